From an optimization exercise on the open Yosys and OpenROAD flow, aimed at a short achievable clock period and few clock cycles; shortcuts taken in it are not production practice.
Only simulation tests tie the RTL to the original design; equivalence was not proved.
Order is by start time. A run may have started before the one above it ended, and the first run may already hold edits.
Not every run is shown, and edits may drop behaviour that the tests do not exercise.

## flow/design.v

```verilog
module ink_core (
    input  wire        clk,
    input  wire        rst,           
    input  wire [13:0] entry,         
    output wire [13:0] imem_addr,
    input  wire [31:0] imem_rdata,
    output reg         dmem_en,
    output reg  [3:0]  dmem_we,
    output reg  [13:0] dmem_addr,
    output reg  [31:0] dmem_wdata,
    input  wire [31:0] dmem_rdata,
    output reg         ep_req,
    output reg         ep_we,
    output reg  [13:0] ep_addr,
    output reg  [31:0] ep_wdata,
    input  wire        ep_ack,
    input  wire [31:0] ep_rdata,
    output wire        halted,
    output reg  [3:0]  fault_cause,
    output reg  [13:0] fault_pc
);
    localparam OP_R     = 6'h00;
    localparam OP_ADDI  = 6'h01;
    localparam OP_ANDI  = 6'h02;
    localparam OP_ORI   = 6'h03;
    localparam OP_XORI  = 6'h04;
    localparam OP_SHLI  = 6'h05;
    localparam OP_SHRI  = 6'h06;
    localparam OP_SARI  = 6'h07;
    localparam OP_LUI   = 6'h08;
    localparam OP_CMPI  = 6'h09;
    localparam OP_LW    = 6'h10;
    localparam OP_SW    = 6'h11;
    localparam OP_LB    = 6'h12;
    localparam OP_SB    = 6'h13;
    localparam OP_LDE   = 6'h14;
    localparam OP_STE   = 6'h15;
    localparam OP_BCC   = 6'h20;
    localparam OP_JAL   = 6'h21;
    localparam OP_JR    = 6'h22;
    localparam OP_CALL  = 6'h23;
    localparam OP_CALLR = 6'h24;
    localparam OP_RET   = 6'h25;
    localparam FN_ADD   = 6'h00;
    localparam FN_SUB   = 6'h01;
    localparam FN_AND   = 6'h02;
    localparam FN_OR    = 6'h03;
    localparam FN_XOR   = 6'h04;
    localparam FN_SHL   = 6'h05;
    localparam FN_SHR   = 6'h06;
    localparam FN_SAR   = 6'h07;
    localparam FN_MUL   = 6'h08;
    localparam FN_MULH  = 6'h09;
    localparam FN_MULHU = 6'h0A;
    localparam FN_DIV   = 6'h0B;
    localparam FN_DIVU  = 6'h0C;
    localparam FN_MIN   = 6'h0D;
    localparam FN_MAX   = 6'h0E;
    localparam C_ILLEGAL = 4'd4;
    localparam C_DADDR   = 4'd5;
    localparam C_EPADDR  = 4'd6;
    localparam C_OVERFL  = 4'd7;
    localparam C_UNDERFL = 4'd8;
    localparam C_PADDR   = 4'd9;
    localparam S_FETCH = 3'd0;
    localparam S_EXEC  = 3'd1;
    localparam S_LOAD  = 3'd2;
    localparam S_EP    = 3'd3;
    localparam S_DIV   = 3'd4;
    localparam S_HALT  = 3'd5;
    reg  [2:0]  state;
    reg  [13:0] pc;
    reg  [31:0] gr [1:15];
    reg         fn_, fz, fc, fv;
    reg  [14:0] stack [0:15];
    reg  [4:0]  depth;
    assign imem_addr = pc;
    assign halted    = (state == S_HALT);
    wire [31:0] ir   = imem_rdata;
    wire [5:0]  op   = ir[31:26];
    wire [3:0]  rd   = ir[25:22];
    wire [3:0]  ra   = ir[21:18];
    wire [3:0]  rb   = ir[17:14];
    wire [17:0] imm  = ir[17:0];
    wire [5:0]  fn   = ir[5:0];
    wire [3:0]  cond = ir[25:22];
    wire [31:0] a = (ra == 4'd0) ? 32'd0 : gr[ra];
    wire [31:0] b = (rb == 4'd0) ? 32'd0 : gr[rb];
    wire [31:0] d = (rd == 4'd0) ? 32'd0 : gr[rd];
    wire [31:0] imm_s = {{14{imm[17]}}, imm};
    wire [31:0] imm_z = {14'd0, imm};
    wire is_r     = (op == OP_R);
    wire is_ialu  = (op >= OP_ADDI) && (op <= OP_CMPI);
    wire is_mem   = (op >= OP_LW) && (op <= OP_SB);
    wire is_ep    = (op == OP_LDE) || (op == OP_STE);
    wire is_ctrl  = (op == OP_BCC) || (op == OP_JAL) || (op == OP_JR) ||
                    (op == OP_CALL) || (op == OP_CALLR) || (op == OP_RET);
    reg legal;
    always @* begin
        case (op)
            OP_R:                      legal = (fn <= FN_MAX) && (ir[13:6] == 8'd0);
            OP_ADDI, OP_ANDI, OP_ORI,
            OP_XORI:                   legal = 1'b1;
            OP_SHLI, OP_SHRI, OP_SARI: legal = (imm[17:5] == 13'd0);
            OP_LUI:                    legal = (ra == 4'd0);
            OP_CMPI:                   legal = (rd == 4'd0);
            OP_LW, OP_SW, OP_LB, OP_SB,
            OP_LDE, OP_STE:            legal = 1'b1;
            OP_BCC:                    legal = (ra == 4'd0) && (cond != 4'd15);
            OP_JAL, OP_CALL:           legal = 1'b1;
            OP_JR, OP_CALLR:           legal = (imm == 18'd0) && (rd == 4'd0);
            OP_RET:                    legal = (imm == 18'd0) && (rd == 4'd0) && (ra == 4'd0);
            default:                   legal = 1'b0;
        endcase
    end
    reg [31:0] opb;
    reg [5:0]  alu_fn;
    always @* begin
        opb    = b;
        alu_fn = fn;
        case (op)
            OP_ADDI: begin opb = imm_s;             alu_fn = FN_ADD; end
            OP_ANDI: begin opb = imm_z;             alu_fn = FN_AND; end
            OP_ORI:  begin opb = imm_z;             alu_fn = FN_OR;  end
            OP_XORI: begin opb = imm_z;             alu_fn = FN_XOR; end
            OP_SHLI: begin opb = {27'd0, imm[4:0]}; alu_fn = FN_SHL; end
            OP_SHRI: begin opb = {27'd0, imm[4:0]}; alu_fn = FN_SHR; end
            OP_SARI: begin opb = {27'd0, imm[4:0]}; alu_fn = FN_SAR; end
            OP_CMPI: begin opb = imm_s;             alu_fn = FN_SUB; end
            default: ;
        endcase
    end
    wire        is_sub  = (alu_fn == FN_SUB);
    wire [31:0] add_b   = is_sub ? ~opb : opb;
    wire [32:0] add_sum = {1'b0, a} + {1'b0, add_b} + {32'd0, is_sub};
    wire [31:0] add_r   = add_sum[31:0];
    wire        add_c   = add_sum[32];
    wire        add_v   = (a[31] ^ add_r[31]) & (add_b[31] ^ add_r[31]);
    wire        mul_sgn = (alu_fn == FN_MULH);
    wire signed [32:0] mul_a = {mul_sgn & a[31], a};
    wire signed [32:0] mul_b = {mul_sgn & opb[31], opb};
    wire signed [65:0] mul_p = mul_a * mul_b;
    wire lt_s = $signed(a) < $signed(opb);
    reg [31:0] alu_r;
    always @* begin
        case (alu_fn)
            FN_ADD, FN_SUB: alu_r = add_r;
            FN_AND:         alu_r = a & opb;
            FN_OR:          alu_r = a | opb;
            FN_XOR:         alu_r = a ^ opb;
            FN_SHL:         alu_r = a << opb[4:0];
            FN_SHR:         alu_r = a >> opb[4:0];
            FN_SAR:         alu_r = $signed(a) >>> opb[4:0];
            FN_MUL:         alu_r = mul_p[31:0];
            FN_MULH,
            FN_MULHU:       alu_r = mul_p[63:32];
            FN_MIN:         alu_r = lt_s ? a : opb;
            FN_MAX:         alu_r = lt_s ? opb : a;
            default:        alu_r = 32'd0;
        endcase
    end
    wire [31:0] ea        = a + imm_s;
    wire        word_acc  = (op == OP_LW) || (op == OP_SW);
    wire        dfault    = (ea[31:16] != 16'd0) || (word_acc && (ea[1:0] != 2'b00));
    wire        epfault   = (ea[31:14] != 18'd0);
    reg cond_ok;
    always @* begin
        case (cond)
            4'd0:    cond_ok = fz;
            4'd1:    cond_ok = !fz;
            4'd2:    cond_ok = fc;
            4'd3:    cond_ok = !fc;
            4'd4:    cond_ok = fn_;
            4'd5:    cond_ok = !fn_;
            4'd6:    cond_ok = fv;
            4'd7:    cond_ok = !fv;
            4'd8:    cond_ok = fc && !fz;
            4'd9:    cond_ok = !fc || fz;
            4'd10:   cond_ok = (fn_ == fv);
            4'd11:   cond_ok = (fn_ != fv);
            4'd12:   cond_ok = !fz && (fn_ == fv);
            4'd13:   cond_ok = fz || (fn_ != fv);
            default: cond_ok = 1'b1;
        endcase
    end
    wire [14:0] pc_inc  = {1'b0, pc} + 15'd1;
    wire [18:0] br_tgt  = {5'd0, pc} + {imm[17], imm};
    wire [26:0] j_tgt   = {13'd0, pc} + {ir[25], ir[25:0]};
    wire [3:0]  sp_top  = depth[3:0] - 4'd1;
    wire [14:0] ret_tgt = stack[sp_top];
    reg  [31:0] tgt;
    always @* begin
        case (op)
            OP_BCC:           tgt = cond_ok ? {{13{br_tgt[18]}}, br_tgt} : {17'd0, pc_inc};
            OP_JAL, OP_CALL:  tgt = {{5{j_tgt[26]}}, j_tgt};
            OP_JR, OP_CALLR:  tgt = a;
            OP_RET:           tgt = {17'd0, ret_tgt};
            default:          tgt = {17'd0, pc_inc};
        endcase
    end
    wire tgt_bad = (tgt[31:14] != 18'd0);
    reg [3:0] exc;
    always @* begin
        exc = 4'd0;
        if (!legal)
            exc = C_ILLEGAL;
        else if (!is_ctrl && pc == 14'h3FFF)
            exc = C_PADDR;
        else if (is_mem && dfault)
            exc = C_DADDR;
        else if (is_ep && epfault)
            exc = C_EPADDR;
        else if ((op == OP_CALL || op == OP_CALLR) && depth == 5'd16)
            exc = C_OVERFL;
        else if (op == OP_RET && depth == 5'd0)
            exc = C_UNDERFL;
        else if (is_ctrl && tgt_bad)
            exc = C_PADDR;
    end
    always @* begin
        dmem_en    = 1'b0;
        dmem_we    = 4'd0;
        dmem_addr  = ea[15:2];
        dmem_wdata = d;
        if (state == S_EXEC && is_mem && exc == 4'd0) begin
            dmem_en = 1'b1;
            case (op)
                OP_SW: dmem_we = 4'b1111;
                OP_SB: begin
                    dmem_we    = 4'b0001 << ea[1:0];
                    dmem_wdata = {4{d[7:0]}};
                end
                default: dmem_we = 4'd0;
            endcase
        end
    end
    reg  [31:0] dv_q;         
    reg  [31:0] dv_r;         
    reg  [31:0] dv_d;         
    reg  [4:0]  dv_cnt;
    reg         dv_neg;
    reg  [1:0]  ld_byte;
    wire        div_sgn  = (fn == FN_DIVU) ? 1'b0 : 1'b1;
    wire [31:0] a_mag    = (div_sgn && a[31]) ? -a : a;
    wire [31:0] b_mag    = (div_sgn && b[31]) ? -b : b;
    wire [32:0] dv_shift = {dv_r, dv_q[31]};
    wire [33:0] dv_diff  = {1'b0, dv_shift} - {2'b00, dv_d};
    wire        dv_ge    = !dv_diff[33];
    wire [31:0] dv_qn    = {dv_q[30:0], dv_ge};
    wire [31:0] dv_res   = dv_neg ? -dv_qn : dv_qn;
    integer i;
    always @(posedge clk) begin
        if (rst) begin
            state       <= S_FETCH;
            pc          <= entry;
            depth       <= 5'd0;
            fn_         <= 1'b0;
            fz          <= 1'b0;
            fc          <= 1'b0;
            fv          <= 1'b0;
            ep_req      <= 1'b0;
            fault_cause <= 4'd0;
            fault_pc    <= 14'd0;
            for (i = 1; i < 16; i = i + 1)
                gr[i] <= 32'd0;
        end else begin
            case (state)
                S_FETCH: state <= S_EXEC;
                S_EXEC: begin
                    if (exc != 4'd0) begin
                        fault_cause <= exc;
                        fault_pc    <= pc;
                        state       <= S_HALT;
                    end else if (is_r || is_ialu) begin
                        if (is_r && (fn == FN_DIV || fn == FN_DIVU)) begin
                            if (b == 32'd0 || (div_sgn && a == 32'h8000_0000 && b == 32'hFFFF_FFFF)) begin
                                if (rd != 4'd0)
                                    gr[rd] <= (b == 32'd0) ? 32'd0 : 32'h8000_0000;
                                fn_   <= (b != 32'd0);
                                fz    <= (b == 32'd0);
                                fv    <= 1'b1;
                                pc    <= pc + 14'd1;
                                state <= S_FETCH;
                            end else begin
                                dv_q   <= a_mag;
                                dv_r   <= 32'd0;
                                dv_d   <= b_mag;
                                dv_cnt <= 5'd0;
                                dv_neg <= div_sgn && (a[31] ^ b[31]);
                                state  <= S_DIV;
                            end
                        end else begin
                            if (op == OP_LUI) begin
                                if (rd != 4'd0)
                                    gr[rd] <= {imm, 14'd0};
                                fn_ <= imm[17];
                                fz  <= (imm == 18'd0);
                            end else begin
                                if (rd != 4'd0 && op != OP_CMPI)
                                    gr[rd] <= alu_r;
                                fn_ <= alu_r[31];
                                fz  <= (alu_r == 32'd0);
                                if (alu_fn == FN_ADD || alu_fn == FN_SUB) begin
                                    fc <= add_c;
                                    fv <= add_v;
                                end
                            end
                            pc    <= pc + 14'd1;
                            state <= S_FETCH;
                        end
                    end else if (is_mem) begin
                        ld_byte <= ea[1:0];
                        if (op == OP_LW || op == OP_LB) begin
                            state <= S_LOAD;
                        end else begin
                            pc    <= pc + 14'd1;
                            state <= S_FETCH;
                        end
                    end else if (is_ep) begin
                        ep_req   <= 1'b1;
                        ep_we    <= (op == OP_STE);
                        ep_addr  <= ea[13:0];
                        ep_wdata <= d;
                        state    <= S_EP;
                    end else begin
                        if (op == OP_JAL)
                            gr[15] <= {17'd0, pc_inc};
                        if (op == OP_CALL || op == OP_CALLR) begin
                            stack[depth[3:0]] <= pc_inc;
                            depth <= depth + 5'd1;
                        end
                        if (op == OP_RET)
                            depth <= depth - 5'd1;
                        pc    <= tgt[13:0];
                        state <= S_FETCH;
                    end
                end
                S_LOAD: begin
                    if (rd != 4'd0) begin
                        if (op == OP_LW)
                            gr[rd] <= dmem_rdata;
                        else
                            gr[rd] <= {24'd0, dmem_rdata[8*ld_byte +: 8]};
                    end
                    pc    <= pc + 14'd1;
                    state <= S_FETCH;
                end
                S_EP: begin
                    if (ep_ack) begin
                        ep_req <= 1'b0;
                        if (!ep_we && rd != 4'd0)
                            gr[rd] <= ep_rdata;
                        pc    <= pc + 14'd1;
                        state <= S_FETCH;
                    end
                end
                S_DIV: begin
                    dv_q   <= dv_qn;
                    dv_r   <= dv_ge ? dv_diff[31:0] : dv_shift[31:0];
                    dv_cnt <= dv_cnt + 5'd1;
                    if (dv_cnt == 5'd31) begin
                        if (rd != 4'd0)
                            gr[rd] <= dv_res;
                        fn_   <= dv_res[31];
                        fz    <= (dv_res == 32'd0);
                        fv    <= 1'b0;
                        pc    <= pc + 14'd1;
                        state <= S_FETCH;
                    end
                end
                default: state <= S_HALT;
            endcase
        end
    end
endmodule
```

## flow/run.sh

```bash
#!/bin/bash
# synth_recipe.tcl (not shown) runs the flow's synth.tcl, then flattens the netlist and writes it again
# the make line also repeats each setting of config.mk as NAME=value (left out here)
make -C /OpenROAD-flow-scripts/flow DESIGN_CONFIG=/design/flow/config.mk WORK_HOME=/design/flow/orfs CLKGATE_MAP_FILE= SYNTH_SCRIPT=/design/flow/synth_recipe.tcl finish
```

## flow/config.mk

```make
export PLATFORM = sky130hd
export DESIGN_NAME = ink_core
export DESIGN_NICKNAME = ink_core
export VERILOG_FILES = /design/flow/design.v
export SDC_FILE = /design/flow/constraint.sdc
export NUM_CORES = 4
export LEC_CHECK = 0
export CAP_MARGIN = 20
export CORE_MARGIN = 2
export CORE_UTILIZATION = 40
export SLEW_MARGIN = 20
```

## flow/constraint.sdc

```tcl
create_clock -name core_clock -period 16.0 [get_ports {clk}]
set_input_delay 3.2000 -clock core_clock [delete_from_list [all_inputs] [get_ports {clk}]]
set_output_delay 3.2000 -clock core_clock [all_outputs]
set_load 0.01 [all_outputs]
```

==> impl_metrics.json, run 1 <==
{
  "design.portCount": 245,
  "cts_hold_repair.buffers": 0,
  "synth_cell_type_count": 124,
  "grt_max_degree": 81,
  "cts_num_sinks": 948,
  "wirelength_um": 497000,
  "clk_path_buf_depth": 3,
  "core-area_sq_um": 259000,
  "grt_setup_unrepaired": "false",
  "port_buffers": 244,
  "synth.cell_area_sq_um": 104000,
  "drtIter0Drc": 10900,
  "dp_cells": 13900,
  "cts_tree": "done",
  "skew_ns": 0.140,
  "fp_rows": 187,
  "edff_count_synth": 917,
  "relSlewSlack": 0.129,
  "drv.max_cap_violation_count": 0,
  "min_period_over_period": 0.978,
  "setup_viol": 0,
  "worst_ep_required_time_ns": 16.64,
  "layout.area.seq_sq_um": 28200,
  "initial_core_util": 0.401,
  "wire_length_of_the_first_global_routing_pass_um": 692000,
  "cts-root-buf": "sky130_fd_sc_hd__clkbuf_16",
  "dieArea_sq_um": 264000,
  "route.detailed.drc": 0,
  "syn_area_per_cell_sq_um": 10.1,
  "post_cts.repair.setup_buffers": 0,
  "place_worst_setup_slack_ns": -0.370,
  "clock_latency_ns": 0.84,
  "die_width_um": 514,
  "cp_data_arrival_time_ns": 16.29,
  "synthesis.instances": 10300,
  "layout_common_cells": "sky130_fd_sc_hd__inv_1, sky130_fd_sc_hd__nor2_1, sky130_fd_sc_hd__nand2_1, sky130_fd_sc_hd__fa_1, sky130_fd_sc_hd__edfxtp_1",
  "highest-signal-layer": "met5",
  "grt_overflow": 0,
  "fin_cells": 14100,
  "layout.cells.most_common": "sky130_fd_sc_hd__inv_1",
  "hold_class": "flip-flop to flip-flop",
  "cts.clk_slew.worst_paths_ns": 0.07,
  "synthFlopType": "sky130_fd_sc_hd__edfxtp_1",
  "hold_violations": 0,
  "die_h_um": 514,
  "max_clock_freq_ghz": 0.0639,
  "critical_path.endpoint_type": "flip-flop",
  "critical_path_s_largest_stage_delay_ns": 0.81,
  "drive_above_1_share": 0.143,
  "final_antenna_net_count": 0,
  "layout.nets": 12200,
  "layout.filler_cells": 24400,
  "met1Wirelength_um": 177000,
  "post-dp-hpwl_um": 376000,
  "placedInstanceArea_sq_um": 114000,
  "met3RoutedLength_um": 52500,
  "cts-htree-levels": 3,
  "hold_slack_ns": 0.456,
  "outcome": "no timing/DRC/antenna violations",
  "layout_setup_ws_ns": 0.351,
  "detail_routed_net_length_per_standard_cell_um": 35.3,
  "synth_async_sr_flop_share": 0,
  "via_per_inst": 6.28,
  "via_count": 88400,
  "fin_crit_ns": 15.65,
  "grt_antenna_before_repair": 43,
  "multi_input_comb_area_sq_um": 68200,
  "cts-resized-gates": 0,
  "finalWeightedCongestion": 1.09,
  "met2WireLength_um": 224000,
  "area_growth_synth_to_finish_pct": 12.7,
  "synth-seq-area-share": 0.271,
  "worst_path_max_delay_cell": "sky130_fd_sc_hd__a2111oi_0",
  "ys.warnings.count": 1,
  "overall_fraction_of_global_route_tracks_in_use": 0.373,
  "timing_max_transition_violations_final": 0,
  "cts_made_buffers": 104,
  "detailedRoute.firstPassIterationCount": 6,
  "grt_pass1_vias": 89600,
  "type_of_the_worst_setup_path": "input port to flip-flop",
  "flip_flop_and_latch_count_after_synthesis": 948,
  "timing.critical_path.from_type": "input port",
  "layout.cell_area.non_filler_sq_um": 117000,
  "worst_slew_pin_tran_ns": 1.31,
  "critical_path.max_fanout": 65
}
## state kept, by name, indices dropped and copies added, names as in the netlist, 2 cells and up
register     cells
gr             512
stack          240
dv_d            32
dv_q            32
dv_r            32
ep_wdata        32
ep_addr         14
fault_pc        14
pc              14
depth            5
dv_cnt           5
fault_cause      4
state            3
ld_byte          2
## logic make-up (layout without fill, tap and decap cells)
kind of cell / after synthesis / after routing / share of synthesized area
buffers and inverters: 2100 / 2453 / 0.0812
other: 1 / 59 / 0.0000360
adders and majority gates: 1561 / 1561 / 0.269
xor gates and xnor gates: 260 / 260 / 0.0219
muxes: 716 / 716 / 0.128
and+or+nand+nor: 3139 / 3139 / 0.129
DFF: 948 / 948 / 0.271
AOI/OAI and AO/OA: 1532 / 1532 / 0.0994
## synthesized netlist by cell type (17+ instances only)
library cell / instances / area share
sky130_fd_sc_hd__a211oi_1: 72 / 0.0052
sky130_fd_sc_hd__a31oi_1: 50 / 0.0030
sky130_fd_sc_hd__nor2b_1: 43 / 0.0026
sky130_fd_sc_hd__buf_6: 20 / 0.0022
sky130_fd_sc_hd__or3_1: 37 / 0.0022
sky130_fd_sc_hd__buf_4: 60 / 0.0043
sky130_fd_sc_hd__a21o_1: 86 / 0.0062
sky130_fd_sc_hd__nand4_1: 65 / 0.0039
sky130_fd_sc_hd__o31ai_1: 31 / 0.0022
sky130_fd_sc_hd__a222oi_1: 21 / 0.0020
sky130_fd_sc_hd__o211ai_1: 64 / 0.0046
sky130_fd_sc_hd__a22o_1: 19 / 0.0016
sky130_fd_sc_hd__clkbuf_1: 425 / 0.015
sky130_fd_sc_hd__or4_1: 17 / 0.0012
sky130_fd_sc_hd__a21oi_1: 403 / 0.019
sky130_fd_sc_hd__o2111ai_1: 21 / 0.0018
sky130_fd_sc_hd__xnor2_1: 186 / 0.016
sky130_fd_sc_hd__o22a_1: 19 / 0.0016
sky130_fd_sc_hd__buf_2: 108 / 0.0052
sky130_fd_sc_hd__o22ai_1: 77 / 0.0046
sky130_fd_sc_hd__inv_1: 1376 / 0.050
sky130_fd_sc_hd__a221oi_1: 41 / 0.0035
sky130_fd_sc_hd__nand2b_1: 61 / 0.0037
sky130_fd_sc_hd__buf_1: 85 / 0.0031
sky130_fd_sc_hd__o21ai_0: 259 / 0.012
sky130_fd_sc_hd__dfxtp_1: 31 / 0.0060
sky130_fd_sc_hd__nor2_1: 1238 / 0.045
sky130_fd_sc_hd__and2_1: 55 / 0.0033
sky130_fd_sc_hd__o21bai_1: 27 / 0.0019
sky130_fd_sc_hd__fa_1: 1130 / 0.22
sky130_fd_sc_hd__mux2_2: 55 / 0.0060
sky130_fd_sc_hd__o221ai_1: 23 / 0.0019
sky130_fd_sc_hd__xor2_1: 74 / 0.0062
sky130_fd_sc_hd__a22oi_1: 36 / 0.0026
sky130_fd_sc_hd__ha_1: 431 / 0.052
sky130_fd_sc_hd__and3_1: 41 / 0.0025
sky130_fd_sc_hd__edfxtp_1: 917 / 0.26
sky130_fd_sc_hd__nor3_1: 129 / 0.0062
sky130_fd_sc_hd__nand2_1: 1208 / 0.044
sky130_fd_sc_hd__mux2i_1: 170 / 0.016
sky130_fd_sc_hd__mux4_2: 484 / 0.10
sky130_fd_sc_hd__o21a_1: 35 / 0.0025
sky130_fd_sc_hd__o21ai_1: 25 / 0.0012
sky130_fd_sc_hd__nand3_1: 113 / 0.0054
sky130_fd_sc_hd__nor4_1: 45 / 0.0027
## stage by stage
stage	setup TNS (ns)	util
after floorplan	0	-
after global placement	-1.81	0.438
after detailed placement	-2.49	0.438
after CTS	0	0.452
after global routing	0	0.452
final	0	0.452
## worst paths after layout
path,slack (ns),startpoint,cells after the start,endpoint
hold reg to reg,0.46,fault_cause[2],2,fault_cause[2]
setup / recovery,0.35,imem_rdata[14],42,fz
setup reg to reg,3.39,gr[13][0],40,fz
hold / removal,0.46,fault_cause[2],2,fault_cause[2]
## worst max-delay path, delay by kind of cell
kind	cells	cell delay, ns
simple gates	9	1.68
fa+ha+maj	10	4.05
buf+inv	12	2.38
mux	2	1.21
compound gates	9	3.52
## area by class of cell
cell class	count	share of cell area
multi-input cells	7240	0.582
flip-flops and latches	948	0.240
repair buffers	866	0.0665
inverters	1397	0.0447
well taps	3402	0.0363
clock buffers	120	0.0227
clock inverters	70	0.00701
diodes	27	0.000576
## routing by layer
layer / global-route usage / vias up
met4: 0.266 / 22
met2: 0.581 / 5807
met5: 0 / -
met1: 0.451 / 45400
li1: - / 35700
met3: 0.0967 / 1454
Testbench counts, summed over its fixed seeds: cycles 131,178.
Power of run 1 is not shown: the default activity estimate is doubtful for this run.
==> run 2: changes to the inputs <==
==> flow/design.v (replaced) <==
module ink_core (
    input  wire        clk,
    input  wire        rst,           
    input  wire [13:0] entry,         
    output wire [13:0] imem_addr,
    input  wire [31:0] imem_rdata,
    output wire        dmem_en,
    output wire [3:0]  dmem_we,
    output reg  [13:0] dmem_addr,
    output reg  [31:0] dmem_wdata,
    input  wire [31:0] dmem_rdata,
    output wire        ep_req,
    output reg         ep_we,
    output reg  [13:0] ep_addr,
    output reg  [31:0] ep_wdata,
    input  wire        ep_ack,
    input  wire [31:0] ep_rdata,
    output reg         halted,
    output reg  [3:0]  fault_cause,
    output reg  [13:0] fault_pc
);
    localparam OP_R     = 6'h00;
    localparam OP_ADDI  = 6'h01;
    localparam OP_ANDI  = 6'h02;
    localparam OP_ORI   = 6'h03;
    localparam OP_XORI  = 6'h04;
    localparam OP_SHLI  = 6'h05;
    localparam OP_SHRI  = 6'h06;
    localparam OP_SARI  = 6'h07;
    localparam OP_LUI   = 6'h08;
    localparam OP_CMPI  = 6'h09;
    localparam OP_LW    = 6'h10;
    localparam OP_SW    = 6'h11;
    localparam OP_LB    = 6'h12;
    localparam OP_SB    = 6'h13;
    localparam OP_LDE   = 6'h14;
    localparam OP_STE   = 6'h15;
    localparam OP_BCC   = 6'h20;
    localparam OP_JAL   = 6'h21;
    localparam OP_JR    = 6'h22;
    localparam OP_CALL  = 6'h23;
    localparam OP_CALLR = 6'h24;
    localparam OP_RET   = 6'h25;
    localparam FN_ADD   = 6'h00;
    localparam FN_SUB   = 6'h01;
    localparam FN_AND   = 6'h02;
    localparam FN_OR    = 6'h03;
    localparam FN_XOR   = 6'h04;
    localparam FN_SHL   = 6'h05;
    localparam FN_SHR   = 6'h06;
    localparam FN_SAR   = 6'h07;
    localparam FN_MUL   = 6'h08;
    localparam FN_MULH  = 6'h09;
    localparam FN_MULHU = 6'h0A;
    localparam FN_DIV   = 6'h0B;
    localparam FN_DIVU  = 6'h0C;
    localparam FN_MIN   = 6'h0D;
    localparam FN_MAX   = 6'h0E;
    localparam C_ILLEGAL = 4'd4;
    localparam C_DADDR   = 4'd5;
    localparam C_EPADDR  = 4'd6;
    localparam C_OVERFL  = 4'd7;
    localparam C_UNDERFL = 4'd8;
    localparam C_PADDR   = 4'd9;
    integer i;
    reg  [31:0] gr [1:15];
    reg  [31:0] zres;             
    reg         fc, fv;
    reg  [14:0] stack [0:15];
    reg  [4:0]  depth;
    wire        fn_ = zres[31];
    wire        fz  = (zres == 32'd0);
    wire [3:0]  sp_top = depth[3:0] - 4'd1;
    wire [14:0] tos = stack[sp_top];
    reg  [13:0] fpc;              
    reg         dvalid;           
    reg  [13:0] dpc;
    reg         skid_v;           
    reg  [31:0] skid;
    reg         dbp;              
    reg  [13:0] dbp_tgt;          
    reg         btb_v   [0:15];
    reg  [9:0]  btb_tag [0:15];
    reg  [13:0] btb_tgt [0:15];
    reg         btb_ret [0:15];   
    wire        f_hit = btb_v[fpc[3:0]] && (btb_tag[fpc[3:0]] == fpc[13:4]);
    wire [13:0] f_tgt = btb_ret[fpc[3:0]] ? tos[13:0] : btb_tgt[fpc[3:0]];
    reg         ev;               
    reg  [31:0] eir;
    reg  [13:0] epc;
    reg         epred;            
    reg  [13:0] eptgt;            
    reg  [15:1] pend;             
    reg         m_ld, m_lb;
    reg  [3:0]  m_rd;
    reg  [1:0]  m_lane;
    reg         w_ld, w_lb;
    reg  [3:0]  w_rd;
    reg  [1:0]  w_lane;
    reg         ep_ld;            
    reg  [3:0]  ep_rd;
    reg         ep_wb;            
    reg  [31:0] ep_data;
    reg         fault_pend;
    reg         dmem_en_r, e_bad, ep_req_r, ep_bad;
    reg  [3:0]  dmem_we_r;
    assign dmem_en = dmem_en_r && !e_bad;
    assign dmem_we = e_bad ? 4'd0 : dmem_we_r;
    assign ep_req  = ep_req_r && !ep_bad;
    reg         x0_v, x0_hi, x0_live;
    reg  [3:0]  x0_rd;
    reg         x1_v, x1_hi, x1_live;
    reg  [3:0]  x1_rd;
    reg         x2_v, x2_hi, x2_live;
    reg  [3:0]  x2_rd;
    assign imem_addr = fpc;
    wire [5:0]  op   = eir[31:26];
    wire [3:0]  rd   = eir[25:22];
    wire [3:0]  ra   = eir[21:18];
    wire [3:0]  rb   = eir[17:14];
    wire [17:0] imm  = eir[17:0];
    wire [5:0]  fn   = eir[5:0];
    wire [3:0]  cond = eir[25:22];
    reg  [15:1] ra_oh, rb_oh, rd_oh;
    reg         fa, fb, fd;
    reg  [31:0] er;
    reg  [31:0] ea_q, eb_q, ed_q;
    integer j;
    wire [31:0] gl [1:15];            
    wire [31:0] a = fa ? er : ea_q;
    wire [31:0] b = fb ? er : eb_q;
    wire [31:0] d = fd ? er : ed_q;
    wire [31:0] imm_s = {{14{imm[17]}}, imm};
    wire [31:0] imm_z = {14'd0, imm};
    wire is_r     = (op == OP_R);
    wire is_ialu  = (op >= OP_ADDI) && (op <= OP_CMPI);
    wire is_mem   = (op >= OP_LW) && (op <= OP_SB);
    wire is_load  = (op == OP_LW) || (op == OP_LB);
    wire is_ep    = (op == OP_LDE) || (op == OP_STE);
    wire is_bcc   = (op == OP_BCC);
    wire is_jal   = (op == OP_JAL);
    wire is_jr    = (op == OP_JR);
    wire is_call  = (op == OP_CALL);
    wire is_callr = (op == OP_CALLR);
    wire is_ret   = (op == OP_RET);
    wire is_ctrl  = is_bcc || is_jal || is_jr || is_call || is_callr || is_ret;
    wire is_mul   = is_r && (fn == FN_MUL || fn == FN_MULH || fn == FN_MULHU);
    wire is_div   = is_r && (fn == FN_DIV || fn == FN_DIVU);
    reg legal;
    always @* begin
        case (op)
            OP_R:                      legal = (fn <= FN_MAX) && (eir[13:6] == 8'd0);
            OP_ADDI, OP_ANDI, OP_ORI,
            OP_XORI:                   legal = 1'b1;
            OP_SHLI, OP_SHRI, OP_SARI: legal = (imm[17:5] == 13'd0);
            OP_LUI:                    legal = (ra == 4'd0);
            OP_CMPI:                   legal = (rd == 4'd0);
            OP_LW, OP_SW, OP_LB, OP_SB,
            OP_LDE, OP_STE:            legal = 1'b1;
            OP_BCC:                    legal = (ra == 4'd0) && (cond != 4'd15);
            OP_JAL, OP_CALL:           legal = 1'b1;
            OP_JR, OP_CALLR:           legal = (imm == 18'd0) && (rd == 4'd0);
            OP_RET:                    legal = (imm == 18'd0) && (rd == 4'd0) && (ra == 4'd0);
            default:                   legal = 1'b0;
        endcase
    end
    wire uses_ra  = is_r || (is_ialu && op != OP_LUI) || is_mem || is_ep || is_jr || is_callr;
    wire uses_rb  = is_r;
    wire uses_rd  = (op == OP_SW) || (op == OP_SB) || (op == OP_STE) ||
                    is_r || (is_ialu && op != OP_CMPI) || is_load || (op == OP_LDE);
    wire flag_pend = (x0_v && x0_live) || (x1_v && x1_live) || (x2_v && x2_live) ||
                     (dv_ph != 2'd0 && (dv_nz || dv_vl));
    wire dv_block  = is_div && (dv_ph != 2'd0);      
    wire [15:1] pnd = pend;
    wire hazard = (uses_ra && |(pnd & ra_oh)) || (uses_rb && |(pnd & rb_oh)) ||
                  (uses_rd && |(pnd & rd_oh)) || (is_jal && pnd[15]) ||
                  (is_bcc && flag_pend);
    wire ep_block = is_ep && ep_req_r;
    wire stall = hazard || ep_block || dv_block || fault_pend;
    reg [31:0] opb;
    reg [5:0]  alu_fn;
    always @* begin
        opb    = b;
        alu_fn = fn;
        case (op)
            OP_ADDI: begin opb = imm_s;             alu_fn = FN_ADD; end
            OP_ANDI: begin opb = imm_z;             alu_fn = FN_AND; end
            OP_ORI:  begin opb = imm_z;             alu_fn = FN_OR;  end
            OP_XORI: begin opb = imm_z;             alu_fn = FN_XOR; end
            OP_SHLI: begin opb = {27'd0, imm[4:0]}; alu_fn = FN_SHL; end
            OP_SHRI: begin opb = {27'd0, imm[4:0]}; alu_fn = FN_SHR; end
            OP_SARI: begin opb = {27'd0, imm[4:0]}; alu_fn = FN_SAR; end
            OP_CMPI: begin opb = imm_s;             alu_fn = FN_SUB; end
            default: ;
        endcase
    end
    wire        is_sub  = (alu_fn == FN_SUB);
    wire [31:0] add_b   = is_sub ? ~opb : opb;
    wire [32:0] add_sum = {1'b0, a} + {1'b0, add_b} + {32'd0, is_sub};
    wire [31:0] add_r   = add_sum[31:0];
    wire        add_c   = add_sum[32];
    wire        add_v   = (a[31] ^ add_r[31]) & (add_b[31] ^ add_r[31]);
    wire        lt_s    = $signed(a) < $signed(opb);
    reg [31:0] alu_r;
    always @* begin
        case (alu_fn)
            FN_ADD, FN_SUB: alu_r = add_r;
            FN_AND:         alu_r = a & opb;
            FN_OR:          alu_r = a | opb;
            FN_XOR:         alu_r = a ^ opb;
            FN_SHL:         alu_r = a << opb[4:0];
            FN_SHR:         alu_r = a >> opb[4:0];
            FN_SAR:         alu_r = $signed(a) >>> opb[4:0];
            FN_MIN:         alu_r = lt_s ? a : opb;
            FN_MAX:         alu_r = lt_s ? opb : a;
            default:        alu_r = 32'd0;
        endcase
    end
    reg  [31:0] mop_a, mop_b;
    reg         mop_sgn;
    wire        mul_sgn = (fn == FN_MULH);
    wire [32:0] ma33    = {mop_sgn & mop_a[31], mop_a};
    wire [33:0] mb34    = {mop_sgn & mop_b[31], mop_sgn & mop_b[31], mop_b};
    wire [63:0] ma64    = {{31{ma33[32]}}, ma33};
    wire [63:0] pp [0:17];
    wire [16:0] negs;
    genvar g;
    generate
        for (g = 0; g < 17; g = g + 1) begin : booth
            wire [2:0]  grp  = {mb34[2*g+1], mb34[2*g], (g == 0) ? 1'b0 : mb34[2*g-1]};
            wire        one  = grp[1] ^ grp[0];
            wire        two  = (grp == 3'b011) || (grp == 3'b100);
            wire        neg  = grp[2] & ~(grp[1] & grp[0]);
            wire [63:0] mag  = two ? {ma64[62:0], 1'b0} : (one ? ma64 : 64'd0);
            wire [63:0] sel  = neg ? ~mag : mag;
            assign pp[g] = sel << (2 * g);
            assign negs[g] = neg;
        end
        for (g = 0; g < 64; g = g + 1) begin : negrow
            if (g % 2 == 0 && g < 34)
                assign pp[17][g] = negs[g / 2];
            else
                assign pp[17][g] = 1'b0;
        end
    endgenerate
    wire [63:0] l1 [0:11];
    wire [63:0] l2 [0:7];
    wire [63:0] l3 [0:5];
    wire [63:0] l4 [0:3];
    wire [63:0] l5 [0:2];
    wire [63:0] l6 [0:1];
    generate
        for (g = 0; g < 6; g = g + 1) begin : csa1
            assign l1[2*g]   = pp[3*g] ^ pp[3*g+1] ^ pp[3*g+2];
            assign l1[2*g+1] = ((pp[3*g] & pp[3*g+1]) | (pp[3*g] & pp[3*g+2]) |
                                (pp[3*g+1] & pp[3*g+2])) << 1;
        end
        for (g = 0; g < 4; g = g + 1) begin : csa2
            assign l2[2*g]   = l1[3*g] ^ l1[3*g+1] ^ l1[3*g+2];
            assign l2[2*g+1] = ((l1[3*g] & l1[3*g+1]) | (l1[3*g] & l1[3*g+2]) |
                                (l1[3*g+1] & l1[3*g+2])) << 1;
        end
        for (g = 0; g < 2; g = g + 1) begin : csa3
            assign l3[2*g]   = l2[3*g] ^ l2[3*g+1] ^ l2[3*g+2];
            assign l3[2*g+1] = ((l2[3*g] & l2[3*g+1]) | (l2[3*g] & l2[3*g+2]) |
                                (l2[3*g+1] & l2[3*g+2])) << 1;
        end
        assign l3[4] = l2[6];
        assign l3[5] = l2[7];
    endgenerate
    reg  [63:0] mr [0:5];
    generate
        for (g = 0; g < 2; g = g + 1) begin : csa4
            assign l4[2*g]   = mr[3*g] ^ mr[3*g+1] ^ mr[3*g+2];
            assign l4[2*g+1] = ((mr[3*g] & mr[3*g+1]) | (mr[3*g] & mr[3*g+2]) |
                                (mr[3*g+1] & mr[3*g+2])) << 1;
        end
        assign l5[0] = l4[0] ^ l4[1] ^ l4[2];
        assign l5[1] = ((l4[0] & l4[1]) | (l4[0] & l4[2]) | (l4[1] & l4[2])) << 1;
        assign l5[2] = l4[3];
        assign l6[0] = l5[0] ^ l5[1] ^ l5[2];
        assign l6[1] = ((l5[0] & l5[1]) | (l5[0] & l5[2]) | (l5[1] & l5[2])) << 1;
    endgenerate
    reg  [63:0] mul_s, mul_c;
    wire [63:0] mul_p   = mul_s + mul_c;
    wire [31:0] mul_res = x2_hi ? mul_p[63:32] : mul_p[31:0];
    reg  [31:0] dv_r;             
    reg  [31:0] dv_b;             
    reg  [33:0] dv_b3;            
    reg  [31:0] dv_q;             
    reg  [5:0]  dv_m;             
    reg         dv_neg, dv_zero, dv_ovf;
    reg  [1:0]  dv_ph;            
    reg  [3:0]  dv_rd;
    reg         dv_nz, dv_vl;     
    wire        div_sgn  = (fn == FN_DIV);
    wire [31:0] a_mag    = (div_sgn && a[31]) ? -a : a;
    wire [31:0] b_mag    = (div_sgn && b[31]) ? -b : b;
    function [5:0] clz32(input [31:0] v);
        integer k;
        begin
            clz32 = 6'd32;
            for (k = 0; k < 32; k = k + 1)
                if (v[k])
                    clz32 = 6'd31 - k[5:0];
        end
    endfunction
    wire [5:0]  lz_r   = clz32(dv_r);
    wire [5:0]  lz_b   = clz32(dv_b);
    wire [6:0]  dv_n   = {1'b0, lz_b} - {1'b0, lz_r};     
    wire        dv_q0  = dv_n[6];
    wire [4:0]  dv_sh  = dv_q0 ? 5'd0 : dv_n[4:0];      
    wire [33:0] dv_3b  = {2'b00, dv_b} + {1'b0, dv_b, 1'b0};
    wire [33:0] dv_3bs = dv_3b << dv_sh;
    wire [34:0] sd1    = {3'b000, dv_r} - {4'b0000, dv_b[31:1]};
    wire [34:0] sd2    = {3'b000, dv_r} - {3'b000, dv_b};
    wire [34:0] sd3    = {3'b000, dv_r} - {1'b0, dv_b3};
    wire        ge1    = !sd1[34];
    wire        ge2    = !sd2[34];
    wire        ge3    = !sd3[34];
    wire        dv_two = (dv_m != 6'd0);                  
    wire        dv_last = (dv_m <= 6'd1);
    wire [31:0] div_fin = dv_neg ? -dv_q : dv_q;
    wire [31:0] div_res = (dv_ph == 2'd1) ? {dv_ovf, 31'd0} : div_fin;
    wire        div_v   = (dv_ph == 2'd1) && (dv_zero || dv_ovf);
    wire        div_fin_now = (dv_ph == 2'd3) || (dv_ph == 2'd1 && (dv_zero || dv_ovf));
    wire e_go     = ev && !stall;             
    wire e_done   = e_go;                     
    wire advance  = !ev || e_done;
    wire [31:0] ea        = a + imm_s;
    wire        word_acc  = (op == OP_LW) || (op == OP_SW);
    wire        dfault    = (ea[31:16] != 16'd0) || (word_acc && (ea[1:0] != 2'b00));
    wire        epfault   = (ea[31:14] != 18'd0);
    reg cond_ok;
    always @* begin
        case (cond)
            4'd0:    cond_ok = fz;
            4'd1:    cond_ok = !fz;
            4'd2:    cond_ok = fc;
            4'd3:    cond_ok = !fc;
            4'd4:    cond_ok = fn_;
            4'd5:    cond_ok = !fn_;
            4'd6:    cond_ok = fv;
            4'd7:    cond_ok = !fv;
            4'd8:    cond_ok = fc && !fz;
            4'd9:    cond_ok = !fc || fz;
            4'd10:   cond_ok = (fn_ == fv);
            4'd11:   cond_ok = (fn_ != fv);
            4'd12:   cond_ok = !fz && (fn_ == fv);
            4'd13:   cond_ok = fz || (fn_ != fv);
            default: cond_ok = 1'b1;
        endcase
    end
    wire [14:0] pc_inc  = {1'b0, epc} + 15'd1;
    wire [18:0] br_tgt  = {5'd0, epc} + {imm[17], imm};
    wire [26:0] j_tgt   = {13'd0, epc} + {eir[25], eir[25:0]};
    reg  [31:0] tgt;
    always @* begin
        case (op)
            OP_BCC:           tgt = cond_ok ? {{13{br_tgt[18]}}, br_tgt} : {17'd0, pc_inc};
            OP_JAL, OP_CALL:  tgt = {{5{j_tgt[26]}}, j_tgt};
            OP_JR, OP_CALLR:  tgt = a;
            OP_RET:           tgt = {17'd0, tos};
            default:          tgt = {17'd0, pc_inc};
        endcase
    end
    wire tgt_bad = (tgt[31:14] != 18'd0);
    reg [3:0] exc;
    always @* begin
        exc = 4'd0;
        if (!legal)
            exc = C_ILLEGAL;
        else if (!is_ctrl && epc == 14'h3FFF)
            exc = C_PADDR;
        else if (is_mem && dfault)
            exc = C_DADDR;
        else if (is_ep && epfault)
            exc = C_EPADDR;
        else if ((is_call || is_callr) && depth == 5'd16)
            exc = C_OVERFL;
        else if (is_ret && depth == 5'd0)
            exc = C_UNDERFL;
        else if (is_ctrl && tgt_bad)
            exc = C_PADDR;
    end
    wire e_fault = e_go && (exc != 4'd0);
    reg        e_mis;
    reg [13:0] e_tgt;
    always @* begin
        e_mis = 1'b0;
        e_tgt = tgt[13:0];
        case (op)
            OP_BCC:          e_mis = (cond_ok != epred);
            OP_JAL, OP_CALL: e_mis = !epred;
            OP_JR, OP_CALLR: e_mis = !epred || (eptgt != a[13:0]);
            OP_RET:          e_mis = !epred || (eptgt != tos[13:0]);
            default:         e_mis = epred;
        endcase
    end
    wire e_redirect = e_done && e_mis;
    wire e_flags = (is_r && !is_mul && !is_div) || is_ialu;    
    wire e_cv    = (is_r && (fn == FN_ADD || fn == FN_SUB)) || op == OP_ADDI || op == OP_CMPI;
    reg [31:0] e_res;
    always @* begin
        if (op == OP_LUI)
            e_res = {imm, 14'd0};
        else if (is_jal)
            e_res = {17'd0, pc_inc};
        else
            e_res = alu_r;
    end
    wire       e_we  = e_done && (((is_r && !is_mul && !is_div) || (is_ialu && op != OP_CMPI)) ?
                                  (rd != 4'd0) : is_jal);
    wire       e_fw  = e_done && e_flags;                  
    wire       claim_nz = e_done && (is_r || is_ialu);
    wire       claim_v  = e_done && (e_cv || is_div);
    wire [3:0] e_wrd = is_jal ? 4'd15 : rd;
    wire [31:0] din     = skid_v ? skid : imem_rdata;
    wire [5:0]  dop     = din[31:26];
    wire        d_ret   = (dop == OP_RET);
    wire        d_pred  = (dop == OP_JAL) || (dop == OP_CALL) || d_ret ||
                          ((dop == OP_BCC) && (din[17] || din[25:22] == 4'd14));
    wire [13:0] d_dir   = dpc + din[13:0];
    wire [15:0] d_ra_oh = 16'd1 << din[21:18];
    wire [15:0] d_rb_oh = 16'd1 << din[17:14];
    wire [15:0] d_rd_oh = 16'd1 << din[25:22];
    reg  [31:0] d_a, d_b, d_d;
    always @* begin
        d_a = 32'd0;
        d_b = 32'd0;
        d_d = 32'd0;
        for (j = 1; j < 16; j = j + 1) begin
            d_a = d_a | (gl[j] & {32{d_ra_oh[j]}});
            d_b = d_b | (gl[j] & {32{d_rb_oh[j]}});
            d_d = d_d | (gl[j] & {32{d_rd_oh[j]}});
        end
    end
    wire [13:0] d_tgt   = d_ret ? tos[13:0] : d_dir;
    wire        d_hold  = dvalid && !advance;
    wire        d_redir = dvalid && advance && d_pred && !dbp && !e_redirect;
    wire [31:0] w_data = w_lb ? {24'd0, dmem_rdata[8*w_lane +: 8]} : dmem_rdata;
    always @(posedge clk) begin
        if (rst) begin
            fpc     <= entry;
            dvalid  <= 1'b0;
            skid_v  <= 1'b0;
            dpc     <= entry;
            skid    <= 32'd0;
            ev      <= 1'b0;
            dbp     <= 1'b0;
            dbp_tgt <= 14'd0;
            for (i = 0; i < 16; i = i + 1)
                btb_v[i] <= 1'b0;
            eir     <= 32'd0;
            ra_oh   <= 15'd0;
            rb_oh   <= 15'd0;
            rd_oh   <= 15'd0;
            fa      <= 1'b0;
            fb      <= 1'b0;
            fd      <= 1'b0;
            epc     <= 14'd0;
            epred   <= 1'b0;
            eptgt   <= 14'd0;
        end else begin
            if (e_redirect)
                fpc <= e_tgt;
            else if (d_hold)
                fpc <= fpc;
            else if (d_redir)
                fpc <= d_tgt;
            else if (f_hit)
                fpc <= f_tgt;
            else
                fpc <= fpc + 14'd1;
            if (!d_hold) begin
                dpc     <= fpc;
                dbp     <= f_hit;
                dbp_tgt <= f_tgt;
            end
            if (e_redirect) begin
                dvalid <= 1'b0;
                skid_v <= 1'b0;
            end else if (d_hold) begin
                dvalid <= 1'b1;
                skid_v <= 1'b1;
                skid   <= din;
            end else begin
                dvalid <= !d_redir;
                skid_v <= 1'b0;
            end
            if (e_done && is_ctrl) begin
                btb_v[epc[3:0]]   <= !(is_bcc && !cond_ok);
                btb_tag[epc[3:0]] <= epc[13:4];
                btb_tgt[epc[3:0]] <= tgt[13:0];
                btb_ret[epc[3:0]] <= is_ret;
            end
            if (advance) begin
                ev    <= dvalid && !e_redirect;
                eir   <= din;
                ra_oh <= d_ra_oh[15:1];
                rb_oh <= d_rb_oh[15:1];
                rd_oh <= d_rd_oh[15:1];
                fa    <= e_we && (e_wrd == din[21:18]);
                fb    <= e_we && (e_wrd == din[17:14]);
                fd    <= e_we && (e_wrd == din[25:22]);
                ea_q  <= d_a;
                eb_q  <= d_b;
                ed_q  <= d_d;
                epc   <= dpc;
                epred <= d_pred || dbp;
                eptgt <= dbp ? dbp_tgt : d_tgt;
            end else begin
                if (sn_a) begin
                    fa   <= 1'b0;
                    ea_q <= sn_a_v;
                end
                if (sn_b) begin
                    fb   <= 1'b0;
                    eb_q <= sn_b_v;
                end
                if (sn_d) begin
                    fd   <= 1'b0;
                    ed_q <= sn_d_v;
                end
            end
        end
    end
    always @(posedge clk) begin
        mop_a   <= a;
        mop_b   <= b;
        mop_sgn <= mul_sgn;
        for (i = 0; i < 6; i = i + 1)
            mr[i] <= l3[i];
        mul_s <= l6[0];
        mul_c <= l6[1];
        if (is_div && dv_ph == 2'd0) begin
            dv_r    <= a_mag;
            dv_b    <= b_mag;
            dv_q    <= 32'd0;
            dv_neg  <= div_sgn && (a[31] ^ b[31]);
            dv_zero <= (b == 32'd0);
            dv_ovf  <= div_sgn && (a == 32'h8000_0000) && (b == 32'hFFFF_FFFF);
            dv_rd   <= rd;
        end
        case (dv_ph)
            2'd1: begin
                dv_b  <= dv_b << dv_sh;
                dv_b3 <= dv_3bs >> 1;
                dv_m  <= {1'b0, dv_sh};
            end
            2'd2: begin
                if (dv_two) begin
                    if (ge3) begin
                        dv_r <= sd3[31:0];
                        dv_q <= {dv_q[29:0], 2'b11};
                    end else if (ge2) begin
                        dv_r <= sd2[31:0];
                        dv_q <= {dv_q[29:0], 2'b10};
                    end else if (ge1) begin
                        dv_r <= sd1[31:0];
                        dv_q <= {dv_q[29:0], 2'b01};
                    end else
                        dv_q <= {dv_q[29:0], 2'b00};
                end else begin
                    if (ge2)
                        dv_r <= sd2[31:0];
                    dv_q <= {dv_q[30:0], ge2};
                end
                dv_b  <= dv_b >> 2;
                dv_b3 <= dv_b3 >> 2;
                dv_m  <= dv_m - 6'd2;
            end
            default: ;
        endcase
    end
    generate
        for (g = 1; g < 16; g = g + 1) begin : glw
            assign gl[g] = (w_ld && w_rd == g)           ? w_data  :
                           (ep_wb && ep_rd == g)         ? ep_data :
                           (x2_v && x2_rd == g)          ? mul_res :
                           (div_fin_now && dv_rd == g)   ? div_res : gr[g];
        end
    endgenerate
    reg  [32:0] sn_av, sn_bv, sn_dv;
    always @* begin
        sn_av = 33'd0;
        sn_bv = 33'd0;
        sn_dv = 33'd0;
        if (div_fin_now && dv_rd == ra) sn_av = {1'b1, div_res};
        if (x2_v && x2_rd == ra)        sn_av = {1'b1, mul_res};
        if (ep_wb && ep_rd == ra)       sn_av = {1'b1, ep_data};
        if (w_ld && w_rd == ra)         sn_av = {1'b1, w_data};
        if (div_fin_now && dv_rd == rb) sn_bv = {1'b1, div_res};
        if (x2_v && x2_rd == rb)        sn_bv = {1'b1, mul_res};
        if (ep_wb && ep_rd == rb)       sn_bv = {1'b1, ep_data};
        if (w_ld && w_rd == rb)         sn_bv = {1'b1, w_data};
        if (div_fin_now && dv_rd == rd) sn_dv = {1'b1, div_res};
        if (x2_v && x2_rd == rd)        sn_dv = {1'b1, mul_res};
        if (ep_wb && ep_rd == rd)       sn_dv = {1'b1, ep_data};
        if (w_ld && w_rd == rd)         sn_dv = {1'b1, w_data};
        if (ra == 4'd0) sn_av = 33'd0;
        if (rb == 4'd0) sn_bv = 33'd0;
        if (rd == 4'd0) sn_dv = 33'd0;
    end
    wire        sn_a = sn_av[32], sn_b = sn_bv[32], sn_d = sn_dv[32];
    wire [31:0] sn_a_v = sn_av[31:0], sn_b_v = sn_bv[31:0], sn_d_v = sn_dv[31:0];
    always @(posedge clk) begin
        if (rst) begin
            for (i = 1; i < 16; i = i + 1)
                gr[i] <= 32'd0;
            zres  <= 32'd1;
            fc    <= 1'b0;
            fv    <= 1'b0;
            depth <= 5'd0;
            for (i = 0; i < 16; i = i + 1)
                stack[i] <= 15'd0;
        end else begin
            if (e_we)
                er <= e_res;
            for (i = 1; i < 16; i = i + 1) begin
                if (e_we && e_wrd == i)
                    gr[i] <= e_res;
                else
                    gr[i] <= gl[i];
            end
            if (x2_v && x2_live && !claim_nz)
                zres <= mul_res;
            if (div_fin_now && dv_nz && !claim_nz)
                zres <= div_res;
            if (div_fin_now && dv_vl && !claim_v)
                fv <= div_v;
            if (e_fw) begin
                zres <= e_res;
                if (e_cv) begin
                    fc <= add_c;
                    fv <= add_v;
                end
            end
            if (e_done && (is_call || is_callr)) begin
                stack[depth[3:0]] <= pc_inc;
                depth <= depth + 5'd1;
            end
            if (e_done && is_ret)
                depth <= depth - 5'd1;
        end
    end
    wire       iss_ld  = e_done && is_load && rd != 4'd0;
    wire       iss_mul = e_done && is_mul;
    wire       iss_div = e_done && is_div;
    wire       iss_lde = e_done && (op == OP_LDE) && rd != 4'd0;
    wire [15:0] set_p  = (iss_ld || iss_lde || iss_mul || iss_div) ? (16'd1 << rd) : 16'd0;
    wire [15:0] clr_p  = ((w_ld) ? (16'd1 << w_rd) : 16'd0) | ((ep_wb) ? (16'd1 << ep_rd) : 16'd0) |
                         ((x2_v) ? (16'd1 << x2_rd) : 16'd0) |
                         ((div_fin_now) ? (16'd1 << dv_rd) : 16'd0);
    always @(posedge clk) begin
        if (rst) begin
            dmem_en_r   <= 1'b0;
            dmem_we_r   <= 4'd0;
            e_bad       <= 1'b0;
            ep_bad      <= 1'b0;
            dmem_addr   <= 14'd0;
            dmem_wdata  <= 32'd0;
            m_ld        <= 1'b0;
            w_ld        <= 1'b0;
            x0_v        <= 1'b0;
            x0_live     <= 1'b0;
            x1_v        <= 1'b0;
            x2_v        <= 1'b0;
            x1_live     <= 1'b0;
            x2_live     <= 1'b0;
            dv_ph       <= 2'd0;
            dv_nz       <= 1'b0;
            dv_vl       <= 1'b0;
            pend        <= 15'd0;
            ep_req_r    <= 1'b0;
            ep_we       <= 1'b0;
            ep_addr     <= 14'd0;
            ep_wdata    <= 32'd0;
            ep_ld       <= 1'b0;
            ep_wb       <= 1'b0;
            fault_pend  <= 1'b0;
            halted      <= 1'b0;
            fault_cause <= 4'd0;
            fault_pc    <= 14'd0;
        end else begin
            dmem_en_r <= e_done && is_mem;
            dmem_we_r <= 4'd0;
            e_bad     <= (exc != 4'd0);
            if (e_done && is_mem) begin
                dmem_addr <= ea[15:2];
                case (op)
                    OP_SW: begin
                        dmem_we_r  <= 4'b1111;
                        dmem_wdata <= d;
                    end
                    OP_SB: begin
                        dmem_we_r  <= 4'b0001 << ea[1:0];
                        dmem_wdata <= {4{d[7:0]}};
                    end
                    default: ;
                endcase
            end
            m_ld   <= iss_ld;
            m_rd   <= rd;
            m_lb   <= (op == OP_LB);
            m_lane <= ea[1:0];
            w_ld   <= m_ld;
            w_rd   <= m_rd;
            w_lb   <= m_lb;
            w_lane <= m_lane;
            pend   <= (pend & ~clr_p[15:1]) | set_p[15:1];
            x0_v    <= iss_mul;
            x0_rd   <= rd;
            x0_hi   <= (fn != FN_MUL);
            x0_live <= 1'b1;
            x1_v    <= x0_v;
            x1_rd   <= x0_rd;
            x1_hi   <= x0_hi;
            x1_live <= x0_live && !claim_nz;
            x2_v    <= x1_v;
            x2_rd   <= x1_rd;
            x2_hi   <= x1_hi;
            x2_live <= x1_live && !claim_nz;
            case (dv_ph)
                2'd0: if (iss_div) dv_ph <= 2'd1;
                2'd1: dv_ph <= (dv_zero || dv_ovf) ? 2'd0 : 2'd2;
                2'd2: if (dv_last) dv_ph <= 2'd3;
                default: dv_ph <= 2'd0;
            endcase
            if (iss_div) begin
                dv_nz <= 1'b1;
                dv_vl <= 1'b1;
            end else begin
                if (claim_nz) dv_nz <= 1'b0;
                if (claim_v)  dv_vl <= 1'b0;
            end
            ep_wb <= 1'b0;
            if (ep_req && ep_ack) begin
                ep_req_r <= 1'b0;
                ep_ld  <= 1'b0;
                if (ep_ld) begin
                    ep_data <= ep_rdata;
                    ep_wb   <= 1'b1;
                end
            end
            if (e_done && is_ep) begin
                ep_req_r <= 1'b1;
                ep_bad   <= (exc != 4'd0);
                ep_we    <= (op == OP_STE);
                ep_addr  <= ea[13:0];
                ep_wdata <= d;
                ep_ld    <= (op == OP_LDE) && rd != 4'd0;
                ep_rd    <= rd;
            end
            if (!fault_pend) begin
                fault_cause <= exc;
                fault_pc    <= epc;
            end
            if (e_fault)
                fault_pend <= 1'b1;
            if (fault_pend && !(ep_req && !ep_ack))
                halted <= 1'b1;
        end
    end
endmodule
==> flow/flow/run.sh (new file) <==
#!/bin/bash
# Standard layout (standard.sh, standard synthesis unchanged), with
# ORFS's timing repair asked to leave a setup margin, so that the repair
# shortens the achieved period instead of stopping at the clock constraint.
set -euo pipefail
export SETUP_SLACK_MARGIN=${SETUP_SLACK_MARGIN:-11}
cp standard.sh standard_sh_copy.txt
bash standard.sh > standard_sh.log 2>&1
==> flow/standard.sh (new file) <==
#!/bin/bash
# synth_recipe.tcl (not shown) runs the flow's synth.tcl, then flattens the netlist and writes it again
# the make line also repeats each setting of config.mk as NAME=value (left out here)
make -C /OpenROAD-flow-scripts/flow DESIGN_CONFIG=/design/flow/config.mk WORK_HOME=/design/flow/orfs CLKGATE_MAP_FILE= SYNTH_SCRIPT=/design/flow/synth_recipe.tcl "${@:-finish}"
--- a/flow/config.mk
+++ b/flow/config.mk
@@ -7,5 +7,7 @@
 export LEC_CHECK = 0
 export CAP_MARGIN = 20
 export CORE_MARGIN = 2
-export CORE_UTILIZATION = 40
+export CORE_UTILIZATION = 25
+export MIN_ROUTING_LAYER = met2
+export PLACE_DENSITY = 0.45
 export SLEW_MARGIN = 20
removed: flow/run.sh
==> run 2 against run 1 <==
The flow now stops in global routing (5_1_grt). Area after synthesis grew 73%. Synthesized cell count rose by 110%.
==> impl_metrics.json, run 2 <==
{
  "leading_post_synthesis_cells_by_cell_area": "sky130_fd_sc_hd__edfxtp_1, sky130_fd_sc_hd__dfxtp_1, sky130_fd_sc_hd__fa_1",
  "cts-root-buf": "sky130_fd_sc_hd__clkbuf_16",
  "synth.cell_area_sq_um": 180000,
  "grt_pass1_vias": 377000,
  "ys.warnings.count": 3,
  "cts-htree-levels": 5,
  "synth_async_sr_flop_share": 0,
  "flip_flop_and_latch_count_after_synthesis": 2309,
  "haltStage": "global routing (5_1_grt)",
  "placedInstanceArea_sq_um": 207000,
  "synth_top_area_frac": 0.163,
  "syn_area_per_cell_sq_um": 8.27,
  "error_line": "[ERROR GRT-0116] Global routing finished with congestion. Check the congestion regions in the DRC Viewer.",
  "cts_made_buffers": 310,
  "die_width_um": 853,
  "synthFlopType": "sky130_fd_sc_hd__dfxtp_1",
  "clk_path_buf_depth": 4,
  "synth_cell_type_count": 113,
  "fp_rows": 311,
  "most_repeated_cell_in_the_gate_level_netlist_after_synthesis": "sky130_fd_sc_hd__nor2_1",
  "port_buffers": 244,
  "post-dp-hpwl_um": 1720000,
  "synth-seq-area-share": 0.311,
  "wire_length_of_the_first_global_routing_pass_um": 3510000,
  "finalWeightedCongestion": 1.62,
  "outcome": "did not finish",
  "grt_overflow": 50900,
  "initial_core_util": 0.251,
  "design.portCount": 245,
  "synthesis.instances": 21800,
  "edff_count_synth": 979,
  "cts_num_sinks": 2309,
  "synth_commonest_cells": "sky130_fd_sc_hd__nor2_1, sky130_fd_sc_hd__nand2_1, sky130_fd_sc_hd__a21oi_1",
  "grt_max_degree": 70,
  "cts_hold_repair.buffers": 0,
  "synth_top_area_cell": "sky130_fd_sc_hd__edfxtp_1",
  "die_h_um": 853,
  "overall_fraction_of_global_route_tracks_in_use": 1.07
}
## run 2: per-layer routing
| layer | GRT usage | GRT overflow |
|---|---|---|
| met5 | 1.04 | 2749 |
| met3 | 1.24 | 33600 |
| met4 | 0.930 | 4343 |
| met2 | 1.01 | 10300 |
| met1 | - | - |
## run 2: cells by family after synthesis
kind of cell / share of synthesized area
adders and majority gates: 0.102
AOI/OAI and AO/OA: 0.265
and+or+nand+nor: 0.167
muxes: 0.0518
DFF: 0.311
xor gates and xnor gates: 0.0457
buffers and inverters: 0.0569
## run 2: per-stage QoR
step           setup slack [ns]  cells
3_3_place_gp               5.60  31500
4_1_cts                    9.07  33300
2_1_floorplan             10.18  21800
3_5_place_dp               5.87  31600
## run 2: timing repair
action	4_1_cts
pin swaps	837
setup buffers	1125
gates resized for setup	4076
endpoints found under the hold margin	0
endpoints found under the setup margin	2118
gates cloned	71
## run 2: worst max path at each step
stage,slack [ns],from,endpoint
2_1_floorplan,10.18,imem_rdata[23],ed_q[28]
3_3_place_gp,5.60,dmem_rdata[21],eb_q[21]
3_5_place_dp,5.87,imem_rdata[14],eb_q[21]
4_1_cts,9.07,imem_rdata[16],eb_q[21]
Testbench counts for the RTL of run 2, summed over its fixed seeds: cycles 71,465.
==> run 3: changes to the inputs <==
==> flow/flow/run.sh (replaced) <==
#!/bin/bash
# Standard layout (standard.sh, standard synthesis unchanged), with
# ORFS's timing repair asked to leave a setup margin, so that the repair
# shortens the achieved period instead of stopping at the clock constraint.
set -euo pipefail
export SETUP_SLACK_MARGIN=${SETUP_SLACK_MARGIN:-9}
cp standard.sh standard_sh_copy.txt
bash standard.sh > standard_sh.log 2>&1
--- a/flow/config.mk
+++ b/flow/config.mk
@@ -7,7 +7,6 @@
 export LEC_CHECK = 0
 export CAP_MARGIN = 20
 export CORE_MARGIN = 2
-export CORE_UTILIZATION = 25
-export MIN_ROUTING_LAYER = met2
-export PLACE_DENSITY = 0.45
+export CORE_UTILIZATION = 40
+export PLACE_DENSITY = 0.5
 export SLEW_MARGIN = 20
==> run 3 against run 2 <==
The flow again stops in global routing (5_1_grt). Area after synthesis unchanged. Synthesized cell count did not move.
==> impl_metrics.json, run 3 <==
{
  "grt_overflow": 3588,
  "synth_cell_type_count": 113,
  "synth_async_sr_flop_share": 0,
  "flip_flop_and_latch_count_after_synthesis": 2309,
  "die_width_um": 675,
  "overall_fraction_of_global_route_tracks_in_use": 0.875,
  "leading_post_synthesis_cells_by_cell_area": "sky130_fd_sc_hd__edfxtp_1, sky130_fd_sc_hd__dfxtp_1, sky130_fd_sc_hd__fa_1",
  "cts_num_sinks": 2309,
  "design.portCount": 245,
  "error_line": "[ERROR GRT-0116] Global routing finished with congestion. Check the congestion regions in the DRC Viewer.",
  "cts-htree-levels": 5,
  "synthesis.instances": 21800,
  "cts-root-buf": "sky130_fd_sc_hd__clkbuf_16",
  "post-dp-hpwl_um": 1300000,
  "die_h_um": 675,
  "grt_pass1_vias": 255000,
  "fp_rows": 246,
  "synth.cell_area_sq_um": 180000,
  "wire_length_of_the_first_global_routing_pass_um": 2750000,
  "port_buffers": 244,
  "edff_count_synth": 979,
  "haltStage": "global routing (5_1_grt)",
  "clk_path_buf_depth": 4,
  "synth-seq-area-share": 0.311,
  "synthFlopType": "sky130_fd_sc_hd__dfxtp_1",
  "ys.warnings.count": 3,
  "synth_commonest_cells": "sky130_fd_sc_hd__nor2_1, sky130_fd_sc_hd__nand2_1, sky130_fd_sc_hd__a21oi_1",
  "outcome": "did not finish",
  "finalWeightedCongestion": 1.39,
  "syn_area_per_cell_sq_um": 8.27,
  "cts_made_buffers": 288,
  "grt_max_degree": 107,
  "synth_top_area_cell": "sky130_fd_sc_hd__edfxtp_1",
  "synth_top_area_frac": 0.163,
  "most_repeated_cell_in_the_gate_level_netlist_after_synthesis": "sky130_fd_sc_hd__nor2_1",
  "initial_core_util": 0.401
}
-- run 3: stage by stage --
step	utilization	worst slack (ns)	area [sq um]	hold WS [ns]	instances
2_1_floorplan	-	9.31	180000	0.400	21800
3_3_place_gp	0.440	7.02	197000	0.401	27600
4_1_cts	0.464	8.97	208000	0.420	28200
3_5_place_dp	0.440	7.06	198000	0.406	27600
-- run 3: cells by family after synthesis --
kind of cell	after synthesis	synth area share
AOI/OAI and AO/OA	7372	0.265
xor gates and xnor gates	939	0.0457
adders and majority gates	1117	0.102
buffers and inverters	2711	0.0569
DFF	2309	0.311
muxes	648	0.0518
and+or+nand+nor	6680	0.167
-- run 3: routing by layer --
layer	GRT usage	GRT overflow
met5	0.638	75
met4	0.837	1139
met3	0.814	474
met2	0.957	1487
met1	0.880	413
-- run 3: timing repair --
item | 4_1_cts
endpoints found under the setup margin | 591
pin swaps | 9
gates resized for setup | 73
hold buffers | 0
setup buffers | 9
gates cloned | 2
-- run 3: worst max path at each step --
| stage | start | endpoint | slack (ns) | cells after the start |
|---|---|---|---|---|
| 3_3_place_gp | eir[28] | gr[14][24] | 7.02 | 24 |
| 2_1_floorplan | rst | ep_data[0] | 9.31 | 4 |
| 3_5_place_dp | eir[28] | gr[14][24] | 7.06 | 24 |
| 4_1_cts | imem_rdata[19] | ea_q[0] | 8.97 | 16 |
==> run 4: changes to the inputs <==
==> flow/flow/run.sh (replaced) <==
#!/bin/bash
# Standard layout (standard.sh, standard synthesis unchanged), with
# ORFS's timing repair asked to leave a setup margin, so that the repair
# shortens the achieved period instead of stopping at the clock constraint.
set -euo pipefail
export SETUP_SLACK_MARGIN=${SETUP_SLACK_MARGIN:-10.5}
cp standard.sh standard_sh_copy.txt
bash standard.sh > standard_sh.log 2>&1
--- a/flow/config.mk
+++ b/flow/config.mk
@@ -7,6 +7,6 @@
 export LEC_CHECK = 0
 export CAP_MARGIN = 20
 export CORE_MARGIN = 2
-export CORE_UTILIZATION = 40
-export PLACE_DENSITY = 0.5
+export CORE_UTILIZATION = 33
+export PLACE_DENSITY = 0.45
 export SLEW_MARGIN = 20
==> run 4 against run 3 <==
The flow again stops in global routing (5_1_grt). Area after synthesis stayed put. Synthesized cell count stayed put.
==> impl_metrics.json, run 4 <==
{
  "outcome": "did not finish",
  "haltStage": "global routing (5_1_grt)",
  "error_line": "[ERROR GRT-0232] Routing congestion too high. Check the congestion heatmap in the GUI.",
  "synthFlopType": "sky130_fd_sc_hd__dfxtp_1",
  "die_h_um": 743,
  "cts-htree-levels": 5,
  "synth_top_area_frac": 0.163,
  "initial_core_util": 0.331,
  "cts_num_sinks": 2309,
  "synth_top_area_cell": "sky130_fd_sc_hd__edfxtp_1",
  "grt_overflow": 4,
  "grt_max_degree": 88,
  "post-dp-hpwl_um": 1360000,
  "design.portCount": 245,
  "ys.warnings.count": 3,
  "die_width_um": 743,
  "finalWeightedCongestion": 1.29,
  "synth.cell_area_sq_um": 180000,
  "synth_commonest_cells": "sky130_fd_sc_hd__nor2_1, sky130_fd_sc_hd__nand2_1, sky130_fd_sc_hd__a21oi_1",
  "clk_path_buf_depth": 4,
  "port_buffers": 244,
  "synth-seq-area-share": 0.311,
  "cts-root-buf": "sky130_fd_sc_hd__clkbuf_16",
  "most_repeated_cell_in_the_gate_level_netlist_after_synthesis": "sky130_fd_sc_hd__nor2_1",
  "synth_async_sr_flop_share": 0,
  "flip_flop_and_latch_count_after_synthesis": 2309,
  "edff_count_synth": 979,
  "syn_area_per_cell_sq_um": 8.27,
  "cts_hold_repair.buffers": 0,
  "leading_post_synthesis_cells_by_cell_area": "sky130_fd_sc_hd__edfxtp_1, sky130_fd_sc_hd__dfxtp_1, sky130_fd_sc_hd__fa_1",
  "cts_made_buffers": 297,
  "synth_cell_type_count": 113,
  "synthesis.instances": 21800,
  "overall_fraction_of_global_route_tracks_in_use": 0.748,
  "fp_rows": 271
}
==> run 4: cell families after synthesis <==
kind of cell / share of synthesized area
fa+ha+maj: 0.102
compound gates: 0.265
buf+inv: 0.0569
mux: 0.0518
simple gates: 0.167
xor+xnor: 0.0457
flops: 0.311
==> run 4: worst max-delay path by stage <==
| stage | from | to | slack, ns |
|---|---|---|---|
| after detailed placement | imem_rdata[17] | eb_q[24] | 7.54 |
| after global placement | dmem_rdata[26] | eb_q[2] | 6.87 |
| after CTS | dmem_rdata[27] | ed_q[3] | 10.06 |
| after floorplan | rst | ed_q[0] | 9.97 |
==> run 4: metal layers <==
metal | GRT usage | GRT overflow
met3 | 0.643 | 1
met1 | 0.756 | 0
met4 | 0.709 | 0
met2 | 0.861 | 3
met5 | 0.490 | 0
==> run 4: timing repair <==
item,in CTS
setup endpoints to repair,1548
pin swaps,323
resized for setup,1608
setup buffers,470
cloned,27
==> run 4: per-stage QoR <==
step / worst slack, ns / cell area [sq um] / util / cells / hold slack [ns]
global placement: 6.87 / 200000 / 0.367 / 28900 / 0.401
floorplan: 9.97 / 181000 / - / 21800 / 0.400
detailed placement: 7.54 / 200000 / 0.368 / 28900 / 0.405
CTS: 10.06 / 222000 / 0.407 / 30000 / 0.419
==> run 5: changes to the inputs <==
==> flow/design.v (replaced) <==
module ink_core (
    input  wire        clk,
    input  wire        rst,           
    input  wire [13:0] entry,         
    output wire [13:0] imem_addr,
    input  wire [31:0] imem_rdata,
    output reg         dmem_en,
    output reg  [3:0]  dmem_we,
    output reg  [13:0] dmem_addr,
    output reg  [31:0] dmem_wdata,
    input  wire [31:0] dmem_rdata,
    output reg         ep_req,
    output reg         ep_we,
    output reg  [13:0] ep_addr,
    output reg  [31:0] ep_wdata,
    input  wire        ep_ack,
    input  wire [31:0] ep_rdata,
    output wire        halted,
    output reg  [3:0]  fault_cause,
    output reg  [13:0] fault_pc
);
    localparam OP_R     = 6'h00;
    localparam OP_ADDI  = 6'h01;
    localparam OP_ANDI  = 6'h02;
    localparam OP_ORI   = 6'h03;
    localparam OP_XORI  = 6'h04;
    localparam OP_SHLI  = 6'h05;
    localparam OP_SHRI  = 6'h06;
    localparam OP_SARI  = 6'h07;
    localparam OP_LUI   = 6'h08;
    localparam OP_CMPI  = 6'h09;
    localparam OP_LW    = 6'h10;
    localparam OP_SW    = 6'h11;
    localparam OP_LB    = 6'h12;
    localparam OP_SB    = 6'h13;
    localparam OP_LDE   = 6'h14;
    localparam OP_STE   = 6'h15;
    localparam OP_BCC   = 6'h20;
    localparam OP_JAL   = 6'h21;
    localparam OP_JR    = 6'h22;
    localparam OP_CALL  = 6'h23;
    localparam OP_CALLR = 6'h24;
    localparam OP_RET   = 6'h25;
    localparam FN_ADD   = 6'h00;
    localparam FN_SUB   = 6'h01;
    localparam FN_AND   = 6'h02;
    localparam FN_OR    = 6'h03;
    localparam FN_XOR   = 6'h04;
    localparam FN_SHL   = 6'h05;
    localparam FN_SHR   = 6'h06;
    localparam FN_SAR   = 6'h07;
    localparam FN_MUL   = 6'h08;
    localparam FN_MULH  = 6'h09;
    localparam FN_MULHU = 6'h0A;
    localparam FN_DIV   = 6'h0B;
    localparam FN_DIVU  = 6'h0C;
    localparam FN_MIN   = 6'h0D;
    localparam FN_MAX   = 6'h0E;
    localparam C_ILLEGAL = 4'd4;
    localparam C_DADDR   = 4'd5;
    localparam C_EPADDR  = 4'd6;
    localparam C_OVERFL  = 4'd7;
    localparam C_UNDERFL = 4'd8;
    localparam C_PADDR   = 4'd9;
    localparam S_FETCH = 3'd0;
    localparam S_EXEC  = 3'd1;
    localparam S_LOAD  = 3'd2;
    localparam S_EP    = 3'd3;
    localparam S_DIV   = 3'd4;
    localparam S_HALT  = 3'd5;
    reg  [2:0]  state;
    reg  [13:0] pc;
    reg  [31:0] gr [1:15];
    reg         fn_, fz, fc, fv;
    reg  [14:0] stack [0:15];
    reg  [4:0]  depth;
    assign imem_addr = pc;
    assign halted    = (state == S_HALT);
    wire [31:0] ir   = imem_rdata;
    wire [5:0]  op   = ir[31:26];
    wire [3:0]  rd   = ir[25:22];
    wire [3:0]  ra   = ir[21:18];
    wire [3:0]  rb   = ir[17:14];
    wire [17:0] imm  = ir[17:0];
    wire [5:0]  fn   = ir[5:0];
    wire [3:0]  cond = ir[25:22];
    wire [31:0] a = (ra == 4'd0) ? 32'd0 : gr[ra];
    wire [31:0] b = (rb == 4'd0) ? 32'd0 : gr[rb];
    wire [31:0] d = (rd == 4'd0) ? 32'd0 : gr[rd];
    wire [31:0] imm_s = {{14{imm[17]}}, imm};
    wire [31:0] imm_z = {14'd0, imm};
    wire is_r     = (op == OP_R);
    wire is_ialu  = (op >= OP_ADDI) && (op <= OP_CMPI);
    wire is_mem   = (op >= OP_LW) && (op <= OP_SB);
    wire is_ep    = (op == OP_LDE) || (op == OP_STE);
    wire is_ctrl  = (op == OP_BCC) || (op == OP_JAL) || (op == OP_JR) ||
                    (op == OP_CALL) || (op == OP_CALLR) || (op == OP_RET);
    reg legal;
    always @* begin
        case (op)
            OP_R:                      legal = (fn <= FN_MAX) && (ir[13:6] == 8'd0);
            OP_ADDI, OP_ANDI, OP_ORI,
            OP_XORI:                   legal = 1'b1;
            OP_SHLI, OP_SHRI, OP_SARI: legal = (imm[17:5] == 13'd0);
            OP_LUI:                    legal = (ra == 4'd0);
            OP_CMPI:                   legal = (rd == 4'd0);
            OP_LW, OP_SW, OP_LB, OP_SB,
            OP_LDE, OP_STE:            legal = 1'b1;
            OP_BCC:                    legal = (ra == 4'd0) && (cond != 4'd15);
            OP_JAL, OP_CALL:           legal = 1'b1;
            OP_JR, OP_CALLR:           legal = (imm == 18'd0) && (rd == 4'd0);
            OP_RET:                    legal = (imm == 18'd0) && (rd == 4'd0) && (ra == 4'd0);
            default:                   legal = 1'b0;
        endcase
    end
    reg [31:0] opb;
    reg [5:0]  alu_fn;
    always @* begin
        opb    = b;
        alu_fn = fn;
        case (op)
            OP_ADDI: begin opb = imm_s;             alu_fn = FN_ADD; end
            OP_ANDI: begin opb = imm_z;             alu_fn = FN_AND; end
            OP_ORI:  begin opb = imm_z;             alu_fn = FN_OR;  end
            OP_XORI: begin opb = imm_z;             alu_fn = FN_XOR; end
            OP_SHLI: begin opb = {27'd0, imm[4:0]}; alu_fn = FN_SHL; end
            OP_SHRI: begin opb = {27'd0, imm[4:0]}; alu_fn = FN_SHR; end
            OP_SARI: begin opb = {27'd0, imm[4:0]}; alu_fn = FN_SAR; end
            OP_CMPI: begin opb = imm_s;             alu_fn = FN_SUB; end
            default: ;
        endcase
    end
    wire        is_sub  = (alu_fn == FN_SUB);
    wire [31:0] add_b   = is_sub ? ~opb : opb;
    wire [32:0] add_sum = {1'b0, a} + {1'b0, add_b} + {32'd0, is_sub};
    wire [31:0] add_r   = add_sum[31:0];
    wire        add_c   = add_sum[32];
    wire        add_v   = (a[31] ^ add_r[31]) & (add_b[31] ^ add_r[31]);
    wire        mul_sgn = (alu_fn == FN_MULH);
    wire signed [32:0] mul_a = {mul_sgn & a[31], a};
    wire signed [32:0] mul_b = {mul_sgn & opb[31], opb};
    wire signed [65:0] mul_p = mul_a * mul_b;
    wire lt_s = $signed(a) < $signed(opb);
    reg [31:0] alu_r;
    always @* begin
        case (alu_fn)
            FN_ADD, FN_SUB: alu_r = add_r;
            FN_AND:         alu_r = a & opb;
            FN_OR:          alu_r = a | opb;
            FN_XOR:         alu_r = a ^ opb;
            FN_SHL:         alu_r = a << opb[4:0];
            FN_SHR:         alu_r = a >> opb[4:0];
            FN_SAR:         alu_r = $signed(a) >>> opb[4:0];
            FN_MUL:         alu_r = mul_p[31:0];
            FN_MULH,
            FN_MULHU:       alu_r = mul_p[63:32];
            FN_MIN:         alu_r = lt_s ? a : opb;
            FN_MAX:         alu_r = lt_s ? opb : a;
            default:        alu_r = 32'd0;
        endcase
    end
    wire [31:0] ea        = a + imm_s;
    wire        word_acc  = (op == OP_LW) || (op == OP_SW);
    wire        dfault    = (ea[31:16] != 16'd0) || (word_acc && (ea[1:0] != 2'b00));
    wire        epfault   = (ea[31:14] != 18'd0);
    reg cond_ok;
    always @* begin
        case (cond)
            4'd0:    cond_ok = fz;
            4'd1:    cond_ok = !fz;
            4'd2:    cond_ok = fc;
            4'd3:    cond_ok = !fc;
            4'd4:    cond_ok = fn_;
            4'd5:    cond_ok = !fn_;
            4'd6:    cond_ok = fv;
            4'd7:    cond_ok = !fv;
            4'd8:    cond_ok = fc && !fz;
            4'd9:    cond_ok = !fc || fz;
            4'd10:   cond_ok = (fn_ == fv);
            4'd11:   cond_ok = (fn_ != fv);
            4'd12:   cond_ok = !fz && (fn_ == fv);
            4'd13:   cond_ok = fz || (fn_ != fv);
            default: cond_ok = 1'b1;
        endcase
    end
    wire [14:0] pc_inc  = {1'b0, pc} + 15'd1;
    wire [18:0] br_tgt  = {5'd0, pc} + {imm[17], imm};
    wire [26:0] j_tgt   = {13'd0, pc} + {ir[25], ir[25:0]};
    wire [3:0]  sp_top  = depth[3:0] - 4'd1;
    wire [14:0] ret_tgt = stack[sp_top];
    reg  [31:0] tgt;
    always @* begin
        case (op)
            OP_BCC:           tgt = cond_ok ? {{13{br_tgt[18]}}, br_tgt} : {17'd0, pc_inc};
            OP_JAL, OP_CALL:  tgt = {{5{j_tgt[26]}}, j_tgt};
            OP_JR, OP_CALLR:  tgt = a;
            OP_RET:           tgt = {17'd0, ret_tgt};
            default:          tgt = {17'd0, pc_inc};
        endcase
    end
    wire tgt_bad = (tgt[31:14] != 18'd0);
    reg [3:0] exc;
    always @* begin
        exc = 4'd0;
        if (!legal)
            exc = C_ILLEGAL;
        else if (!is_ctrl && pc == 14'h3FFF)
            exc = C_PADDR;
        else if (is_mem && dfault)
            exc = C_DADDR;
        else if (is_ep && epfault)
            exc = C_EPADDR;
        else if ((op == OP_CALL || op == OP_CALLR) && depth == 5'd16)
            exc = C_OVERFL;
        else if (op == OP_RET && depth == 5'd0)
            exc = C_UNDERFL;
        else if (is_ctrl && tgt_bad)
            exc = C_PADDR;
    end
    always @* begin
        dmem_en    = 1'b0;
        dmem_we    = 4'd0;
        dmem_addr  = ea[15:2];
        dmem_wdata = d;
        if (state == S_EXEC && is_mem && exc == 4'd0) begin
            dmem_en = 1'b1;
            case (op)
                OP_SW: dmem_we = 4'b1111;
                OP_SB: begin
                    dmem_we    = 4'b0001 << ea[1:0];
                    dmem_wdata = {4{d[7:0]}};
                end
                default: dmem_we = 4'd0;
            endcase
        end
    end
    reg  [31:0] dv_q;         
    reg  [31:0] dv_r;         
    reg  [31:0] dv_d;         
    reg  [33:0] dv_d3;        
    reg  [5:0]  dv_m;         
    reg  [1:0]  dv_ph;        
    reg         dv_neg;
    reg  [1:0]  ld_byte;
    wire        div_sgn  = (fn == FN_DIVU) ? 1'b0 : 1'b1;
    wire [31:0] a_mag    = (div_sgn && a[31]) ? -a : a;
    wire [31:0] b_mag    = (div_sgn && b[31]) ? -b : b;
    function [5:0] clz32(input [31:0] v);
        integer k;
        begin
            clz32 = 6'd32;
            for (k = 0; k < 32; k = k + 1)
                if (v[k])
                    clz32 = 6'd31 - k[5:0];
        end
    endfunction
    wire [5:0]  lz_r   = clz32(dv_r);
    wire [5:0]  lz_d   = clz32(dv_d);
    wire [6:0]  dv_n   = {1'b0, lz_d} - {1'b0, lz_r};     
    wire [4:0]  dv_sh  = dv_n[6] ? 5'd0 : dv_n[4:0];      
    wire [33:0] dv_3d  = {2'b00, dv_d} + {1'b0, dv_d, 1'b0};
    wire [33:0] dv_3ds = dv_3d << dv_sh;
    wire [34:0] sd1    = {3'b000, dv_r} - {4'b0000, dv_d[31:1]};
    wire [34:0] sd2    = {3'b000, dv_r} - {3'b000, dv_d};
    wire [34:0] sd3    = {3'b000, dv_r} - {1'b0, dv_d3};
    wire        ge1    = !sd1[34];
    wire        ge2    = !sd2[34];
    wire        ge3    = !sd3[34];
    wire [31:0] dv_res = dv_neg ? -dv_q : dv_q;
    integer i;
    always @(posedge clk) begin
        if (rst) begin
            state       <= S_FETCH;
            pc          <= entry;
            depth       <= 5'd0;
            fn_         <= 1'b0;
            fz          <= 1'b0;
            fc          <= 1'b0;
            fv          <= 1'b0;
            ep_req      <= 1'b0;
            fault_cause <= 4'd0;
            fault_pc    <= 14'd0;
            for (i = 1; i < 16; i = i + 1)
                gr[i] <= 32'd0;
        end else begin
            case (state)
                S_FETCH: state <= S_EXEC;
                S_EXEC: begin
                    if (exc != 4'd0) begin
                        fault_cause <= exc;
                        fault_pc    <= pc;
                        state       <= S_HALT;
                    end else if (is_r || is_ialu) begin
                        if (is_r && (fn == FN_DIV || fn == FN_DIVU)) begin
                            if (b == 32'd0 || (div_sgn && a == 32'h8000_0000 && b == 32'hFFFF_FFFF)) begin
                                if (rd != 4'd0)
                                    gr[rd] <= (b == 32'd0) ? 32'd0 : 32'h8000_0000;
                                fn_   <= (b != 32'd0);
                                fz    <= (b == 32'd0);
                                fv    <= 1'b1;
                                pc    <= pc + 14'd1;
                                state <= S_FETCH;
                            end else begin
                                dv_q   <= 32'd0;
                                dv_r   <= a_mag;
                                dv_d   <= b_mag;
                                dv_ph  <= 2'd1;
                                dv_neg <= div_sgn && (a[31] ^ b[31]);
                                state  <= S_DIV;
                            end
                        end else begin
                            if (op == OP_LUI) begin
                                if (rd != 4'd0)
                                    gr[rd] <= {imm, 14'd0};
                                fn_ <= imm[17];
                                fz  <= (imm == 18'd0);
                            end else begin
                                if (rd != 4'd0 && op != OP_CMPI)
                                    gr[rd] <= alu_r;
                                fn_ <= alu_r[31];
                                fz  <= (alu_r == 32'd0);
                                if (alu_fn == FN_ADD || alu_fn == FN_SUB) begin
                                    fc <= add_c;
                                    fv <= add_v;
                                end
                            end
                            pc    <= pc + 14'd1;
                            state <= S_FETCH;
                        end
                    end else if (is_mem) begin
                        ld_byte <= ea[1:0];
                        if (op == OP_LW || op == OP_LB) begin
                            state <= S_LOAD;
                        end else begin
                            pc    <= pc + 14'd1;
                            state <= S_FETCH;
                        end
                    end else if (is_ep) begin
                        ep_req   <= 1'b1;
                        ep_we    <= (op == OP_STE);
                        ep_addr  <= ea[13:0];
                        ep_wdata <= d;
                        state    <= S_EP;
                    end else begin
                        if (op == OP_JAL)
                            gr[15] <= {17'd0, pc_inc};
                        if (op == OP_CALL || op == OP_CALLR) begin
                            stack[depth[3:0]] <= pc_inc;
                            depth <= depth + 5'd1;
                        end
                        if (op == OP_RET)
                            depth <= depth - 5'd1;
                        pc    <= tgt[13:0];
                        state <= S_FETCH;
                    end
                end
                S_LOAD: begin
                    if (rd != 4'd0) begin
                        if (op == OP_LW)
                            gr[rd] <= dmem_rdata;
                        else
                            gr[rd] <= {24'd0, dmem_rdata[8*ld_byte +: 8]};
                    end
                    pc    <= pc + 14'd1;
                    state <= S_FETCH;
                end
                S_EP: begin
                    if (ep_ack) begin
                        ep_req <= 1'b0;
                        if (!ep_we && rd != 4'd0)
                            gr[rd] <= ep_rdata;
                        pc    <= pc + 14'd1;
                        state <= S_FETCH;
                    end
                end
                S_DIV: begin
                    case (dv_ph)
                        2'd1: begin
                            dv_d  <= dv_d << dv_sh;
                            dv_d3 <= dv_3ds >> 1;
                            dv_m  <= {1'b0, dv_sh};
                            dv_ph <= 2'd2;
                        end
                        2'd2: begin
                            if (dv_m != 6'd0) begin
                                if (ge3) begin
                                    dv_r <= sd3[31:0];
                                    dv_q <= {dv_q[29:0], 2'b11};
                                end else if (ge2) begin
                                    dv_r <= sd2[31:0];
                                    dv_q <= {dv_q[29:0], 2'b10};
                                end else if (ge1) begin
                                    dv_r <= sd1[31:0];
                                    dv_q <= {dv_q[29:0], 2'b01};
                                end else
                                    dv_q <= {dv_q[29:0], 2'b00};
                            end else begin
                                if (ge2)
                                    dv_r <= sd2[31:0];
                                dv_q <= {dv_q[30:0], ge2};
                            end
                            dv_d  <= dv_d >> 2;
                            dv_d3 <= dv_d3 >> 2;
                            dv_m  <= dv_m - 6'd2;
                            if (dv_m <= 6'd1)
                                dv_ph <= 2'd3;
                        end
                        default: begin
                            if (rd != 4'd0)
                                gr[rd] <= dv_res;
                            fn_   <= dv_res[31];
                            fz    <= (dv_res == 32'd0);
                            fv    <= 1'b0;
                            pc    <= pc + 14'd1;
                            state <= S_FETCH;
                        end
                    endcase
                end
                default: state <= S_HALT;
            endcase
        end
    end
endmodule
==> flow/run.sh (new file) <==
#!/bin/bash
# synth_recipe.tcl (not shown) runs the flow's synth.tcl, then flattens the netlist and writes it again
# the make line also repeats each setting of config.mk as NAME=value (left out here)
make -C /OpenROAD-flow-scripts/flow DESIGN_CONFIG=/design/flow/config.mk WORK_HOME=/design/flow/orfs CLKGATE_MAP_FILE= SYNTH_SCRIPT=/design/flow/synth_recipe.tcl finish
--- a/flow/config.mk
+++ b/flow/config.mk
@@ -7,6 +7,5 @@
 export LEC_CHECK = 0
 export CAP_MARGIN = 20
 export CORE_MARGIN = 2
-export CORE_UTILIZATION = 33
-export PLACE_DENSITY = 0.45
+export CORE_UTILIZATION = 40
 export SLEW_MARGIN = 20
removed: flow/flow/run.sh
removed: flow/standard.sh
==> run 5 against run 4 <==
Now clean on timing, DRC and antenna. Synthesized cell count fell by 46%. Area after synthesis shrank 36%.
==> impl_metrics.json, run 5 <==
{
  "outcome": "no timing/DRC/antenna violations",
  "edff_count_synth": 953,
  "fin_cells": 15800,
  "grt_overflow": 0,
  "design.portCount": 245,
  "synth_comb_area_leader": "adder cells",
  "cts-resized-gates": 0,
  "fin_crit_ns": 15.37,
  "worst_path_max_delay_cell": "sky130_fd_sc_hd__a21oi_4",
  "hold_slack_ns": 0.465,
  "timing.critical_path.from_type": "input port",
  "ys.warnings.count": 1,
  "reg2reg_slack_ns": 3.40,
  "min_period_over_period": 0.961,
  "max_clock_freq_ghz": 0.0651,
  "timing_max_transition_violations_final": 0,
  "clock_latency_ns": 0.84,
  "cts_hold_repair.buffers": 0,
  "skew_ns": 0.155,
  "setup_viol": 0,
  "synth.area.mux_share": 0.133,
  "drive_above_1_share": 0.127,
  "synthFlopType": "sky130_fd_sc_hd__edfxtp_1",
  "via_count": 99800,
  "leading_post_synthesis_cells_by_cell_area": "sky130_fd_sc_hd__edfxtp_1, sky130_fd_sc_hd__fa_1, sky130_fd_sc_hd__mux4_2",
  "post-dp-hpwl_um": 408000,
  "cts_tree": "done",
  "critical_path.endpoint_type": "flip-flop",
  "via_per_inst": 6.32,
  "yosys.area_share.xor_xnor": 0.0262,
  "synthesis.instances": 11700,
  "layout.nets": 13700,
  "port_buffers": 244,
  "path_buf_inv": 11,
  "detail_routed_net_length_per_standard_cell_um": 34.1,
  "synth-simple-area-share": 0.133,
  "wirelength_um": 538000,
  "synth_top_area_cell": "sky130_fd_sc_hd__edfxtp_1",
  "layout.filler_cells": 27000,
  "initial_core_util": 0.402,
  "overall_fraction_of_global_route_tracks_in_use": 0.363,
  "hold_violations": 0,
  "synth_async_sr_flop_share": 0,
  "multi_input_comb_area_sq_um": 77600,
  "grt_setup_unrepaired": "false",
  "cts-root-buf": "sky130_fd_sc_hd__clkbuf_16",
  "cpMostUsedCell": "sky130_fd_sc_hd__buf_4",
  "critical_path_s_largest_stage_delay_ns": 0.85,
  "worst_ep_required_time_ns": 16.45,
  "dp_cells": 15600,
  "relSlewSlack": 0.114,
  "route.detailed.drc": 0,
  "largest_register_ff_count": 512,
  "flip_flop_and_latch_count_after_synthesis": 984,
  "cts.clk_slew.worst_paths_ns": 0.06,
  "layout_common_cells": "sky130_fd_sc_hd__inv_1, sky130_fd_sc_hd__nand2_1, sky130_fd_sc_hd__nor2_1, sky130_fd_sc_hd__fa_1, sky130_fd_sc_hd__edfxtp_1",
  "layout.area.seq_sq_um": 29200,
  "top_delay_family_on_crit_path": "compound AO/OA/AOI/OAI gates",
  "cts_made_buffers": 110,
  "die_h_um": 539,
  "synth_compound_gate_area_share": 0.118,
  "dieArea_sq_um": 291000,
  "area_growth_synth_to_finish_pct": 12.1,
  "layout.cells.most_common": "sky130_fd_sc_hd__inv_1",
  "cts-htree-levels": 3,
  "detailedRoute.firstPassIterationCount": 6,
  "timing.setup.tns_ns": 0,
  "fp_rows": 196,
  "synthAdderAreaFrac": 0.257,
  "post_cts.repair.setup_buffers": 0,
  "hold_class": "flip-flop to flip-flop",
  "largest_register": "gr",
  "type_of_the_worst_setup_path": "input port to flip-flop",
  "wire_length_of_the_first_global_routing_pass_um": 752000,
  "clk_path_buf_depth": 3,
  "synth-seq-area-share": 0.255,
  "worst_slew_pin_tran_ns": 1.32,
  "most_repeated_cell_in_the_gate_level_netlist_after_synthesis": "sky130_fd_sc_hd__inv_1",
  "cts_num_sinks": 984,
  "synth_commonest_cells": "sky130_fd_sc_hd__inv_1, sky130_fd_sc_hd__nand2_1, sky130_fd_sc_hd__nor2_1",
  "critical_path.max_fanout": 18,
  "drtIter0Drc": 12800,
  "finalWeightedCongestion": 1.06,
  "final_antenna_net_count": 0,
  "layout.cell_area.non_filler_sq_um": 128000,
  "grt_max_degree": 76,
  "drv.max_cap_violation_count": 0,
  "cp_data_arrival_time_ns": 15.82,
  "grt_pass1_vias": 99900,
  "synth.cell_area_sq_um": 115000,
  "core-area_sq_um": 285000,
  "synth_cell_type_count": 103,
  "synth_top_area_frac": 0.250,
  "placedInstanceArea_sq_um": 124000,
  "die_width_um": 539,
  "syn_area_per_cell_sq_um": 9.78,
  "grt_antenna_before_repair": 49
}
==> run 5: cell count changes after synthesis, sizes merged, moves of 485 or more <==
cell and delta:
and3 -506, nand2 -865, dfxtp -1299, clkbuf -1184
a21oi -1536, nor2 -930, o21ai -1072, o22ai -485
a211oi -525, inv +657, xnor2 -593, fa +555
==> run 5: worst paths after layout <==
path,start,end,cells after the start
max,imem_rdata[28],gr[2][21],40
min,ep_req,ep_req,2
min reg2reg,ep_req,ep_req,2
max reg2reg,gr[15][3],gr[2][21],42
==> run 5: kinds of logic after synthesis <==
| kind of cell | Yosys count |
|---|---|
| DFF | 984 |
| xor gates and xnor gates | 342 |
| adders and majority gates | 1672 |
| other | 1 |
| and+or+nand+nor | 3512 |
| buffers and inverters | 2249 |
| muxes | 909 |
| AOI/OAI and AO/OA | 2038 |
==> run 5: layout make-up <==
cell class,count,area share
Inverter,1474,0.0431
Antenna cell,22,0.000429
Clock buffer,126,0.0219
Clock inverter,81,0.00805
Multi-Input combinational cell,8505,0.604
Timing Repair Buffer,834,0.0581
Tap cell,3762,0.0367
Sequential cell,984,0.228
==> run 5: routing by layer <==
layer / GRT usage / wire length (um)
met1: 0.467 / 205000
met2: 0.550 / 233000
met3: 0.0905 / 59200
met4: 0.221 / 40600
met5: 0 / 221
==> run 5: stage by stage <==
stage	worst slack, ns	utilization
floorplan	1.68	-
global placement	0.00844	0.437
detailed placement	-0.0413	0.437
CTS	0.702	0.450
global route	0.261	0.450
finish	0.631	0.451
==> run 5: tightest hold or removal path, stage by stage, from the launching register on <==
cell	delay, ns
sky130_fd_sc_hd__dfxtp_1	0.31
sky130_fd_sc_hd__inv_1	0.05
sky130_fd_sc_hd__a21oi_1	0.06
Testbench counts for the RTL of run 5, summed over its fixed seeds: cycles 122,605.
Power of run 5 is not shown: the default activity estimate is doubtful for this run.

-- port drivers added, routing unchanged --
The flow's constraints put no driver on any port. The routed layouts listed below were extracted and timed again, unchanged, in two steps. Step 1: set_driving_cell puts a clkbuf_16 on clk and a buf_2 on each other input, an assumption about the parent block. Step 2, shift: input delay + t, output delay - t, t = (earliest + latest rising clock arrival at the registers) / 2. This alone moves slack from input paths to output paths. Slacks: ideal / step 1 / step 2; pairs: ideal / step 1.
| run | t (ns) | slack for setup (ns) | slew at the worst register clock pin (ns) | worst slew at a driven data input, ns |
|---|---|---|---|---|
| run 1 | 0.871 | 0.351 / 0.336 / -0.535 | 0.12 / 0.12 | 0.14 |
| run 5 | 0.846 | 0.631 / 0.627 / -0.219 | 0.08 / 0.08 | 0.13 |
With both steps, setup timing fails in run 1 and run 5, where it was met with ideal ports. The setup slack of run 1, which loses most, moves by -0.015 ns with the drivers and by -0.886 ns with both steps.
